What follows belongs to an exercise in optimizing a design on an open flow for small area; a production flow would make more cautious choices. Where RTL was checked, it was by simulation tests only, not by an equivalence proof against the original. Runs are listed by start time; runs that overlapped did not see each other's results, and the first one shown may already differ from the original design. The series may have gaps, and a smaller design here may also do less where the tests do not look. Function not checked in run 1: the RTL went through the layout flow alone.

==> flow/design.v <==
module cw_acc (
    input  wire        clk,
    input  wire        rst,
    input  wire        smp_valid,
    input  wire [2:0]  smp_ch,
    input  wire [15:0] smp_code,
    input  wire [30:0] smp_sq,       
    input  wire        abt_valid,
    input  wire [2:0]  abt_ch,
    input  wire [1:0]  tb_period,
    input  wire [1:0]  tb_half,
    input  wire [5:0]  hs,
    input  wire        cfg_wr,
    input  wire        cfg_run,
    input  wire [2:0]  cfg_input,
    input  wire [1:0]  cfg_closure,
    input  wire        cfg_tbase,
    input  wire [1:0]  cfg_gate,
    input  wire [7:0]  cfg_garg,
    input  wire [23:0] cfg_length,
    output reg         running,
    output reg         rec_valid,
    output reg  [39:0] rec_sum,
    output reg  [55:0] rec_sumsq,
    output reg  [23:0] rec_count,
    output reg  [15:0] rec_min,
    output reg  [15:0] rec_max,
    output reg  [15:0] rec_aborts,
    output reg  [3:0]  rec_flags      
);
    localparam CL_PERIOD = 2'd0, CL_HALF = 2'd1, CL_TIME = 2'd2, CL_ONESHOT = 2'd3;
    localparam GT_NONE = 2'd0, GT_HS = 2'd1, GT_VECTOR = 2'd2;
    localparam [23:0] CNT_MAX = 24'hFF_FFFF;
    reg [2:0]  a_input;
    reg [1:0]  a_closure;
    reg        a_tbase;
    reg [1:0]  a_gate;
    reg [7:0]  a_garg;
    reg [23:0] a_length;
    reg        p_valid;
    reg [2:0]  p_input;
    reg [1:0]  p_closure;
    reg        p_tbase;
    reg [1:0]  p_gate;
    reg [7:0]  p_garg;
    reg [23:0] p_length;
    reg [39:0] w_sum;
    reg [55:0] w_sumsq;
    reg [23:0] w_count;
    reg [15:0] w_min;
    reg [15:0] w_max;
    reg [15:0] w_aborts;
    reg        w_sat;
    reg [23:0] w_ticks;    
    wire        pe_valid   = (cfg_wr & cfg_run) | p_valid;
    wire [2:0]  pe_input   = (cfg_wr & cfg_run) ? cfg_input   : p_input;
    wire [1:0]  pe_closure = (cfg_wr & cfg_run) ? cfg_closure : p_closure;
    wire        pe_tbase   = (cfg_wr & cfg_run) ? cfg_tbase   : p_tbase;
    wire [1:0]  pe_gate    = (cfg_wr & cfg_run) ? cfg_gate    : p_gate;
    wire [7:0]  pe_garg    = (cfg_wr & cfg_run) ? cfg_garg    : p_garg;
    wire [23:0] pe_length  = (cfg_wr & cfg_run) ? cfg_length  : p_length;
    wire stop  = running & cfg_wr & ~cfg_run;
    wire start = ~running & cfg_wr & cfg_run;
    reg edge_close;
    always @(*) begin
        case (a_closure)
            CL_PERIOD: edge_close = tb_period[a_tbase];
            CL_HALF:   edge_close = tb_half[a_tbase];
            CL_TIME:   edge_close = (w_ticks == a_length);
            default:   edge_close = 1'b0;
        endcase
    end
    wire strobe_close = running & ~stop & edge_close;
    wire        use_new = start | (strobe_close & pe_valid);
    wire [2:0]  e_input   = use_new ? pe_input   : a_input;
    wire [1:0]  e_closure = use_new ? pe_closure : a_closure;
    wire [1:0]  e_gate    = use_new ? pe_gate    : a_gate;
    wire [7:0]  e_garg    = use_new ? pe_garg    : a_garg;
    wire [23:0] e_length  = use_new ? pe_length  : a_length;
    wire [2:0] bridge_hs = e_garg[7] ? hs[5:3] : hs[2:0];
    reg gate_ok;
    always @(*) begin
        case (e_gate)
            GT_HS:     gate_ok = hs[e_garg[2:0]];
            GT_VECTOR: gate_ok = ({bridge_hs[0], bridge_hs[1], bridge_hs[2]} == e_garg[2:0]);
            default:   gate_ok = 1'b1;
        endcase
    end
    wire active = (running & ~stop) | start;
    wire hit    = active & smp_valid & (smp_ch == e_input) & gate_ok;
    wire ab_hit = active & abt_valid & (abt_ch == e_input);
    wire        fresh   = start | strobe_close;
    wire [39:0] b_sum    = fresh ? 40'd0 : w_sum;
    wire [55:0] b_sumsq  = fresh ? 56'd0 : w_sumsq;
    wire [23:0] b_count  = fresh ? 24'd0 : w_count;
    wire [15:0] b_min    = fresh ? 16'h7FFF : w_min;
    wire [15:0] b_max    = fresh ? 16'h8000 : w_max;
    wire [15:0] b_aborts = fresh ? 16'd0 : w_aborts;
    wire        b_sat    = fresh ? 1'b0 : w_sat;
    wire [23:0] b_ticks  = fresh ? 24'd0 : w_ticks;
    wire [39:0] n_sum    = hit ? b_sum + {{24{smp_code[15]}}, smp_code} : b_sum;
    wire [55:0] n_sumsq  = hit ? b_sumsq + {25'd0, smp_sq} : b_sumsq;
    wire [23:0] n_count  = hit ? b_count + 24'd1 : b_count;
    wire [15:0] n_min    = (hit && $signed(smp_code) < $signed(b_min)) ? smp_code : b_min;
    wire [15:0] n_max    = (hit && $signed(smp_code) > $signed(b_max)) ? smp_code : b_max;
    wire [15:0] n_aborts = (ab_hit && b_aborts != 16'hFFFF) ? b_aborts + 16'd1 : b_aborts;
    wire        n_sat    = b_sat | (hit & (smp_code == 16'h8000 || smp_code == 16'h7FFF));
    wire [23:0] n_ticks  = b_ticks + 24'd1;
    wire ovf_close  = hit & (n_count == CNT_MAX);
    wire shot_close = hit & (e_closure == CL_ONESHOT) & (n_count == e_length);
    wire smp_close  = ovf_close | shot_close;
    always @(posedge clk) begin
        if (rst) begin
            running   <= 1'b0;
            p_valid   <= 1'b0;
            rec_valid <= 1'b0;
        end else begin
            rec_valid <= stop | strobe_close | smp_close;
            if (start) begin
                running <= 1'b1;
                p_valid <= 1'b0;
            end else if (stop) begin
                running <= 1'b0;
                p_valid <= 1'b0;
            end else if (running) begin
                if (strobe_close) begin
                    p_valid <= 1'b0;
                end else if (smp_close) begin
                    p_valid <= 1'b0;
                    if (shot_close && !pe_valid)
                        running <= 1'b0;
                end else if (cfg_wr) begin
                    p_valid <= 1'b1;
                end
            end
        end
    end
    always @(posedge clk) begin
        if (use_new || (smp_close && pe_valid)) begin
            a_input   <= pe_input;
            a_closure <= pe_closure;
            a_tbase   <= pe_tbase;
            a_gate    <= pe_gate;
            a_garg    <= pe_garg;
            a_length  <= pe_length;
        end
        if (cfg_wr && cfg_run) begin
            p_input   <= cfg_input;
            p_closure <= cfg_closure;
            p_tbase   <= cfg_tbase;
            p_gate    <= cfg_gate;
            p_garg    <= cfg_garg;
            p_length  <= cfg_length;
        end
    end
    always @(posedge clk) begin
        if (smp_close) begin
            w_sum    <= 40'd0;
            w_sumsq  <= 56'd0;
            w_count  <= 24'd0;
            w_min    <= 16'h7FFF;
            w_max    <= 16'h8000;
            w_aborts <= 16'd0;
            w_sat    <= 1'b0;
            w_ticks  <= 24'd0;
        end else begin
            w_sum    <= n_sum;
            w_sumsq  <= n_sumsq;
            w_count  <= n_count;
            w_min    <= n_min;
            w_max    <= n_max;
            w_aborts <= n_aborts;
            w_sat    <= n_sat;
            w_ticks  <= n_ticks;
        end
        if (stop || strobe_close) begin
            rec_sum    <= w_sum;
            rec_sumsq  <= w_sumsq;
            rec_count  <= w_count;
            rec_min    <= w_min;
            rec_max    <= w_max;
            rec_aborts <= w_aborts;
            rec_flags  <= {w_aborts != 16'd0, stop, w_sat, 1'b0};
        end else if (smp_close) begin
            rec_sum    <= n_sum;
            rec_sumsq  <= n_sumsq;
            rec_count  <= n_count;
            rec_min    <= n_min;
            rec_max    <= n_max;
            rec_aborts <= n_aborts;
            rec_flags  <= {n_aborts != 16'd0, 1'b0, n_sat, ovf_close};
        end
    end
endmodule
module cw_acc_bank (
    input  wire         clk,
    input  wire         rst,
    input  wire         smp_valid,
    input  wire [2:0]   smp_ch,
    input  wire [15:0]  smp_code,
    input  wire         abt_valid,
    input  wire [2:0]   abt_ch,
    input  wire [1:0]   tb_period,
    input  wire [1:0]   tb_half,
    input  wire [5:0]   hs,
    input  wire         cfg_we,
    input  wire [2:0]   cfg_acc,
    input  wire [2:0]   cfg_input,
    input  wire [2:0]   cfg_closure,
    input  wire         cfg_tbase,
    input  wire [1:0]   cfg_gate,
    input  wire [7:0]   cfg_garg,
    input  wire [23:0]  cfg_length,
    input  wire         cfg_run,
    output reg          cfg_range,
    output wire [7:0]   acc_run,
    output wire [7:0]   rec_valid,
    output wire [319:0] rec_sum,
    output wire [447:0] rec_sumsq,
    output wire [191:0] rec_count,
    output wire [127:0] rec_min,
    output wire [127:0] rec_max,
    output wire [127:0] rec_aborts,
    output wire [31:0]  rec_flags
);
    reg cfg_ok;
    always @(*) begin
        cfg_ok = 1'b1;
        if (cfg_run) begin
            if (cfg_closure > 3'd3)
                cfg_ok = 1'b0;
            if (cfg_gate == 2'd3)
                cfg_ok = 1'b0;
            if (cfg_gate == 2'd1 && cfg_garg > 8'd5)
                cfg_ok = 1'b0;
            if (cfg_gate == 2'd2 && cfg_garg[6:3] != 4'd0)
                cfg_ok = 1'b0;
            if ((cfg_closure == 3'd2 || cfg_closure == 3'd3) && cfg_length < 24'd4)
                cfg_ok = 1'b0;
        end
    end
    always @(posedge clk) begin
        if (rst)
            cfg_range <= 1'b0;
        else
            cfg_range <= cfg_we & ~cfg_ok;
    end
    wire signed [31:0] sq_full = $signed(smp_code) * $signed(smp_code);
    wire [30:0] smp_sq = sq_full[30:0];
    genvar k;
    generate
        for (k = 0; k < 8; k = k + 1) begin : g_acc
            cw_acc u_acc (
                .clk        (clk),
                .rst        (rst),
                .smp_valid  (smp_valid),
                .smp_ch     (smp_ch),
                .smp_code   (smp_code),
                .smp_sq     (smp_sq),
                .abt_valid  (abt_valid),
                .abt_ch     (abt_ch),
                .tb_period  (tb_period),
                .tb_half    (tb_half),
                .hs         (hs),
                .cfg_wr     (cfg_we && cfg_ok && cfg_acc == k),
                .cfg_run    (cfg_run),
                .cfg_input  (cfg_input),
                .cfg_closure(cfg_closure[1:0]),
                .cfg_tbase  (cfg_tbase),
                .cfg_gate   (cfg_gate),
                .cfg_garg   (cfg_garg),
                .cfg_length (cfg_length),
                .running    (acc_run[k]),
                .rec_valid  (rec_valid[k]),
                .rec_sum    (rec_sum[40*k +: 40]),
                .rec_sumsq  (rec_sumsq[56*k +: 56]),
                .rec_count  (rec_count[24*k +: 24]),
                .rec_min    (rec_min[16*k +: 16]),
                .rec_max    (rec_max[16*k +: 16]),
                .rec_aborts (rec_aborts[16*k +: 16]),
                .rec_flags  (rec_flags[4*k +: 4])
            );
        end
    endgenerate
endmodule
==> flow/run.sh <==
#!/bin/bash
# synth_recipe.tcl (not shown) runs the flow's synth.tcl, then flattens the netlist and writes it again
# the make line also repeats each setting of config.mk as NAME=value (left out here)
make -C /OpenROAD-flow-scripts/flow DESIGN_CONFIG=/design/flow/config.mk WORK_HOME=/design/flow/orfs CLKGATE_MAP_FILE= SYNTH_SCRIPT=/design/flow/synth_recipe.tcl finish
==> flow/config.mk <==
export PLATFORM = sky130hd
export DESIGN_NAME = cw_acc_bank
export DESIGN_NICKNAME = cw_acc_bank
export VERILOG_FILES = /design/flow/design.v
export SDC_FILE = /design/flow/constraint.sdc
export NUM_CORES = 4
export LEC_CHECK = 0
export CAP_MARGIN = 20
export CORE_MARGIN = 2
export CORE_UTILIZATION = 30
export PLACE_DENSITY = 0.4
export SLEW_MARGIN = 20
==> flow/constraint.sdc <==
create_clock -name core_clock -period 12.0 [get_ports {clk}]
set_input_delay 2.4000 -clock core_clock [delete_from_list [all_inputs] [get_ports {clk}]]
set_output_delay 2.4000 -clock core_clock [all_outputs]
set_load 0.01 [all_outputs]
==> impl_metrics.toml, run 1 <==
[place]
port_buffers = 1474
dp_hpwl_mm = 724.2
gp_congestion = 0.9151
pre_cts_slack_ps = -513.4

[synthesis]
async_reset_ff_share_pct = 0
synth_ff_type = "edfxtp_1"
syn_inst = 22350
synth_area_mm2 = 0.2047
syn_avg_cell_area_um2 = 9.163
synth_warnings = 2
yosys_register_bits = 3521
yosysSeqAreaShare_pct = 43.93
synth_edf_count = 1944
synth_cell_types = 108

[sta]
rsz0062_at_grt = "false"
post-route-period-util_pct = 94.53
relSlewSlack_pct = 22.72
tightest_slew_ps = 1159
period_minus_slack_ps = 11340
fin_skew_ps = 77.48
setup_viol = 0
clock.fmax_mhz = 88.15
slew_violations = 0
hold_violations = 0
setup_ws_ps = 655.9

[floorplan]
rows = 303
start_util_pct = 30.09
die_y_um = 830.1
io_pins = 1475
core_area_mm2 = 0.6805
die-area_mm2 = 0.6891
die_x_um = 830.1

[route]
vias = 177800
routed_wl_mm = 974.3
wl_per_cell_um = 28.99
ant_nets = 0
viasPerCell = 5.288
drc_errors = 0
drt-pass1-iter-count = 6
drt_first_iter_violations = 16330

[global_route]
grt_usage_pct = 27.05
grt_pass1_vias = 167400
gr-total-overflow = 0
grt_pass1_wl_mm = 1340
grt_max_degree = 198
antenna_found_initial = 179

[final_layout]
nFillCells = 68560
multi_input_area_mm2 = 0.1086
drive_gt1_share_pct = 10.10
fin_util_pct = 36.99
fin_nets = 25410
seq_area_mm2 = 0.08995
area_delta_synth_final_pct = 22.93

[critical_path]
critPathKind = "input pin to flip-flop"
path_common_cell = "inv_1"
crit_family = "compound AO/OA/AOI/OAI gates"
cp.required_ps = 12780
critPathArrivalTime_ps = 12130
worstPathMaxFanout = 4
max_stage_delay_ps = 490
crit_buf_inv = 12
startpoint_type = "input pin"
cpMaxStageDelayCell = "fa_1"
end_kind = "flip-flop"

[clock_tree]
ctsHoldBuffers = 0
cts.clk_slew.worst_paths_ps = 60
cts_tree = "built"
htree_levels = 5
clk_latency_ps = 1100
clk_path_buf_depth = 4
cts-root-buf = "clkbuf_16"
cts_inserted_buffers = 437
clock-sinks = 3521

[hold_path]
hp-class = "flip-flop to flip-flop"

[outcome]
status = "complete, no violations"

[run]
max_cap_violations = 0
[cell type report]
class                      count  share of cell area [%]
antenna                       69                 0.06860
clock buffer                 598                   4.846
clock inverter               230                   1.035
inverter                     694                   1.054
multi-input combinational  16880                   43.15
sequential                  3521                   35.74
tap                         8997                   4.473
timing repair buffer        2624                   9.642
[worst register-to-register path, cell delays in order, from the launching register on]
cell       delay [ps]
edfxtp_1          450
xor2_1            210
nor4_1            470
nand4_1           400
o211ai_1          740
buf_4             320
nand2_1           400
o21ai_0           380
ha_1              240
inv_1              80
a211o_1           290
a2111oi_0         730
a2bb2oi_4         190
nor2_1            360
xor3_1            540
or4_1             540
or4_1             530
nor3_1            460
buf_4             230
or2_4             310
buf_4             390
and2_1            400
[cells by family after synthesis]
kind of cell             count (synthesis)  synth area share, %
XOR/XNOR                              1475                6.371
AND/OR/NAND/NOR                       8860                20.21
AO/OA/AOI/OAI                         4739                14.47
multiplexers                           635                3.274
flip-flops                            3521                43.93
adder cells (fa/ha/maj)               1170                8.025
buffers and inverters                 1945                3.726
[cells in the final DEF (no fill, tap or decap), types with 101 or more instances in the layout]
cell type,instances
nor4_1,202
nor2_1,2303
or2_2,128
a21o_1,265
nor2b_1,139
nand3_1,491
or3_1,128
nand4_1,274
ha_1,925
and3_1,302
a211oi_1,113
mux2_2,177
o22a_1,174
fa_1,240
nor3_1,592
dfxtp_1,1577
buf_4,1067
clkbuf_1,101
nand2_1,2981
nand2b_1,162
a21oi_1,1452
inv_1,663
xor2_1,693
clkbuf_16,442
a22o_1,244
a31oi_1,157
o21a_1,124
edfxtp_1,1944
and2_1,768
o21ai_0,1311
mux2i_1,448
clkdlybuf4s50_1,1404
xnor2_1,755
[layer usage]
layer / wire length (µm) / GRT usage [%]
met1: 437300 / 37.52
met2: 441900 / 43.15
met3: 61250 / 4.217
met4: 33730 / 8.710
met5: 127 / 0
[per-stage QoR]
| step | area, µm² | setup TNS (ps) | hold WS, ps | cells |
|---|---|---|---|---|
| 2_1_floorplan | 204800 | 0 | 445.0 | 22350 |
| 3_3_place_gp | 236600 | -179500 | 455.8 | 32710 |
| 3_5_place_dp | 236600 | -34110 | 463.3 | 32710 |
| 4_1_cts | 251400 | 0 | 470.9 | 33540 |
| 5_1_grt | 251600 | 0 | 492.3 | 33570 |
| 6_report | 251700 | 0 | 470.4 | 33610 |
[cell usage after synthesis (159+ instances only)]
master	instances	area share (%)
dfxtp_1	1577	15
nand2_1	3000	5.5
nor4_1	208	0.64
ha_1	926	5.7
mux2i_1	448	2.2
nor3_1	599	1.5
fa_1	240	2.3
nand3_1	494	1.2
xor2_1	697	3.0
nor2_1	2333	4.3
nand2b_1	162	0.49
edfxtp_1	1944	29
inv_1	684	1.3
a21oi_1	1473	3.6
and3_1	302	0.92
nand4_1	274	0.84
mux2_2	177	0.97
o21ai_0	1315	3.2
xnor2_1	769	3.3
a21o_1	271	0.99
clkbuf_1	963	1.8
o22a_1	174	0.74
a31oi_1	159	0.49
a22o_1	244	1.0
and2_1	768	2.3
[registers in the layout (all words and copies together) (netlist names), 192 cells and up]
name                   count
g_acc.u_acc.w_sumsq      448
g_acc.u_acc.w_count      192
g_acc.u_acc.rec_sumsq    448
g_acc.u_acc.rec_sum      320
g_acc.u_acc.rec_count    192
g_acc.u_acc.w_sum        320
g_acc.u_acc.a_length     192
g_acc.u_acc.p_length     192
g_acc.u_acc.w_ticks      192
[final timing paths]
check / startpoint / endpoint / slack [ps] / cells past startpoint
worst max-delay path: smp_code[6] / g_acc[2].u_acc.rec_sumsq[52] / 660 / 45
worst min-delay path: g_acc[1].u_acc.rec_flags[0] / g_acc[1].u_acc.rec_flags[0] / 470 / 2
worst max register to register: g_acc[7].u_acc.a_length[16] / g_acc[7].u_acc.rec_valid / 3260 / 21
worst min register to register: g_acc[1].u_acc.rec_flags[0] / g_acc[1].u_acc.rec_flags[0] / 470 / 2
[timing repair]
item	in CTS	in global routing
setup endpoints to repair	0	31
gates resized for setup	0	2
setup buffers	0	3
Power of run 1 is not shown: the default activity estimate is doubtful for this run.
==> inputs of run 2 (changes only) <==
==> flow/design.v (replaced) <==
module cw_acc (
    input  wire        clk,
    input  wire        rst,
    input  wire        smp_valid,
    input  wire [2:0]  smp_ch,
    input  wire [15:0] smp_code,
    input  wire [30:0] smp_sq,       
    input  wire        smp_sat,      
    input  wire [15:0] d_code,
    input  wire [30:0] d_sq,
    input  wire        d_sat,
    input  wire        abt_valid,
    input  wire [2:0]  abt_ch,
    input  wire [1:0]  tb_period,
    input  wire [1:0]  tb_half,
    input  wire [5:0]  hs,
    input  wire        cfg_wr,
    input  wire        cfg_run,
    input  wire [2:0]  cfg_input,
    input  wire [1:0]  cfg_closure,
    input  wire [4:0]  cfg_g,        
    input  wire [23:0] cfg_len,      
    output reg         running,
    output reg         rec_valid,
    output wire [39:0] rec_sum,
    output wire [55:0] rec_sumsq,
    output wire [23:0] rec_count,
    output wire [15:0] rec_min,
    output wire [15:0] rec_max,
    output wire [15:0] rec_aborts,
    output wire [3:0]  rec_flags      
);
    localparam CL_PERIOD = 2'd0, CL_HALF = 2'd1, CL_TIME = 2'd2, CL_ONESHOT = 2'd3;
    reg [2:0]  a_input;
    reg [1:0]  a_closure;
    reg [4:0]  a_g;
    reg [23:0] a_len;
    reg        p_valid;
    reg [2:0]  p_input;
    reg [1:0]  p_closure;
    reg [4:0]  p_g;
    reg [23:0] p_len;
    reg [39:0] w_sum;
    reg [53:0] w_sumsq;
    reg [23:0] w_count;
    reg [15:0] w_min;
    reg [15:0] w_max;
    reg [15:0] w_aborts;
    reg        w_sat;
    reg        w_part;
    reg        fresh_d;
    reg        pend_hit;
    reg        pend_ab;
    reg [23:0] r;
    wire wr    = cfg_wr & cfg_run;
    wire stop  = running & cfg_wr & ~cfg_run;
    wire start = ~running & wr;
    wire        pe_valid   = wr | p_valid;
    wire [2:0]  pe_input   = wr ? cfg_input   : p_input;
    wire [1:0]  pe_closure = wr ? cfg_closure : p_closure;
    wire [4:0]  pe_g       = wr ? cfg_g       : p_g;
    wire [23:0] pe_len     = wr ? cfg_len     : p_len;
    wire r_hi0 = ~|r[23:1];
    wire r_zero = r_hi0 & ~r[0];
    wire r_one  = r_hi0 & r[0];
    reg edge_close;
    always @(*) begin
        case (a_closure)
            CL_PERIOD: edge_close = tb_period[a_len[0]];
            CL_HALF:   edge_close = tb_half[a_len[0]];
            CL_TIME:   edge_close = r_zero;
            default:   edge_close = 1'b0;
        endcase
    end
    wire strobe_close = running & ~stop & edge_close;
    wire        use_new   = start | (strobe_close & pe_valid);
    wire [2:0]  e_input   = use_new ? pe_input   : a_input;
    wire [1:0]  e_closure = use_new ? pe_closure : a_closure;
    wire [4:0]  e_g       = use_new ? pe_g       : a_g;
    wire [2:0] bridge_hs = e_g[3] ? hs[5:3] : hs[2:0];
    wire [7:0] hs_x = {2'b11, hs};
    wire gate_ok = e_g[4] ? ({bridge_hs[0], bridge_hs[1], bridge_hs[2]} == e_g[2:0])
                          : hs_x[e_g[2:0]];
    wire active = (running & ~stop) | start;
    wire hit    = active & smp_valid & (smp_ch == e_input) & gate_ok;
    wire ab_hit = active & abt_valid & (abt_ch == e_input);
    wire a_hit  = hit & ~strobe_close;
    wire a_ab   = ab_hit & ~strobe_close;
    wire        sel_w = running & ~fresh_d;
    wire        ph    = pend_hit;
    wire [39:0] b_sum    = sel_w ? w_sum    : (ph ? {{24{d_code[15]}}, d_code} : 40'd0);
    wire [53:0] b_sumsq  = sel_w ? w_sumsq  : (ph ? {23'd0, d_sq} : 54'd0);
    wire [23:0] b_count  = sel_w ? w_count  : {23'd0, ph};
    wire [15:0] b_min    = sel_w ? w_min    : (ph ? d_code : 16'h7FFF);
    wire [15:0] b_max    = sel_w ? w_max    : (ph ? d_code : 16'h8000);
    wire [15:0] b_aborts = sel_w ? w_aborts : {15'd0, pend_ab};
    wire        b_sat    = sel_w ? w_sat    : (ph & d_sat);
    wire [39:0] n_sum    = a_hit ? b_sum + {{24{smp_code[15]}}, smp_code} : b_sum;
    wire [53:0] n_sumsq  = a_hit ? b_sumsq + {23'd0, smp_sq} : b_sumsq;
    wire [23:0] n_count  = a_hit ? b_count + 24'd1 : b_count;
    wire [15:0] n_min    = (a_hit && $signed(smp_code) < $signed(b_min)) ? smp_code : b_min;
    wire [15:0] n_max    = (a_hit && $signed(smp_code) > $signed(b_max)) ? smp_code : b_max;
    wire [15:0] n_aborts = (a_ab && b_aborts != 16'hFFFF) ? b_aborts + 16'd1 : b_aborts;
    wire        n_sat    = b_sat | (a_hit & smp_sat);
    wire ovf_close  = a_hit & sel_w & (&w_count[23:1]) & ~w_count[0];
    wire shot_close = a_hit & running & (a_closure == CL_ONESHOT) & r_one;
    wire smp_close  = ovf_close | shot_close;
    wire        take    = use_new | (smp_close & pe_valid);
    wire [23:0] a_len_d = take ? pe_len : a_len;
    wire        dec     = ~e_closure[0] | hit;
    always @(posedge clk) begin
        if (rst) begin
            running   <= 1'b0;
            p_valid   <= 1'b0;
            rec_valid <= 1'b0;
            pend_hit  <= 1'b0;
            pend_ab   <= 1'b0;
        end else begin
            rec_valid <= stop | strobe_close | smp_close;
            pend_hit  <= hit & strobe_close;
            pend_ab   <= ab_hit & strobe_close;
            if (start) begin
                running <= 1'b1;
                p_valid <= 1'b0;
            end else if (stop) begin
                running <= 1'b0;
                p_valid <= 1'b0;
            end else if (running) begin
                if (strobe_close) begin
                    p_valid <= 1'b0;
                end else if (smp_close) begin
                    p_valid <= 1'b0;
                    if (shot_close && !pe_valid)
                        running <= 1'b0;
                end else if (cfg_wr) begin
                    p_valid <= 1'b1;
                end
            end
        end
    end
    always @(posedge clk) begin
        if (take) begin
            a_input   <= pe_input;
            a_closure <= pe_closure;
            a_g       <= pe_g;
        end
        a_len <= a_len_d;
        if (wr) begin
            p_input   <= cfg_input;
            p_closure <= cfg_closure;
            p_g       <= cfg_g;
            p_len     <= cfg_len;
        end
        r <= (smp_close ? a_len_d : ((start | strobe_close) ? a_len_d : r) - {23'd0, dec});
    end
    always @(posedge clk) begin
        fresh_d  <= stop | strobe_close | smp_close;
        w_part   <= stop;
        w_sum    <= n_sum;
        w_sumsq  <= n_sumsq;
        w_count  <= n_count;
        w_min    <= n_min;
        w_max    <= n_max;
        w_aborts <= n_aborts;
        w_sat    <= n_sat;
    end
    assign rec_sum    = w_sum;
    assign rec_sumsq  = {2'b00, w_sumsq};
    assign rec_count  = w_count;
    assign rec_min    = w_min;
    assign rec_max    = w_max;
    assign rec_aborts = w_aborts;
    assign rec_flags  = {|w_aborts, w_part, w_sat, &w_count};
endmodule
module cw_acc_bank (
    input  wire         clk,
    input  wire         rst,
    input  wire         smp_valid,
    input  wire [2:0]   smp_ch,
    input  wire [15:0]  smp_code,
    input  wire         abt_valid,
    input  wire [2:0]   abt_ch,
    input  wire [1:0]   tb_period,
    input  wire [1:0]   tb_half,
    input  wire [5:0]   hs,
    input  wire         cfg_we,
    input  wire [2:0]   cfg_acc,
    input  wire [2:0]   cfg_input,
    input  wire [2:0]   cfg_closure,
    input  wire         cfg_tbase,
    input  wire [1:0]   cfg_gate,
    input  wire [7:0]   cfg_garg,
    input  wire [23:0]  cfg_length,
    input  wire         cfg_run,
    output reg          cfg_range,
    output wire [7:0]   acc_run,
    output wire [7:0]   rec_valid,
    output wire [319:0] rec_sum,
    output wire [447:0] rec_sumsq,
    output wire [191:0] rec_count,
    output wire [127:0] rec_min,
    output wire [127:0] rec_max,
    output wire [127:0] rec_aborts,
    output wire [31:0]  rec_flags
);
    reg cfg_ok;
    always @(*) begin
        cfg_ok = 1'b1;
        if (cfg_run) begin
            if (cfg_closure > 3'd3)
                cfg_ok = 1'b0;
            if (cfg_gate == 2'd3)
                cfg_ok = 1'b0;
            if (cfg_gate == 2'd1 && cfg_garg > 8'd5)
                cfg_ok = 1'b0;
            if (cfg_gate == 2'd2 && cfg_garg[6:3] != 4'd0)
                cfg_ok = 1'b0;
            if ((cfg_closure == 3'd2 || cfg_closure == 3'd3) && cfg_length < 24'd4)
                cfg_ok = 1'b0;
        end
    end
    always @(posedge clk) begin
        if (rst)
            cfg_range <= 1'b0;
        else
            cfg_range <= cfg_we & ~cfg_ok;
    end
    wire [23:0] cfg_len = cfg_closure[1] ? cfg_length : {cfg_length[23:1], cfg_tbase};
    wire [4:0]  cfg_g   = {cfg_gate[1], cfg_garg[7],
                           (cfg_gate == 2'd0) ? 3'b111 : cfg_garg[2:0]};
    wire signed [31:0] sq_full = $signed(smp_code) * $signed(smp_code);
    wire [30:0] smp_sq = sq_full[30:0];
    wire        smp_sat = (smp_code == 16'h8000) || (smp_code == 16'h7FFF);
    reg  [15:0] d_code;
    reg  [30:0] d_sq;
    always @(posedge clk) begin
        d_code <= smp_code;
        d_sq   <= smp_sq;
    end
    wire d_sat = (d_code == 16'h8000) || (d_code == 16'h7FFF);
    genvar k;
    generate
        for (k = 0; k < 8; k = k + 1) begin : g_acc
            cw_acc u_acc (
                .clk        (clk),
                .rst        (rst),
                .smp_valid  (smp_valid),
                .smp_ch     (smp_ch),
                .smp_code   (smp_code),
                .smp_sq     (smp_sq),
                .smp_sat    (smp_sat),
                .d_code     (d_code),
                .d_sq       (d_sq),
                .d_sat      (d_sat),
                .abt_valid  (abt_valid),
                .abt_ch     (abt_ch),
                .tb_period  (tb_period),
                .tb_half    (tb_half),
                .hs         (hs),
                .cfg_wr     (cfg_we && cfg_ok && cfg_acc == k),
                .cfg_run    (cfg_run),
                .cfg_input  (cfg_input),
                .cfg_closure(cfg_closure[1:0]),
                .cfg_g      (cfg_g),
                .cfg_len    (cfg_len),
                .running    (acc_run[k]),
                .rec_valid  (rec_valid[k]),
                .rec_sum    (rec_sum[40*k +: 40]),
                .rec_sumsq  (rec_sumsq[56*k +: 56]),
                .rec_count  (rec_count[24*k +: 24]),
                .rec_min    (rec_min[16*k +: 16]),
                .rec_max    (rec_max[16*k +: 16]),
                .rec_aborts (rec_aborts[16*k +: 16]),
                .rec_flags  (rec_flags[4*k +: 4])
            );
        end
    endgenerate
endmodule
==> impl_metrics.toml, run 2 <==
[clock_tree]
ctsHoldBuffers = 0
cts_inserted_buffers = 297
htree_levels = 5
cts_tree = "built"
clk_path_buf_depth = 4
post_cts_buffers = 0
cts-root-buf = "clkbuf_16"
cts.clk_slew.worst_paths_ps = 50
clk_latency_ps = 990
cts_resized = 0
clock-sinks = 2174

[floorplan]
rows = 251
die_x_um = 687.5
die-area_mm2 = 0.4726
core_area_mm2 = 0.4664
die_y_um = 687.5
io_pins = 1475
start_util_pct = 30.05

[critical_path]
timing.rr.start = "g_acc[0].u_acc.running"
startpoint_type = "input pin"
worstPathMaxFanout = 16
cp.required_ps = 12890
cpMaxStageDelayCell = "o311ai_0"
critPathArrivalTime_ps = 11780
critPathKind = "input pin to flip-flop"
crit_cells = 34
crit_family = "adder cells"
reg2reg_depth = 17
crit_start = "smp_code[3]"
end_kind = "flip-flop"
crit_buf_inv = 9
path_common_cell = "fa_1"
max_stage_delay_ps = 640

[final_layout]
largest-register = "g_acc.u_acc.w_sumsq"
final_common_cell = "nand2_1"
area_delta_synth_final_pct = 24.00
fin_nets = 19650
largest_reg_flops = 432
drive_gt1_share_pct = 8.991
final_cell_mix = "nand2_1 (2,110), dfxtp_1 (2,060), clkdlybuf4s50_1 (1,438)"
largestRegisters = "g_acc.u_acc.w_sumsq: 432 flops, g_acc.u_acc.w_sum: 320 flops"
nFillCells = 48140

[route]
vias = 134900
ant_nets = 0
wl_per_cell_um = 30.50
viasPerCell = 5.428
drc_errors = 0
drt_first_iter_violations = 11360
routed_wl_mm = 757.9
drt-pass1-iter-count = 8

[sta]
setup_viol = 0
period_minus_slack_ps = 10890
rsz0062_at_grt = "false"
fin_skew_ps = 50.20
clock.fmax_mhz = 91.86
fin_tns_setup_ps = 0
post-route-period-util_pct = 90.72
slew_violations = 0
hold_violations = 0
tightest_slew_ps = 1238
relSlewSlack_pct = 17.15

[global_route]
antenna_found_initial = 67
grt_pass1_vias = 127100
gr-total-overflow = 0
grt_max_degree = 94
grt_usage_pct = 30.69
grt_pass1_wl_mm = 1035

[outcome]
status = "complete, no violations"

[synthesis]
synth_warnings = 2
synth_ff_type = "dfxtp_1"
yosys.area.top_type = "dfxtp_1"
async_reset_ff_share_pct = 0
yosysSeqAreaShare_pct = 31.63
synth_edf_count = 80
yosys-top-cells-count = "nand2_1 (2,113), dfxtp_1 (2,094), nor2_1 (1,361)"
synth_cell_types = 110
synth_top_cells_by_area = "dfxtp_1 (30%), ha_1 (8.2%), nand2_1 (5.7%)"
synth_top_area_share_pct = 29.92
syn_inst = 17080
syn_avg_cell_area_um2 = 8.204
yosysMostFrequentCell = "nand2_1"
synth_area_mm2 = 0.1401
yosys_register_bits = 2174

[place]
port_buffers = 1458
dp_hpwl_mm = 579.5
gp_congestion = 0.9271

[hold_path]
hp-class = "flip-flop to flip-flop"
worstHoldStart = "g_acc[6].u_acc.p_closure[1]"
whs_path_depth = 2

[run]
max_cap_violations = 0
-- run 2: final cells by class --
class	count	area (µm²)	area share [%]
tap	6198	7755	4.463
clock buffer	433	8716	5.016
timing repair buffer	1997	18960	10.91
clock inverter	91	1150	0.6617
antenna	23	57.56	0.03312
multi-input combinational	13270	90230	51.92
inverter	668	2510	1.444
sequential	2174	44390	25.55
-- run 2: per-layer routing --
layer / wire length, µm / GRT usage [%] / up-vias
met5: 162 / 0.06122 / -
li1: - / - / 63440
met1: 319100 / 38.53 / 66150
met4: 45480 / 15.69 / 20
met3: 45860 / 5.422 / 1091
met2: 347200 / 50.32 / 4189
-- run 2: worst reg2reg max path, cell delays in order (launching register included) --
cell and delay, ps:
dfxtp_1 300, buf_4 270, nor2b_4 940, buf_4 670, a22o_1 800, ha_1 620
or2_2 460, a21oi_1 180, nor3_1 120, o32ai_1 650, o221ai_1 260, a41oi_1 440
a211oi_1 170, o41ai_1 720, a21oi_1 170, a21oi_1 220, xor2_1 170, a21oi_1 90
-- run 2: path summary, 6_finish.rpt --
check / end / slack, ps
hold / removal: g_acc[6].u_acc.p_closure[1] / 450
setup reg to reg: g_acc[0].u_acc.w_sum[38] / 4660
setup / recovery: g_acc[1].u_acc.w_sumsq[39] / 1110
hold reg to reg: g_acc[6].u_acc.p_closure[1] / 450
-- run 2: metrics by stage --
stage,hold slack (ps),setup WS [ps],cells,instance area (µm²),util (%)
after floorplan,407.6,816.0,17100,140200,-
after global placement,425.0,330.8,24300,163800,35.11
after detailed placement,433.2,289.0,24300,163800,35.13
after CTS,447.9,1284,24830,173700,37.25
after global routing,460.7,702.5,24830,173700,37.25
final,445.9,1114,24850,173800,37.26
-- run 2: logic make-up after synthesis --
kind of cell	Yosys count	synth area share (%)
flops	2174	31.63
mux	884	6.661
buf+inv	1655	4.661
fa+ha+maj	1163	11.67
other cells	1	0.002676
xor+xnor	1079	6.744
simple gates	6209	20.83
compound gates	3915	17.80
Power of run 2 is not shown: the default activity estimate is doubtful for this run.
==> inputs of run 3 (changes only) <==
--- a/flow/design.v
+++ b/flow/design.v
@@ -4,8 +4,6 @@
     input  wire        smp_valid,
     input  wire [2:0]  smp_ch,
     input  wire [15:0] smp_code,
-    input  wire [30:0] smp_sq,       
-    input  wire        smp_sat,      
     input  wire [15:0] d_code,
     input  wire [30:0] d_sq,
     input  wire        d_sat,
@@ -19,7 +17,7 @@
     input  wire [2:0]  cfg_input,
     input  wire [1:0]  cfg_closure,
     input  wire [4:0]  cfg_g,        
-    input  wire [23:0] cfg_len,      
+    input  wire [23:0] cfg_nlen,     
     output reg         running,
     output reg         rec_valid,
     output wire [39:0] rec_sum,
@@ -34,12 +32,12 @@
     reg [2:0]  a_input;
     reg [1:0]  a_closure;
     reg [4:0]  a_g;
-    reg [23:0] a_len;
+    reg [23:0] a_nlen;
     reg        p_valid;
     reg [2:0]  p_input;
     reg [1:0]  p_closure;
     reg [4:0]  p_g;
-    reg [23:0] p_len;
+    reg [23:0] p_nlen;
     reg [39:0] w_sum;
     reg [53:0] w_sumsq;
     reg [23:0] w_count;
@@ -48,10 +46,10 @@
     reg [15:0] w_aborts;
     reg        w_sat;
     reg        w_part;
-    reg        fresh_d;
     reg        pend_hit;
     reg        pend_ab;
-    reg [23:0] r;
+    reg        lag;           
+    reg [23:0] u;
     wire wr    = cfg_wr & cfg_run;
     wire stop  = running & cfg_wr & ~cfg_run;
     wire start = ~running & wr;
@@ -59,15 +57,15 @@
     wire [2:0]  pe_input   = wr ? cfg_input   : p_input;
     wire [1:0]  pe_closure = wr ? cfg_closure : p_closure;
     wire [4:0]  pe_g       = wr ? cfg_g       : p_g;
-    wire [23:0] pe_len     = wr ? cfg_len     : p_len;
-    wire r_hi0 = ~|r[23:1];
-    wire r_zero = r_hi0 & ~r[0];
-    wire r_one  = r_hi0 & r[0];
+    wire [23:0] pe_nlen    = wr ? cfg_nlen    : p_nlen;
+    wire u_hi1  = &u[23:1];
+    wire r_zero = u_hi1 & u[0];
+    wire r_one  = u_hi1 & ~u[0];
     reg edge_close;
     always @(*) begin
         case (a_closure)
-            CL_PERIOD: edge_close = tb_period[a_len[0]];
-            CL_HALF:   edge_close = tb_half[a_len[0]];
+            CL_PERIOD: edge_close = tb_period[~a_nlen[0]];
+            CL_HALF:   edge_close = tb_half[~a_nlen[0]];
             CL_TIME:   edge_close = r_zero;
             default:   edge_close = 1'b0;
         endcase
@@ -86,28 +84,43 @@
     wire ab_hit = active & abt_valid & (abt_ch == e_input);
     wire a_hit  = hit & ~strobe_close;
     wire a_ab   = ab_hit & ~strobe_close;
-    wire        sel_w = running & ~fresh_d;
+    wire [15:0] l_code = lag ? d_code : 16'd0;
+    wire [30:0] l_sq   = lag ? d_sq : 31'd0;
+    wire [39:0] c_sum;
+    wire [53:0] c_sumsq;
+    cw_accadd #(.N(40), .M(16), .SGN(1), .K0(6), .K(5)) u_sum (
+        .a(w_sum), .b(l_code), .s(c_sum));
+    cw_accadd #(.N(54), .M(31), .SGN(0), .K0(8), .K(6)) u_sumsq (
+        .a(w_sumsq), .b(l_sq), .s(c_sumsq));
+    wire lt_min, gt_max;
+    cw_lt #(.N(16)) u_lt_min (.a(d_code), .b(w_min), .lt(lt_min));
+    cw_lt #(.N(16)) u_gt_max (.a(w_max), .b(d_code), .lt(gt_max));
+    wire [15:0] c_min   = (lag & lt_min) ? d_code : w_min;
+    wire [15:0] c_max   = (lag & gt_max) ? d_code : w_max;
+    wire        c_sat   = w_sat | (lag & d_sat);
+    wire        sel_w = running & ~rec_valid;
     wire        ph    = pend_hit;
-    wire [39:0] b_sum    = sel_w ? w_sum    : (ph ? {{24{d_code[15]}}, d_code} : 40'd0);
-    wire [53:0] b_sumsq  = sel_w ? w_sumsq  : (ph ? {23'd0, d_sq} : 54'd0);
+    wire [39:0] b_sum    = sel_w ? c_sum    : (ph ? {{24{d_code[15]}}, d_code} : 40'd0);
+    wire [53:0] b_sumsq  = sel_w ? c_sumsq  : (ph ? {23'd0, d_sq} : 54'd0);
     wire [23:0] b_count  = sel_w ? w_count  : {23'd0, ph};
-    wire [15:0] b_min    = sel_w ? w_min    : (ph ? d_code : 16'h7FFF);
-    wire [15:0] b_max    = sel_w ? w_max    : (ph ? d_code : 16'h8000);
+    wire [15:0] b_min    = sel_w ? c_min    : (ph ? d_code : 16'h7FFF);
+    wire [15:0] b_max    = sel_w ? c_max    : (ph ? d_code : 16'h8000);
     wire [15:0] b_aborts = sel_w ? w_aborts : {15'd0, pend_ab};
-    wire        b_sat    = sel_w ? w_sat    : (ph & d_sat);
-    wire [39:0] n_sum    = a_hit ? b_sum + {{24{smp_code[15]}}, smp_code} : b_sum;
-    wire [53:0] n_sumsq  = a_hit ? b_sumsq + {23'd0, smp_sq} : b_sumsq;
-    wire [23:0] n_count  = a_hit ? b_count + 24'd1 : b_count;
-    wire [15:0] n_min    = (a_hit && $signed(smp_code) < $signed(b_min)) ? smp_code : b_min;
-    wire [15:0] n_max    = (a_hit && $signed(smp_code) > $signed(b_max)) ? smp_code : b_max;
-    wire [15:0] n_aborts = (a_ab && b_aborts != 16'hFFFF) ? b_aborts + 16'd1 : b_aborts;
-    wire        n_sat    = b_sat | (a_hit & smp_sat);
+    wire        b_sat    = sel_w ? c_sat    : (ph & d_sat);
+    wire [23:0] n_count;
+    wire [15:0] n_aborts;
+    cw_inc #(.N(24)) u_count (.a(b_count), .ci(a_hit), .s(n_count));
+    cw_inc #(.N(16)) u_aborts (.a(b_aborts), .ci(a_ab & ~&b_aborts), .s(n_aborts));
     wire ovf_close  = a_hit & sel_w & (&w_count[23:1]) & ~w_count[0];
     wire shot_close = a_hit & running & (a_closure == CL_ONESHOT) & r_one;
     wire smp_close  = ovf_close | shot_close;
     wire        take    = use_new | (smp_close & pe_valid);
-    wire [23:0] a_len_d = take ? pe_len : a_len;
+    wire [23:0] a_nlen_d = take ? pe_nlen : a_nlen;
     wire        dec     = ~e_closure[0] | hit;
+    wire [23:0] u_next;
+    cw_inc #(.N(24)) u_u (
+        .a((start | strobe_close | smp_close) ? a_nlen_d : u),
+        .ci(dec & ~smp_close), .s(u_next));
     always @(posedge clk) begin
         if (rst) begin
             running   <= 1'b0;
@@ -144,33 +157,145 @@
             a_closure <= pe_closure;
             a_g       <= pe_g;
         end
-        a_len <= a_len_d;
+        a_nlen <= a_nlen_d;
         if (wr) begin
             p_input   <= cfg_input;
             p_closure <= cfg_closure;
             p_g       <= cfg_g;
-            p_len     <= cfg_len;
+            p_nlen    <= cfg_nlen;
         end
-        r <= (smp_close ? a_len_d : ((start | strobe_close) ? a_len_d : r) - {23'd0, dec});
+        u <= u_next;
     end
     always @(posedge clk) begin
-        fresh_d  <= stop | strobe_close | smp_close;
         w_part   <= stop;
-        w_sum    <= n_sum;
-        w_sumsq  <= n_sumsq;
+        lag      <= a_hit;
+        w_sum    <= b_sum;
+        w_sumsq  <= b_sumsq;
         w_count  <= n_count;
-        w_min    <= n_min;
-        w_max    <= n_max;
+        w_min    <= b_min;
+        w_max    <= b_max;
         w_aborts <= n_aborts;
-        w_sat    <= n_sat;
+        w_sat    <= b_sat;
     end
-    assign rec_sum    = w_sum;
-    assign rec_sumsq  = {2'b00, w_sumsq};
+    assign rec_sum    = c_sum;
+    assign rec_sumsq  = {2'b00, c_sumsq};
     assign rec_count  = w_count;
-    assign rec_min    = w_min;
-    assign rec_max    = w_max;
+    assign rec_min    = c_min;
+    assign rec_max    = c_max;
     assign rec_aborts = w_aborts;
-    assign rec_flags  = {|w_aborts, w_part, w_sat, &w_count};
+    assign rec_flags  = {|w_aborts, w_part, c_sat, &w_count};
+endmodule
+module cw_add #(
+    parameter N  = 32,
+    parameter K0 = 8,
+    parameter K  = 8
+) (
+    input  wire [N-1:0] a,
+    input  wire [N-1:0] b,
+    output wire [N-1:0] s,
+    output wire         co
+);
+    genvar i;
+    generate
+        for (i = 0; i < N; i = i + 1) begin : g
+            wire ci;     
+            wire pi;     
+            wire bc;     
+            wire s0, co, po;
+            if (i == 0) begin : g_b0
+                assign ci = 1'b0;
+                assign pi = 1'b1;
+                assign bc = 1'b0;
+            end else if (i >= K0 && (i - K0) % K == 0) begin : g_bs
+                assign ci = 1'b0;
+                assign pi = 1'b1;
+                assign bc = g[i-1].co | (g[i-1].bc & g[i-1].po);
+            end else begin : g_bn
+                assign ci = g[i-1].co;
+                assign pi = g[i-1].po;
+                assign bc = g[i-1].bc;
+            end
+            assign s0   = a[i] ^ b[i] ^ ci;
+            assign co   = (a[i] & b[i]) | (ci & (a[i] ^ b[i]));
+            assign po   = pi & s0;
+            assign s[i] = s0 ^ (bc & pi);
+        end
+    endgenerate
+    assign co = g[N-1].co | (g[N-1].bc & g[N-1].po);
+endmodule
+module cw_accadd #(
+    parameter N   = 54,
+    parameter M   = 31,
+    parameter SGN = 0,
+    parameter K0  = 10,
+    parameter K   = 7
+) (
+    input  wire [N-1:0] a,
+    input  wire [M-1:0] b,
+    output wire [N-1:0] s
+);
+    wire cm;
+    cw_add #(.N(M), .K0(K0), .K(K)) u_lo (.a(a[M-1:0]), .b(b), .s(s[M-1:0]), .co(cm));
+    wire sb  = (SGN != 0) ? b[M-1] : 1'b0;
+    wire inc = cm & ~sb;
+    wire dec = ~cm & sb;
+    genvar i;
+    generate
+        for (i = M; i < N; i = i + 1) begin : g
+            wire p1;     
+            wire p0;     
+            if (i == M) begin : g_b0
+                assign p1 = 1'b1;
+                assign p0 = 1'b1;
+            end else begin : g_bn
+                assign p1 = g[i-1].p1 & a[i-1];
+                assign p0 = g[i-1].p0 & ~a[i-1];
+            end
+            assign s[i] = a[i] ^ ((inc & p1) | (dec & p0));
+        end
+    endgenerate
+endmodule
+module cw_inc #(
+    parameter N = 24
+) (
+    input  wire [N-1:0] a,
+    input  wire         ci,
+    output wire [N-1:0] s
+);
+    genvar i;
+    generate
+        for (i = 0; i < N; i = i + 1) begin : g
+            wire c;
+            if (i == 0) begin : g_b0
+                assign c = ci;
+            end else begin : g_bn
+                assign c = g[i-1].c & a[i-1];
+            end
+            assign s[i] = a[i] ^ c;
+        end
+    endgenerate
+endmodule
+module cw_lt #(
+    parameter N = 16
+) (
+    input  wire [N-1:0] a,
+    input  wire [N-1:0] b,
+    output wire         lt
+);
+    genvar i;
+    generate
+        for (i = 0; i < N; i = i + 1) begin : g
+            wire bw;     
+            wire ai = (i == N - 1) ? ~a[i] : a[i];
+            wire bi = (i == N - 1) ? ~b[i] : b[i];
+            if (i == 0) begin : g_b0
+                assign bw = ~ai & bi;
+            end else begin : g_bn
+                assign bw = (~ai & bi) | (~(ai ^ bi) & g[i-1].bw);
+            end
+        end
+    endgenerate
+    assign lt = g[N-1].bw;
 endmodule
 module cw_acc_bank (
     input  wire         clk,
@@ -225,12 +350,11 @@
         else
             cfg_range <= cfg_we & ~cfg_ok;
     end
-    wire [23:0] cfg_len = cfg_closure[1] ? cfg_length : {cfg_length[23:1], cfg_tbase};
+    wire [23:0] cfg_nlen = ~(cfg_closure[1] ? cfg_length : {cfg_length[23:1], cfg_tbase});
     wire [4:0]  cfg_g   = {cfg_gate[1], cfg_garg[7],
                            (cfg_gate == 2'd0) ? 3'b111 : cfg_garg[2:0]};
-    wire signed [31:0] sq_full = $signed(smp_code) * $signed(smp_code);
-    wire [30:0] smp_sq = sq_full[30:0];
-    wire        smp_sat = (smp_code == 16'h8000) || (smp_code == 16'h7FFF);
+    wire [30:0] smp_sq;
+    cw_sq u_sq (.x(smp_code), .y(smp_sq));
     reg  [15:0] d_code;
     reg  [30:0] d_sq;
     always @(posedge clk) begin
@@ -247,8 +371,6 @@
                 .smp_valid  (smp_valid),
                 .smp_ch     (smp_ch),
                 .smp_code   (smp_code),
-                .smp_sq     (smp_sq),
-                .smp_sat    (smp_sat),
                 .d_code     (d_code),
                 .d_sq       (d_sq),
                 .d_sat      (d_sat),
@@ -262,7 +384,7 @@
                 .cfg_input  (cfg_input),
                 .cfg_closure(cfg_closure[1:0]),
                 .cfg_g      (cfg_g),
-                .cfg_len    (cfg_len),
+                .cfg_nlen   (cfg_nlen),
                 .running    (acc_run[k]),
                 .rec_valid  (rec_valid[k]),
                 .rec_sum    (rec_sum[40*k +: 40]),
@@ -276,3 +398,923 @@
         end
     endgenerate
 endmodule
+module cw_sq (
+    input  wire [15:0] x,
+    output wire [30:0] y
+);
+    wire pp1;
+    wire pp2;
+    wire pp3;
+    wire pp4;
+    wire pp5;
+    wire pp6;
+    wire pp7;
+    wire pp8;
+    wire pp9;
+    wire pp10;
+    wire pp11;
+    wire pp12;
+    wire pp13;
+    wire pp14;
+    wire pp15;
+    wire pp16;
+    wire pp17;
+    wire pp18;
+    wire pp19;
+    wire pp20;
+    wire pp21;
+    wire pp22;
+    wire pp23;
+    wire pp24;
+    wire pp25;
+    wire pp26;
+    wire pp27;
+    wire pp28;
+    wire pp29;
+    wire pp30;
+    wire pp31;
+    wire pp32;
+    wire pp33;
+    wire pp34;
+    wire pp35;
+    wire pp36;
+    wire pp37;
+    wire pp38;
+    wire pp39;
+    wire pp40;
+    wire pp41;
+    wire pp42;
+    wire pp43;
+    wire pp44;
+    wire pp45;
+    wire pp46;
+    wire pp47;
+    wire pp48;
+    wire pp49;
+    wire pp50;
+    wire pp51;
+    wire pp52;
+    wire pp53;
+    wire pp54;
+    wire pp55;
+    wire pp56;
+    wire pp57;
+    wire pp58;
+    wire pp59;
+    wire pp60;
+    wire pp61;
+    wire pp62;
+    wire pp63;
+    wire pp64;
+    wire pp65;
+    wire pp66;
+    wire pp67;
+    wire pp68;
+    wire pp69;
+    wire pp70;
+    wire pp71;
+    wire pp72;
+    wire pp73;
+    wire pp74;
+    wire pp75;
+    wire pp76;
+    wire pp77;
+    wire pp78;
+    wire pp79;
+    wire pp80;
+    wire pp81;
+    wire pp82;
+    wire pp83;
+    wire pp84;
+    wire pp85;
+    wire pp86;
+    wire pp87;
+    wire pp88;
+    wire pp89;
+    wire pp90;
+    wire pp91;
+    wire pp92;
+    wire pp93;
+    wire pp94;
+    wire pp95;
+    wire pp96;
+    wire pp97;
+    wire pp98;
+    wire pp99;
+    wire pp100;
+    wire pp101;
+    wire pp102;
+    wire pp103;
+    wire pp104;
+    wire pp105;
+    wire pn106;
+    wire pn107;
+    wire pn108;
+    wire pn109;
+    wire pn110;
+    wire pn111;
+    wire pn112;
+    wire pn113;
+    wire pn114;
+    wire pn115;
+    wire pn116;
+    wire pn117;
+    wire pn118;
+    wire pn119;
+    wire pn120;
+    wire s121;
+    wire c122;
+    wire s123;
+    wire c124;
+    wire s125;
+    wire c126;
+    wire s127;
+    wire c128;
+    wire s129;
+    wire c130;
+    wire s131;
+    wire c132;
+    wire s133;
+    wire c134;
+    wire s135;
+    wire c136;
+    wire s137;
+    wire c138;
+    wire s139;
+    wire c140;
+    wire s141;
+    wire c142;
+    wire s143;
+    wire c144;
+    wire s145;
+    wire c146;
+    wire s147;
+    wire c148;
+    wire s149;
+    wire c150;
+    wire s151;
+    wire c152;
+    wire s153;
+    wire c154;
+    wire s155;
+    wire c156;
+    wire s157;
+    wire c158;
+    wire s159;
+    wire c160;
+    wire s161;
+    wire c162;
+    wire s163;
+    wire c164;
+    wire s165;
+    wire c166;
+    wire s167;
+    wire c168;
+    wire s169;
+    wire c170;
+    wire s171;
+    wire c172;
+    wire s173;
+    wire c174;
+    wire s175;
+    wire c176;
+    wire s177;
+    wire c178;
+    wire s179;
+    wire c180;
+    wire s181;
+    wire c182;
+    wire s183;
+    wire c184;
+    wire s185;
+    wire c186;
+    wire s187;
+    wire c188;
+    wire s189;
+    wire c190;
+    wire s191;
+    wire c192;
+    wire s193;
+    wire c194;
+    wire s195;
+    wire c196;
+    wire s197;
+    wire c198;
+    wire s199;
+    wire c200;
+    wire s201;
+    wire c202;
+    wire s203;
+    wire c204;
+    wire s205;
+    wire c206;
+    wire s207;
+    wire c208;
+    wire s209;
+    wire c210;
+    wire s211;
+    wire c212;
+    wire s213;
+    wire c214;
+    wire s215;
+    wire c216;
+    wire s217;
+    wire c218;
+    wire s219;
+    wire c220;
+    wire s221;
+    wire c222;
+    wire s223;
+    wire c224;
+    wire s225;
+    wire c226;
+    wire s227;
+    wire c228;
+    wire s229;
+    wire c230;
+    wire s231;
+    wire c232;
+    wire s233;
+    wire c234;
+    wire s235;
+    wire c236;
+    wire s237;
+    wire c238;
+    wire s239;
+    wire c240;
+    wire s241;
+    wire c242;
+    wire s243;
+    wire c244;
+    wire s245;
+    wire c246;
+    wire s247;
+    wire c248;
+    wire s249;
+    wire c250;
+    wire s251;
+    wire c252;
+    wire s253;
+    wire c254;
+    wire s255;
+    wire c256;
+    wire s257;
+    wire c258;
+    wire s259;
+    wire c260;
+    wire s261;
+    wire c262;
+    wire s263;
+    wire c264;
+    wire s265;
+    wire c266;
+    wire s267;
+    wire c268;
+    wire s269;
+    wire c270;
+    wire s271;
+    wire c272;
+    wire s273;
+    wire c274;
+    wire s275;
+    wire c276;
+    wire s277;
+    wire c278;
+    wire s279;
+    wire c280;
+    wire s281;
+    wire c282;
+    wire s283;
+    wire c284;
+    wire s285;
+    wire c286;
+    wire s287;
+    wire c288;
+    wire s289;
+    wire c290;
+    wire s291;
+    wire c292;
+    wire s293;
+    wire c294;
+    wire s295;
+    wire c296;
+    wire s297;
+    wire c298;
+    wire s299;
+    wire c300;
+    wire s301;
+    wire c302;
+    wire s303;
+    wire c304;
+    wire s305;
+    wire c306;
+    wire s307;
+    wire c308;
+    wire s309;
+    wire c310;
+    wire s311;
+    wire c312;
+    wire s313;
+    wire c314;
+    wire s315;
+    wire c316;
+    wire s317;
+    wire c318;
+    wire s319;
+    wire c320;
+    wire s321;
+    wire c322;
+    wire s323;
+    wire c324;
+    wire s325;
+    wire c326;
+    wire s327;
+    wire c328;
+    wire s329;
+    wire c330;
+    wire s331;
+    wire c332;
+    wire s333;
+    wire c334;
+    wire s335;
+    wire c336;
+    wire s337;
+    wire c338;
+    wire s339;
+    wire c340;
+    wire s341;
+    wire c342;
+    wire s343;
+    wire c344;
+    wire s345;
+    wire c346;
+    wire s347;
+    wire c348;
+    wire s349;
+    wire c350;
+    wire s351;
+    wire c352;
+    wire s353;
+    wire c354;
+    wire s355;
+    wire c356;
+    wire s357;
+    wire c358;
+    wire s359;
+    wire c360;
+    wire s361;
+    wire c362;
+    wire s363;
+    wire c364;
+    wire y365;
+    wire t366;
+    wire y367;
+    wire p368;
+    wire t369;
+    wire y370;
+    wire p371;
+    wire t372;
+    wire y373;
+    wire p374;
+    wire t375;
+    wire y376;
+    wire p377;
+    wire t378;
+    wire y379;
+    wire p380;
+    wire k381;
+    wire s382;
+    wire c383;
+    wire s384;
+    wire c385;
+    wire s386;
+    wire c387;
+    wire s388;
+    wire c389;
+    wire s390;
+    wire c391;
+    wire s392;
+    wire c393;
+    wire y394;
+    wire t395;
+    wire y396;
+    wire p397;
+    wire t398;
+    wire y399;
+    wire p400;
+    wire t401;
+    wire y402;
+    wire p403;
+    wire t404;
+    wire y405;
+    wire p406;
+    wire t407;
+    wire y408;
+    wire p409;
+    wire k410;
+    wire s411;
+    wire c412;
+    wire s413;
+    wire c414;
+    wire s415;
+    wire c416;
+    wire s417;
+    wire c418;
+    wire s419;
+    wire c420;
+    wire s421;
+    wire c422;
+    wire y423;
+    wire t424;
+    wire y425;
+    wire p426;
+    wire t427;
+    wire y428;
+    wire p429;
+    wire t430;
+    wire y431;
+    wire p432;
+    wire t433;
+    wire y434;
+    wire p435;
+    wire t436;
+    wire y437;
+    wire p438;
+    wire k439;
+    wire s440;
+    wire c441;
+    wire y442;
+    assign pp1 = x[0] & x[1];
+    assign pp2 = x[0] & x[2];
+    assign pp3 = x[0] & x[3];
+    assign pp4 = x[0] & x[4];
+    assign pp5 = x[0] & x[5];
+    assign pp6 = x[0] & x[6];
+    assign pp7 = x[0] & x[7];
+    assign pp8 = x[0] & x[8];
+    assign pp9 = x[0] & x[9];
+    assign pp10 = x[0] & x[10];
+    assign pp11 = x[0] & x[11];
+    assign pp12 = x[0] & x[12];
+    assign pp13 = x[0] & x[13];
+    assign pp14 = x[0] & x[14];
+    assign pp15 = x[1] & x[2];
+    assign pp16 = x[1] & x[3];
+    assign pp17 = x[1] & x[4];
+    assign pp18 = x[1] & x[5];
+    assign pp19 = x[1] & x[6];
+    assign pp20 = x[1] & x[7];
+    assign pp21 = x[1] & x[8];
+    assign pp22 = x[1] & x[9];
+    assign pp23 = x[1] & x[10];
+    assign pp24 = x[1] & x[11];
+    assign pp25 = x[1] & x[12];
+    assign pp26 = x[1] & x[13];
+    assign pp27 = x[1] & x[14];
+    assign pp28 = x[2] & x[3];
+    assign pp29 = x[2] & x[4];
+    assign pp30 = x[2] & x[5];
+    assign pp31 = x[2] & x[6];
+    assign pp32 = x[2] & x[7];
+    assign pp33 = x[2] & x[8];
+    assign pp34 = x[2] & x[9];
+    assign pp35 = x[2] & x[10];
+    assign pp36 = x[2] & x[11];
+    assign pp37 = x[2] & x[12];
+    assign pp38 = x[2] & x[13];
+    assign pp39 = x[2] & x[14];
+    assign pp40 = x[3] & x[4];
+    assign pp41 = x[3] & x[5];
+    assign pp42 = x[3] & x[6];
+    assign pp43 = x[3] & x[7];
+    assign pp44 = x[3] & x[8];
+    assign pp45 = x[3] & x[9];
+    assign pp46 = x[3] & x[10];
+    assign pp47 = x[3] & x[11];
+    assign pp48 = x[3] & x[12];
+    assign pp49 = x[3] & x[13];
+    assign pp50 = x[3] & x[14];
+    assign pp51 = x[4] & x[5];
+    assign pp52 = x[4] & x[6];
+    assign pp53 = x[4] & x[7];
+    assign pp54 = x[4] & x[8];
+    assign pp55 = x[4] & x[9];
+    assign pp56 = x[4] & x[10];
+    assign pp57 = x[4] & x[11];
+    assign pp58 = x[4] & x[12];
+    assign pp59 = x[4] & x[13];
+    assign pp60 = x[4] & x[14];
+    assign pp61 = x[5] & x[6];
+    assign pp62 = x[5] & x[7];
+    assign pp63 = x[5] & x[8];
+    assign pp64 = x[5] & x[9];
+    assign pp65 = x[5] & x[10];
+    assign pp66 = x[5] & x[11];
+    assign pp67 = x[5] & x[12];
+    assign pp68 = x[5] & x[13];
+    assign pp69 = x[5] & x[14];
+    assign pp70 = x[6] & x[7];
+    assign pp71 = x[6] & x[8];
+    assign pp72 = x[6] & x[9];
+    assign pp73 = x[6] & x[10];
+    assign pp74 = x[6] & x[11];
+    assign pp75 = x[6] & x[12];
+    assign pp76 = x[6] & x[13];
+    assign pp77 = x[6] & x[14];
+    assign pp78 = x[7] & x[8];
+    assign pp79 = x[7] & x[9];
+    assign pp80 = x[7] & x[10];
+    assign pp81 = x[7] & x[11];
+    assign pp82 = x[7] & x[12];
+    assign pp83 = x[7] & x[13];
+    assign pp84 = x[7] & x[14];
+    assign pp85 = x[8] & x[9];
+    assign pp86 = x[8] & x[10];
+    assign pp87 = x[8] & x[11];
+    assign pp88 = x[8] & x[12];
+    assign pp89 = x[8] & x[13];
+    assign pp90 = x[8] & x[14];
+    assign pp91 = x[9] & x[10];
+    assign pp92 = x[9] & x[11];
+    assign pp93 = x[9] & x[12];
+    assign pp94 = x[9] & x[13];
+    assign pp95 = x[9] & x[14];
+    assign pp96 = x[10] & x[11];
+    assign pp97 = x[10] & x[12];
+    assign pp98 = x[10] & x[13];
+    assign pp99 = x[10] & x[14];
+    assign pp100 = x[11] & x[12];
+    assign pp101 = x[11] & x[13];
+    assign pp102 = x[11] & x[14];
+    assign pp103 = x[12] & x[13];
+    assign pp104 = x[12] & x[14];
+    assign pp105 = x[13] & x[14];
+    assign pn106 = x[15] & ~x[0];
+    assign pn107 = x[15] & ~x[1];
+    assign pn108 = x[15] & ~x[2];
+    assign pn109 = x[15] & ~x[3];
+    assign pn110 = x[15] & ~x[4];
+    assign pn111 = x[15] & ~x[5];
+    assign pn112 = x[15] & ~x[6];
+    assign pn113 = x[15] & ~x[7];
+    assign pn114 = x[15] & ~x[8];
+    assign pn115 = x[15] & ~x[9];
+    assign pn116 = x[15] & ~x[10];
+    assign pn117 = x[15] & ~x[11];
+    assign pn118 = x[15] & ~x[12];
+    assign pn119 = x[15] & ~x[13];
+    assign pn120 = x[15] & ~x[14];
+    assign s121 = pp27 ^ pp38;
+    assign c122 = pp27 & pp38;
+    assign s123 = pp11 ^ pp23;
+    assign c124 = pp11 & pp23;
+    assign s125 = pp12 ^ pp24;
+    assign c126 = pp12 & pp24;
+    assign s127 = pp13 ^ pp25 ^ pp36;
+    assign c128 = (pp13 & pp25) | (pp36 & (pp13 ^ pp25));
+    assign s129 = pp46 ^ pp55;
+    assign c130 = pp46 & pp55;
+    assign s131 = pp14 ^ pp26 ^ pp37;
+    assign c132 = (pp14 & pp26) | (pp37 & (pp14 ^ pp26));
+    assign s133 = pp47 ^ pp56;
+    assign c134 = pp47 & pp56;
+    assign s135 = pp48 ^ pp57 ^ pp65;
+    assign c136 = (pp48 & pp57) | (pp65 & (pp48 ^ pp57));
+    assign s137 = pp72 ^ pp78 ^ x[8];
+    assign c138 = (pp72 & pp78) | (x[8] & (pp72 ^ pp78));
+    assign s139 = pn106 ^ x[15];
+    assign c140 = pn106 & x[15];
+    assign s141 = c122 ^ pp39 ^ pp49;
+    assign c142 = (c122 & pp39) | (pp49 & (c122 ^ pp39));
+    assign s143 = pp58 ^ pp66 ^ pp73;
+    assign c144 = (pp58 & pp66) | (pp73 & (pp58 ^ pp66));
+    assign s145 = pp79 ^ pn107;
+    assign c146 = pp79 & pn107;
+    assign s147 = pp50 ^ pp59 ^ pp67;
+    assign c148 = (pp50 & pp59) | (pp67 & (pp50 ^ pp59));
+    assign s149 = pp74 ^ pp80 ^ pp85;
+    assign c150 = (pp74 & pp80) | (pp85 & (pp74 ^ pp80));
+    assign s151 = x[9] ^ pn108;
+    assign c152 = x[9] & pn108;
+    assign s153 = pp60 ^ pp68 ^ pp75;
+    assign c154 = (pp60 & pp68) | (pp75 & (pp60 ^ pp68));
+    assign s155 = pp81 ^ pp86;
+    assign c156 = pp81 & pp86;
+    assign s157 = pp69 ^ pp76 ^ pp82;
+    assign c158 = (pp69 & pp76) | (pp82 & (pp69 ^ pp76));
+    assign s159 = pp87 ^ pp91;
+    assign c160 = pp87 & pp91;
+    assign s161 = pp77 ^ pp83;
+    assign c162 = pp77 & pp83;
+    assign s163 = pp84 ^ pp89;
+    assign c164 = pp84 & pp89;
+    assign s165 = pp7 ^ pp19;
+    assign c166 = pp7 & pp19;
+    assign s167 = pp8 ^ pp20;
+    assign c168 = pp8 & pp20;
+    assign s169 = pp9 ^ pp21 ^ pp32;
+    assign c170 = (pp9 & pp21) | (pp32 & (pp9 ^ pp21));
+    assign s171 = pp42 ^ pp51;
+    assign c172 = pp42 & pp51;
+    assign s173 = pp10 ^ pp22 ^ pp33;
+    assign c174 = (pp10 & pp22) | (pp33 & (pp10 ^ pp22));
+    assign s175 = pp43 ^ pp52;
+    assign c176 = pp43 & pp52;
+    assign s177 = pp34 ^ pp44 ^ pp53;
+    assign c178 = (pp34 & pp44) | (pp53 & (pp34 ^ pp44));
+    assign s179 = pp61 ^ x[6] ^ s123;
+    assign c180 = (pp61 & x[6]) | (s123 & (pp61 ^ x[6]));
+    assign s181 = c124 ^ pp35 ^ pp45;
+    assign c182 = (c124 & pp35) | (pp45 & (c124 ^ pp35));
+    assign s183 = pp54 ^ pp62 ^ s125;
+    assign c184 = (pp54 & pp62) | (s125 & (pp54 ^ pp62));
+    assign s185 = c126 ^ pp63 ^ pp70;
+    assign c186 = (c126 & pp63) | (pp70 & (c126 ^ pp63));
+    assign s187 = x[7] ^ s127 ^ s129;
+    assign c188 = (x[7] & s127) | (s129 & (x[7] ^ s127));
+    assign s189 = c128 ^ c130 ^ pp64;
+    assign c190 = (c128 & c130) | (pp64 & (c128 ^ c130));
+    assign s191 = pp71 ^ s131 ^ s133;
+    assign c192 = (pp71 & s131) | (s133 & (pp71 ^ s131));
+    assign s193 = c132 ^ c134 ^ s121;
+    assign c194 = (c132 & c134) | (s121 & (c132 ^ c134));
+    assign s195 = s135 ^ s137 ^ s139;
+    assign c196 = (s135 & s137) | (s139 & (s135 ^ s137));
+    assign s197 = c136 ^ c138 ^ c140;
+    assign c198 = (c136 & c138) | (c140 & (c136 ^ c138));
+    assign s199 = s141 ^ s143 ^ s145;
+    assign c200 = (s141 & s143) | (s145 & (s141 ^ s143));
+    assign s201 = c142 ^ c144 ^ c146;
+    assign c202 = (c142 & c144) | (c146 & (c142 ^ c144));
+    assign s203 = s147 ^ s149 ^ s151;
+    assign c204 = (s147 & s149) | (s151 & (s147 ^ s149));
+    assign s205 = c148 ^ c150 ^ c152;
+    assign c206 = (c148 & c150) | (c152 & (c148 ^ c150));
+    assign s207 = pn109 ^ s153 ^ s155;
+    assign c208 = (pn109 & s153) | (s155 & (pn109 ^ s153));
+    assign s209 = c154 ^ c156 ^ x[10];
+    assign c210 = (c154 & c156) | (x[10] & (c154 ^ c156));
+    assign s211 = pn110 ^ s157 ^ s159;
+    assign c212 = (pn110 & s157) | (s159 & (pn110 ^ s157));
+    assign s213 = c158 ^ c160 ^ pp88;
+    assign c214 = (c158 & c160) | (pp88 & (c158 ^ c160));
+    assign s215 = pp92 ^ pn111 ^ s161;
+    assign c216 = (pp92 & pn111) | (s161 & (pp92 ^ pn111));
+    assign s217 = c162 ^ pp93 ^ pp96;
+    assign c218 = (c162 & pp93) | (pp96 & (c162 ^ pp93));
+    assign s219 = x[11] ^ pn112 ^ s163;
+    assign c220 = (x[11] & pn112) | (s163 & (x[11] ^ pn112));
+    assign s221 = c164 ^ pp90 ^ pp94;
+    assign c222 = (c164 & pp90) | (pp94 & (c164 ^ pp90));
+    assign s223 = pp97 ^ pn113;
+    assign c224 = pp97 & pn113;
+    assign s225 = pp95 ^ pp98 ^ pp100;
+    assign c226 = (pp95 & pp98) | (pp100 & (pp95 ^ pp98));
+    assign s227 = x[12] ^ pn114;
+    assign c228 = x[12] & pn114;
+    assign s229 = pp99 ^ pp101;
+    assign c230 = pp99 & pp101;
+    assign s231 = pp102 ^ pp103;
+    assign c232 = pp102 & pp103;
+    assign s233 = pp5 ^ pp17;
+    assign c234 = pp5 & pp17;
+    assign s235 = pp6 ^ pp18;
+    assign c236 = pp6 & pp18;
+    assign s237 = pp30 ^ pp40 ^ x[4];
+    assign c238 = (pp30 & pp40) | (x[4] & (pp30 ^ pp40));
+    assign s239 = c166 ^ pp31 ^ pp41;
+    assign c240 = (c166 & pp31) | (pp41 & (c166 ^ pp31));
+    assign s241 = c168 ^ x[5] ^ s169;
+    assign c242 = (c168 & x[5]) | (s169 & (c168 ^ x[5]));
+    assign s243 = c170 ^ c172 ^ s173;
+    assign c244 = (c170 & c172) | (s173 & (c170 ^ c172));
+    assign s245 = c174 ^ c176 ^ s177;
+    assign c246 = (c174 & c176) | (s177 & (c174 ^ c176));
+    assign s247 = c178 ^ c180 ^ s181;
+    assign c248 = (c178 & c180) | (s181 & (c178 ^ c180));
+    assign s249 = c182 ^ c184 ^ s185;
+    assign c250 = (c182 & c184) | (s185 & (c182 ^ c184));
+    assign s251 = c186 ^ c188 ^ s189;
+    assign c252 = (c186 & c188) | (s189 & (c186 ^ c188));
+    assign s253 = c190 ^ c192 ^ s193;
+    assign c254 = (c190 & c192) | (s193 & (c190 ^ c192));
+    assign s255 = c194 ^ c196 ^ s197;
+    assign c256 = (c194 & c196) | (s197 & (c194 ^ c196));
+    assign s257 = c198 ^ c200 ^ s201;
+    assign c258 = (c198 & c200) | (s201 & (c198 ^ c200));
+    assign s259 = c202 ^ c204 ^ s205;
+    assign c260 = (c202 & c204) | (s205 & (c202 ^ c204));
+    assign s261 = c206 ^ c208 ^ s209;
+    assign c262 = (c206 & c208) | (s209 & (c206 ^ c208));
+    assign s263 = c210 ^ c212 ^ s213;
+    assign c264 = (c210 & c212) | (s213 & (c210 ^ c212));
+    assign s265 = c214 ^ c216 ^ s217;
+    assign c266 = (c214 & c216) | (s217 & (c214 ^ c216));
+    assign s267 = c218 ^ c220 ^ s221;
+    assign c268 = (c218 & c220) | (s221 & (c218 ^ c220));
+    assign s269 = c222 ^ c224 ^ s225;
+    assign c270 = (c222 & c224) | (s225 & (c222 ^ c224));
+    assign s271 = c226 ^ c228 ^ pn115;
+    assign c272 = (c226 & c228) | (pn115 & (c226 ^ c228));
+    assign s273 = c230 ^ x[13] ^ pn116;
+    assign c274 = (c230 & x[13]) | (pn116 & (c230 ^ x[13]));
+    assign s275 = c232 ^ pp104;
+    assign c276 = c232 & pp104;
+    assign s277 = pp105 ^ x[14];
+    assign c278 = pp105 & x[14];
+    assign s279 = pp3 ^ pp15;
+    assign c280 = pp3 & pp15;
+    assign s281 = pp4 ^ pp16;
+    assign c282 = pp4 & pp16;
+    assign s283 = pp28 ^ x[3] ^ s233;
+    assign c284 = (pp28 & x[3]) | (s233 & (pp28 ^ x[3]));
+    assign s285 = c234 ^ pp29 ^ s235;
+    assign c286 = (c234 & pp29) | (s235 & (c234 ^ pp29));
+    assign s287 = c236 ^ s165 ^ s237;
+    assign c288 = (c236 & s165) | (s237 & (c236 ^ s165));
+    assign s289 = c238 ^ s167 ^ s239;
+    assign c290 = (c238 & s167) | (s239 & (c238 ^ s167));
+    assign s291 = c240 ^ s171 ^ s241;
+    assign c292 = (c240 & s171) | (s241 & (c240 ^ s171));
+    assign s293 = c242 ^ s175 ^ s243;
+    assign c294 = (c242 & s175) | (s243 & (c242 ^ s175));
+    assign s295 = c244 ^ s179 ^ s245;
+    assign c296 = (c244 & s179) | (s245 & (c244 ^ s179));
+    assign s297 = c246 ^ s183 ^ s247;
+    assign c298 = (c246 & s183) | (s247 & (c246 ^ s183));
+    assign s299 = c248 ^ s187 ^ s249;
+    assign c300 = (c248 & s187) | (s249 & (c248 ^ s187));
+    assign s301 = c250 ^ s191 ^ s251;
+    assign c302 = (c250 & s191) | (s251 & (c250 ^ s191));
+    assign s303 = c252 ^ s195 ^ s253;
+    assign c304 = (c252 & s195) | (s253 & (c252 ^ s195));
+    assign s305 = c254 ^ s199 ^ s255;
+    assign c306 = (c254 & s199) | (s255 & (c254 ^ s199));
+    assign s307 = c256 ^ s203 ^ s257;
+    assign c308 = (c256 & s203) | (s257 & (c256 ^ s203));
+    assign s309 = c258 ^ s207 ^ s259;
+    assign c310 = (c258 & s207) | (s259 & (c258 ^ s207));
+    assign s311 = c260 ^ s211 ^ s261;
+    assign c312 = (c260 & s211) | (s261 & (c260 ^ s211));
+    assign s313 = c262 ^ s215 ^ s263;
+    assign c314 = (c262 & s215) | (s263 & (c262 ^ s215));
+    assign s315 = c264 ^ s219 ^ s265;
+    assign c316 = (c264 & s219) | (s265 & (c264 ^ s219));
+    assign s317 = c266 ^ s223 ^ s267;
+    assign c318 = (c266 & s223) | (s267 & (c266 ^ s223));
+    assign s319 = c268 ^ s227 ^ s269;
+    assign c320 = (c268 & s227) | (s269 & (c268 ^ s227));
+    assign s321 = c270 ^ s229 ^ s271;
+    assign c322 = (c270 & s229) | (s271 & (c270 ^ s229));
+    assign s323 = c272 ^ s231 ^ s273;
+    assign c324 = (c272 & s231) | (s273 & (c272 ^ s231));
+    assign s325 = c274 ^ pn117 ^ s275;
+    assign c326 = (c274 & pn117) | (s275 & (c274 ^ pn117));
+    assign s327 = c276 ^ pn118 ^ s277;
+    assign c328 = (c276 & pn118) | (s277 & (c276 ^ pn118));
+    assign s329 = c278 ^ pn119;
+    assign c330 = c278 & pn119;
+    assign s331 = pn120 ^ x[15];
+    assign c332 = pn120 & x[15];
+    assign s333 = pp1 ^ x[1] ^ 1'b0;
+    assign c334 = (pp1 & x[1]) | (1'b0 & (pp1 ^ x[1]));
+    assign s335 = pp2 ^ c334;
+    assign c336 = pp2 & c334;
+    assign s337 = x[2] ^ s279 ^ c336;
+    assign c338 = (x[2] & s279) | (c336 & (x[2] ^ s279));
+    assign s339 = c280 ^ s281 ^ c338;
+    assign c340 = (c280 & s281) | (c338 & (c280 ^ s281));
+    assign s341 = c282 ^ s283 ^ c340;
+    assign c342 = (c282 & s283) | (c340 & (c282 ^ s283));
+    assign s343 = c284 ^ s285 ^ c342;
+    assign c344 = (c284 & s285) | (c342 & (c284 ^ s285));
+    assign s345 = c286 ^ s287 ^ c344;
+    assign c346 = (c286 & s287) | (c344 & (c286 ^ s287));
+    assign s347 = c288 ^ s289 ^ c346;
+    assign c348 = (c288 & s289) | (c346 & (c288 ^ s289));
+    assign s349 = c290 ^ s291 ^ c348;
+    assign c350 = (c290 & s291) | (c348 & (c290 ^ s291));
+    assign s351 = c292 ^ s293 ^ c350;
+    assign c352 = (c292 & s293) | (c350 & (c292 ^ s293));
+    assign s353 = c294 ^ s295 ^ 1'b0;
+    assign c354 = (c294 & s295) | (1'b0 & (c294 ^ s295));
+    assign s355 = c296 ^ s297 ^ c354;
+    assign c356 = (c296 & s297) | (c354 & (c296 ^ s297));
+    assign s357 = c298 ^ s299 ^ c356;
+    assign c358 = (c298 & s299) | (c356 & (c298 ^ s299));
+    assign s359 = c300 ^ s301 ^ c358;
+    assign c360 = (c300 & s301) | (c358 & (c300 ^ s301));
+    assign s361 = c302 ^ s303 ^ c360;
+    assign c362 = (c302 & s303) | (c360 & (c302 ^ s303));
+    assign s363 = c304 ^ s305 ^ c362;
+    assign c364 = (c304 & s305) | (c362 & (c304 ^ s305));
+    assign y365 = s353 ^ c352;
+    assign t366 = c352 & s353;
+    assign y367 = s355 ^ t366;
+    assign p368 = s353 & s355;
+    assign t369 = c352 & p368;
+    assign y370 = s357 ^ t369;
+    assign p371 = p368 & s357;
+    assign t372 = c352 & p371;
+    assign y373 = s359 ^ t372;
+    assign p374 = p371 & s359;
+    assign t375 = c352 & p374;
+    assign y376 = s361 ^ t375;
+    assign p377 = p374 & s361;
+    assign t378 = c352 & p377;
+    assign y379 = s363 ^ t378;
+    assign p380 = p377 & s363;
+    assign k381 = c364 | (c352 & p380);
+    assign s382 = c306 ^ s307 ^ 1'b0;
+    assign c383 = (c306 & s307) | (1'b0 & (c306 ^ s307));
+    assign s384 = c308 ^ s309 ^ c383;
+    assign c385 = (c308 & s309) | (c383 & (c308 ^ s309));
+    assign s386 = c310 ^ s311 ^ c385;
+    assign c387 = (c310 & s311) | (c385 & (c310 ^ s311));
+    assign s388 = c312 ^ s313 ^ c387;
+    assign c389 = (c312 & s313) | (c387 & (c312 ^ s313));
+    assign s390 = c314 ^ s315 ^ c389;
+    assign c391 = (c314 & s315) | (c389 & (c314 ^ s315));
+    assign s392 = c316 ^ s317 ^ c391;
+    assign c393 = (c316 & s317) | (c391 & (c316 ^ s317));
+    assign y394 = s382 ^ k381;
+    assign t395 = k381 & s382;
+    assign y396 = s384 ^ t395;
+    assign p397 = s382 & s384;
+    assign t398 = k381 & p397;
+    assign y399 = s386 ^ t398;
+    assign p400 = p397 & s386;
+    assign t401 = k381 & p400;
+    assign y402 = s388 ^ t401;
+    assign p403 = p400 & s388;
+    assign t404 = k381 & p403;
+    assign y405 = s390 ^ t404;
+    assign p406 = p403 & s390;
+    assign t407 = k381 & p406;
+    assign y408 = s392 ^ t407;
+    assign p409 = p406 & s392;
+    assign k410 = c393 | (k381 & p409);
+    assign s411 = c318 ^ s319 ^ 1'b0;
+    assign c412 = (c318 & s319) | (1'b0 & (c318 ^ s319));
+    assign s413 = c320 ^ s321 ^ c412;
+    assign c414 = (c320 & s321) | (c412 & (c320 ^ s321));
+    assign s415 = c322 ^ s323 ^ c414;
+    assign c416 = (c322 & s323) | (c414 & (c322 ^ s323));
+    assign s417 = c324 ^ s325 ^ c416;
+    assign c418 = (c324 & s325) | (c416 & (c324 ^ s325));
+    assign s419 = c326 ^ s327 ^ c418;
+    assign c420 = (c326 & s327) | (c418 & (c326 ^ s327));
+    assign s421 = c328 ^ s329 ^ c420;
+    assign c422 = (c328 & s329) | (c420 & (c328 ^ s329));
+    assign y423 = s411 ^ k410;
+    assign t424 = k410 & s411;
+    assign y425 = s413 ^ t424;
+    assign p426 = s411 & s413;
+    assign t427 = k410 & p426;
+    assign y428 = s415 ^ t427;
+    assign p429 = p426 & s415;
+    assign t430 = k410 & p429;
+    assign y431 = s417 ^ t430;
+    assign p432 = p429 & s417;
+    assign t433 = k410 & p432;
+    assign y434 = s419 ^ t433;
+    assign p435 = p432 & s419;
+    assign t436 = k410 & p435;
+    assign y437 = s421 ^ t436;
+    assign p438 = p435 & s421;
+    assign k439 = c422 | (k410 & p438);
+    assign s440 = c330 ^ s331 ^ 1'b0;
+    assign c441 = (c330 & s331) | (1'b0 & (c330 ^ s331));
+    assign y442 = s440 ^ k439;
+    assign y[0] = x[0];
+    assign y[1] = 1'b0;
+    assign y[2] = s333;
+    assign y[3] = s335;
+    assign y[4] = s337;
+    assign y[5] = s339;
+    assign y[6] = s341;
+    assign y[7] = s343;
+    assign y[8] = s345;
+    assign y[9] = s347;
+    assign y[10] = s349;
+    assign y[11] = s351;
+    assign y[12] = y365;
+    assign y[13] = y367;
+    assign y[14] = y370;
+    assign y[15] = y373;
+    assign y[16] = y376;
+    assign y[17] = y379;
+    assign y[18] = y394;
+    assign y[19] = y396;
+    assign y[20] = y399;
+    assign y[21] = y402;
+    assign y[22] = y405;
+    assign y[23] = y408;
+    assign y[24] = y423;
+    assign y[25] = y425;
+    assign y[26] = y428;
+    assign y[27] = y431;
+    assign y[28] = y434;
+    assign y[29] = y437;
+    assign y[30] = y442;
+endmodule
==> impl_metrics.toml, run 3 <==
[outcome]
status = "complete, no violations"

[floorplan]
die_y_um = 625.2
core_area_mm2 = 0.3848
rows = 228
io_pins = 1475
start_util_pct = 30.08
die-area_mm2 = 0.3909
die_x_um = 625.2

[synthesis]
synth_area_mm2 = 0.1158
synth_top_cells_by_area = "dfxtp_1 (36%), ha_1 (9.8%), fa_1 (7.0%)"
synth_cell_types = 104
yosysMostFrequentCell = "dfxtp_1"
syn_avg_cell_area_um2 = 9.294
synth_top_area_share_pct = 36.21
yosys-top-cells-count = "dfxtp_1 (2,094), nand2_1 (2,005), ha_1 (906)"
synth_edf_count = 80
synth_ff_type = "dfxtp_1"
yosys_register_bits = 2174
yosysSeqAreaShare_pct = 38.29
syn_inst = 12460
async_reset_ff_share_pct = 0
yosys.area.top_type = "dfxtp_1"
synth_warnings = 2

[sta]
setup_ws_ps = 346.6
setup_viol = 0
fin_tns_setup_ps = 0
tightest_slew_ps = 1114
slew_violations = 0
period_minus_slack_ps = 11650
relSlewSlack_pct = 25.74
post-route-period-util_pct = 97.11
fin_skew_ps = 67.28
clock.fmax_mhz = 85.81
whs_ps = 436.3
hold_violations = 0

[place]
port_buffers = 1458
dp_hpwl_mm = 404.6
gp_congestion = 0.8992
pre_cts_slack_ps = 4.395
post_dp_cell_area_mm2 = 0.1356

[clock_tree]
cts_inserted_buffers = 284
clk_latency_ps = 940
ctsHoldBuffers = 0
cts.clk_slew.worst_paths_ps = 60
cts_tree = "built"
clock-sinks = 2174
htree_levels = 5
cts-root-buf = "clkbuf_16"
clk_path_buf_depth = 4

[critical_path]
max_stage_delay_ps = 810
cpMaxStageDelayCell = "clkdlybuf4s50_1"
end_kind = "output port"
critPathArrivalTime_ps = 9250
path_common_cell = "fa_1"
crit_family = "simple AND/OR/NAND/NOR gates"
crit_buf_inv = 4
critPathKind = "flip-flop to output port"
startpoint_type = "flip-flop"
worstPathMaxFanout = 28
cp.required_ps = 9600

[route]
drt_first_iter_violations = 6041
drc_errors = 0
drt-pass1-iter-count = 6
vias = 94450
viasPerCell = 4.977
routed_wl_mm = 521.9
ant_nets = 0
wl_per_cell_um = 27.50

[global_route]
grt_pass1_vias = 92970
antenna_found_initial = 61
grt_pass1_wl_mm = 724.1
gr-total-overflow = 0
grt_max_degree = 89
grt_usage_pct = 25.81

[final_layout]
fin_nets = 15070
largestRegisters = "g_acc.u_acc.w_sumsq: 432 flops, g_acc.u_acc.w_sum: 320 flops"
multi_input_area_mm2 = 0.06526
largest-register = "g_acc.u_acc.w_sumsq"
final_common_cell = "dfxtp_1"
area_delta_synth_final_pct = 25.73
nFillCells = 38320
largest_reg_flops = 432
final_cell_mix = "dfxtp_1 (2,062), nand2_1 (2,002), clkdlybuf4s50_1 (1,450)"
stdcell_area_mm2 = 0.1455
seq_area_mm2 = 0.04441
drive_gt1_share_pct = 10.01

[run]
max_cap_violations = 0

[hold_path]
hp-class = "flip-flop to flip-flop"
run 3: tightest hold or removal path, stage by stage (launching register included):
cell and delay [ps]:
dfxtp_1 300, nand2_1 40, nand2_1 60
run 3: per-stage QoR:
stage | util (%) | instances
after global placement | 35.24 | 18450
after global routing | 37.81 | 18970
after floorplan | - | 12470
after detailed placement | 35.25 | 18450
after CTS | 37.74 | 18960
final | 37.82 | 18980
run 3: layout make-up:
class,instances,share of cell area (%)
multi-input combinational,8666,44.84
sequential,2174,30.51
timing repair buffer,1764,11.64
clock buffer,397,5.712
tap,5060,4.350
inverter,791,2.040
clock inverter,107,0.8751
antenna,18,0.03095
run 3: cell families (layout without fill, tap and decap cells):
| logic type | Yosys count | after routing | share of synthesized area, % |
|---|---|---|---|
| buffers and inverters | 1631 | 3059 | 5.893 |
| DFF | 2174 | 2174 | 38.29 |
| muxes | 705 | 705 | 6.734 |
| xor gates and xnor gates | 668 | 668 | 5.054 |
| and+or+nand+nor | 4406 | 4406 | 18.36 |
| other | 1 | 34 | 0.003239 |
| AOI/OAI and AO/OA | 1562 | 1562 | 8.905 |
| adders and majority gates | 1309 | 1309 | 16.76 |
run 3: final timing paths:
kind	start	to	slack [ps]	cells after the start
min reg2reg	g_acc[4].u_acc.p_closure[1]	g_acc[4].u_acc.p_closure[1]	440	2
max	g_acc[1].u_acc.lag	rec_sum[76]	350	26
min	g_acc[4].u_acc.p_closure[1]	g_acc[4].u_acc.p_closure[1]	440	2
max reg2reg	g_acc[0].u_acc.a_closure[1]	g_acc[0].u_acc.u[23]	3060	35
run 3: what timing repair did:
action,CTS,global route
resized for setup,3,43
setup buffers,0,1
setup endpoints to repair,3,49
pin swaps,0,4
run 3: metal layers:
metal	vias to the layer above	global-route usage (%)	share of wire, %
li1	44290	-	-
met1	46910	32.05	42
met2	2568	43.54	47
met3	683	5.246	6.5
met4	10	10.33	4.6
met5	-	0	0.013
Power of run 3 is not shown: the default activity estimate is doubtful for this run.
==> inputs of run 4 (changes only) <==
==> flow/flow/run.sh (new file) <==
#!/bin/bash
# The standard layout (standard.sh: the standard synthesis, then
# floorplan, placement, CTS, routing and finish), with two changes:
#  - port buffers of the smallest buffer cell (buffer_ports -buffer_cell)
#    rather than the delay-cell buffer buffer_ports picks by default;
#  - CTS without dummy loads and with sink clusters of at most 20 flip-flops
#    within 100 um.
# make's full output goes to standard_flow.log here; each ORFS step keeps its
# own log under orfs/logs.
set -euo pipefail
bash standard.sh \
    "BUFFER_PORTS_ARGS=-buffer_cell sky130_fd_sc_hd__buf_1" \
    "CTS_ARGS=-sink_clustering_enable -repair_clock_nets -dont_use_dummy_load -sink_clustering_size 20 -sink_clustering_max_diameter 100" \
    finish > standard_flow.log 2>&1
==> flow/standard.sh (new file) <==
#!/bin/bash
# synth_recipe.tcl (not shown) runs the flow's synth.tcl, then flattens the netlist and writes it again
# the make line also repeats each setting of config.mk as NAME=value (left out here)
make -C /OpenROAD-flow-scripts/flow DESIGN_CONFIG=/design/flow/config.mk WORK_HOME=/design/flow/orfs CLKGATE_MAP_FILE= SYNTH_SCRIPT=/design/flow/synth_recipe.tcl "${@:-finish}"
removed: flow/run.sh
==> impl_metrics.toml, run 4 <==
[global_route]
grt_pass1_vias = 90900
antenna_found_initial = 64
grt_usage_pct = 24.83
gr-total-overflow = 0
grt_pass1_wl_mm = 697.8
grt_max_degree = 89

[route]
wl_per_cell_um = 27.06
viasPerCell = 5.018
ant_nets = 0
routed_wl_mm = 504.0
drc_errors = 0
drt_first_iter_violations = 6144
drt-pass1-iter-count = 5
vias = 93460

[sta]
slew_violations = 0
whs_ps = 447.2
tightest_slew_ps = 1151
relSlewSlack_pct = 23.27
rsz0062_at_grt = "false"
post-route-period-util_pct = 96.10
fin_skew_ps = 115.5
clock.fmax_mhz = 86.72
fin_tns_setup_ps = 0
period_minus_slack_ps = 11530
hold_violations = 0
setup_viol = 0

[final_layout]
final_common_cell = "dfxtp_1"
largest_reg_flops = 432
area_delta_synth_final_pct = 12.57
drive_gt1_share_pct = 7.855
stdcell_area_mm2 = 0.1303
fin_util_pct = 33.86
largestRegisters = "g_acc.u_acc.w_sumsq: 432 flops, g_acc.u_acc.w_sum: 320 flops"
largest-register = "g_acc.u_acc.w_sumsq"
fin_nets = 14930
final_cell_mix = "dfxtp_1 (2,062), nand2_1 (2,002), buf_1 (1,450)"

[synthesis]
synth_top_area_share_pct = 36.21
synth_area_mm2 = 0.1158
synth_warnings = 2
synth_compound_area_share_pct = 8.905
synth_top_cells_by_area = "dfxtp_1 (36%), ha_1 (9.8%), fa_1 (7.0%)"
syn_inst = 12460
yosys.area.top_type = "dfxtp_1"
yosys-top-cells-count = "dfxtp_1 (2,094), nand2_1 (2,005), ha_1 (906)"
yosysSeqAreaShare_pct = 38.29
yosys_register_bits = 2174
synthAdderAreaFrac_pct = 16.76
yosys.area_share.simple_pct = 18.36
async_reset_ff_share_pct = 0
yosysMostFrequentCell = "dfxtp_1"
synth_mux_area_share_pct = 6.734
syn_avg_cell_area_um2 = 9.294
synth_xor_area_share_pct = 5.054
synth_edf_count = 80
synth_ff_type = "dfxtp_1"
synth_cell_types = 104
synth_comb_area_leader = "simple AND/OR/NAND/NOR gates"

[clock_tree]
post_cts_buffers = 0
cts_tree = "built"
cts.clk_slew.worst_paths_ps = 90
cts-root-buf = "clkbuf_16"
clk_path_buf_depth = 4
cts_inserted_buffers = 150
clock-sinks = 2174
clk_latency_ps = 900
htree_levels = 4

[critical_path]
startpoint_type = "flip-flop"
reg2reg_depth = 36
crit_cells = 32
cpMaxStageDelayCell = "or4b_1"
crit_start = "d_code[0]"
crit_buf_inv = 5
crit_end = "rec_sum[278]"
end_kind = "output port"
critPathArrivalTime_ps = 9130
crit_family = "simple AND/OR/NAND/NOR gates"
critPathKind = "flip-flop to output port"
worstPathMaxFanout = 8
max_stage_delay_ps = 560
timing.rr.start = "g_acc[4].u_acc.u[14]"
r2r_end = "g_acc[4].u_acc.u[23]"
r2r_slack_ps = 3240
cp.required_ps = 9600

[place]
dp_hpwl_mm = 392.1
port_buffers = 1458
post_dp_cell_area_mm2 = 0.1264
gp_congestion = 0.8956

[floorplan]
die_y_um = 625.2
die-area_mm2 = 0.3909
io_pins = 1475
die_x_um = 625.2
start_util_pct = 30.08
core_area_mm2 = 0.3848
rows = 228

[hold_path]
hp-class = "flip-flop to flip-flop"

[run]
max_cap_violations = 0

[outcome]
status = "complete, no violations"
[run 4: changes by cell type in the layout (fill, tap and decap cells not counted), moves of 8 or more]
cell | before | now
clkbuf_1 | 45 | 0
buf_1 | 0 | 1450
clkbuf_2 | 0 | 8
buf_4 | 302 | 290
bufinv_16 | 18 | 0
clkbuf_8 | 59 | 0
diode_2 | 18 | 34
clkdlybuf4s50_1 | 1450 | 0
clkinv_2 | 50 | 0
clkbuf_16 | 293 | 150
inv_6 | 10 | 0
[run 4: how the worst min path moves through the flow]
stage / depth (start not counted) / endpoint / slack [ps] / start
after floorplan: 2 / g_acc[4].u_acc.p_closure[1] / 410 / g_acc[4].u_acc.p_closure[1]
after global placement: 2 / g_acc[7].u_acc.p_closure[1] / 420 / g_acc[7].u_acc.p_closure[1]
after detailed placement: 2 / g_acc[7].u_acc.p_closure[1] / 430 / g_acc[7].u_acc.p_closure[1]
after CTS: 2 / g_acc[7].u_acc.p_closure[1] / 450 / g_acc[7].u_acc.p_closure[1]
after global routing: 1 / g_acc[2].u_acc.a_nlen[21] / 480 / g_acc[2].u_acc.a_nlen[21]
final: 2 / g_acc[7].u_acc.p_closure[1] / 450 / g_acc[7].u_acc.p_closure[1]
[run 4: kinds of logic after synthesis]
kind of cell	count (synthesis)
other	1
adders and majority gates	1309
DFF	2174
AOI/OAI and AO/OA	1562
xor gates and xnor gates	668
muxes	705
buffers and inverters	1631
and+or+nand+nor	4406
[run 4: stage by stage]
step                      cells  worst slack, ps
after CTS                 18590            211.9
after detailed placement  18440            860.0
after global placement    18440            860.5
after global routing      18600           0.2327
final                     18630            468.0
after floorplan           12470             1215
[run 4: metal layers]
layer	track usage, %	up-vias	share of wire, %
met4	9.485	12	4.6
met3	4.464	616	6.1
li1	-	43760	-
met5	0.07408	-	0.016
met2	42.68	2515	48
met1	30.71	46550	41
[run 4: timing repair]
action / CTS / global route
gates resized for setup: 0 / 6
hold buffers: 0 / 0
endpoints found under the setup margin: 0 / 7
[run 4: final cells by class]
| class | instances | area (µm²) |
|---|---|---|
| clock buffer | 150 | 3754 |
| inverter | 791 | 2969 |
| tap | 5060 | 6331 |
| fill | 39820 | 254500 |
| multi-input combinational | 8666 | 65070 |
| antenna | 34 | 85.08 |
| timing repair buffer | 1751 | 7702 |
| sequential | 2174 | 44410 |
[run 4: worst register-to-register path: cells and delay by family, from the launching register on]
kind / cells / cell delay [ps]
DFF: 1 / 370
adders and majority gates: 23 / 4250
AOI/OAI and AO/OA: 6 / 2460
buffers and inverters: 1 / 310
xor gates and xnor gates: 2 / 280
and+or+nand+nor: 4 / 990
Power of run 4 is not shown: the default activity estimate is doubtful for this run.
==> inputs of run 5 (changes only) <==
--- a/flow/design.v
+++ b/flow/design.v
@@ -32,7 +32,7 @@
     reg [2:0]  a_input;
     reg [1:0]  a_closure;
     reg [4:0]  a_g;
-    reg [23:0] a_nlen;
+    reg        a_ntb;         
     reg        p_valid;
     reg [2:0]  p_input;
     reg [1:0]  p_closure;
@@ -45,7 +45,6 @@
     reg [15:0] w_max;
     reg [15:0] w_aborts;
     reg        w_sat;
-    reg        w_part;
     reg        pend_hit;
     reg        pend_ab;
     reg        lag;           
@@ -64,8 +63,8 @@
     reg edge_close;
     always @(*) begin
         case (a_closure)
-            CL_PERIOD: edge_close = tb_period[~a_nlen[0]];
-            CL_HALF:   edge_close = tb_half[~a_nlen[0]];
+            CL_PERIOD: edge_close = tb_period[~a_ntb];
+            CL_HALF:   edge_close = tb_half[~a_ntb];
             CL_TIME:   edge_close = r_zero;
             default:   edge_close = 1'b0;
         endcase
@@ -115,11 +114,10 @@
     wire shot_close = a_hit & running & (a_closure == CL_ONESHOT) & r_one;
     wire smp_close  = ovf_close | shot_close;
     wire        take    = use_new | (smp_close & pe_valid);
-    wire [23:0] a_nlen_d = take ? pe_nlen : a_nlen;
     wire        dec     = ~e_closure[0] | hit;
     wire [23:0] u_next;
     cw_inc #(.N(24)) u_u (
-        .a((start | strobe_close | smp_close) ? a_nlen_d : u),
+        .a((start | strobe_close | smp_close) ? pe_nlen : u),
         .ci(dec & ~smp_close), .s(u_next));
     always @(posedge clk) begin
         if (rst) begin
@@ -156,8 +154,8 @@
             a_input   <= pe_input;
             a_closure <= pe_closure;
             a_g       <= pe_g;
+            a_ntb     <= pe_nlen[0];
         end
-        a_nlen <= a_nlen_d;
         if (wr) begin
             p_input   <= cfg_input;
             p_closure <= cfg_closure;
@@ -167,7 +165,6 @@
         u <= u_next;
     end
     always @(posedge clk) begin
-        w_part   <= stop;
         lag      <= a_hit;
         w_sum    <= b_sum;
         w_sumsq  <= b_sumsq;
@@ -183,7 +180,7 @@
     assign rec_min    = c_min;
     assign rec_max    = c_max;
     assign rec_aborts = w_aborts;
-    assign rec_flags  = {|w_aborts, w_part, c_sat, &w_count};
+    assign rec_flags  = {|w_aborts, ~running & ~lag, c_sat, &w_count};
 endmodule
 module cw_add #(
     parameter N  = 32,
--- a/flow/config.mk
+++ b/flow/config.mk
@@ -7,6 +7,6 @@
 export LEC_CHECK = 0
 export CAP_MARGIN = 20
 export CORE_MARGIN = 2
-export CORE_UTILIZATION = 30
-export PLACE_DENSITY = 0.4
+export CORE_UTILIZATION = 45
+export PLACE_DENSITY = 0.55
 export SLEW_MARGIN = 20
==> impl_metrics.toml, run 5 <==
[critical_path]
cp.required_ps = 9600
max_stage_delay_ps = 520
r2r_slack_ps = 2370
r2r_end = "g_acc[7].u_acc.u[23]"
crit_start = "g_acc[0].u_acc.lag"
crit_cells = 32
crit_buf_inv = 5
crit_end = "rec_sum[38]"
path_common_cell = "fa_1"
end_kind = "output port"
critPathKind = "flip-flop to output port"
cpMaxStageDelayCell = "or4b_1"
crit_family = "simple AND/OR/NAND/NOR gates"
critPathArrivalTime_ps = 9000
worstPathMaxFanout = 18
reg2reg_depth = 35
startpoint_type = "flip-flop"
timing.rr.start = "g_acc[7].u_acc.a_closure[1]"

[synthesis]
synth_top_cells_by_area = "dfxtp_1 (35%), ha_1 (11%), fa_1 (7.5%)"
synth_cell_types = 100
synth_edf_count = 88
synth_warnings = 2
syn_inst = 11700
syn_avg_cell_area_um2 = 9.229
async_reset_ff_share_pct = 0
yosysSeqAreaShare_pct = 37.58
synth_ff_type = "dfxtp_1"
yosys_register_bits = 1982
yosys.area.top_type = "dfxtp_1"
synth_area_mm2 = 0.1079
yosys-top-cells-count = "nand2_1 (1,896), dfxtp_1 (1,894), ha_1 (906)"
yosysMostFrequentCell = "nand2_1"
synth_top_area_share_pct = 35.13

[route]
drt-pass1-iter-count = 5
routed_wl_mm = 438.5
viasPerCell = 5.598
vias = 89200
wl_per_cell_um = 27.52
drt_first_iter_violations = 7250
drc_errors = 0
ant_nets = 0

[place]
gp_congestion = 0.9793
dp_hpwl_mm = 340.4
port_buffers = 1458

[floorplan]
die-area_mm2 = 0.2438
start_util_pct = 45.30
die_y_um = 493.8
rows = 179
io_pins = 1475
core_area_mm2 = 0.2383
die_x_um = 493.8

[sta]
fin_tns_setup_ps = 0
period_minus_slack_ps = 11400
tightest_slew_ps = 1206
slew_violations = 0
relSlewSlack_pct = 18.93
clock.fmax_mhz = 87.70
fin_skew_ps = 112.2
setup_viol = 0
hold_violations = 0
post-route-period-util_pct = 95.02
rsz0062_at_grt = "false"

[global_route]
grt_pass1_vias = 85700
grt_pass1_wl_mm = 618.0
top_usage_layer = "met2"
grt_use_met1_pct = 41.92
grt_max_degree = 139
grt_usage_pct = 34.68
antenna_found_initial = 48
gr-total-overflow = 0
grtUsageMet3_pct = 10.86
grtUsageMet2_pct = 55.09

[final_layout]
largest_reg_flops = 432
fin_nets = 14150
nFillCells = 22780
area_delta_synth_final_pct = 10.32
largestRegisters = "g_acc.u_acc.w_sumsq: 432 flops, g_acc.u_acc.w_sum: 320 flops"
drive_gt1_share_pct = 6.913
final_cell_mix = "nand2_1 (1,895), dfxtp_1 (1,862), buf_1 (1,453)"
final_common_cell = "nand2_1"
largest-register = "g_acc.u_acc.w_sumsq"

[clock_tree]
clk_path_buf_depth = 3
cts_tree = "built"
clk_latency_ps = 850
cts_inserted_buffers = 115
ctsHoldBuffers = 0
cts.clk_slew.worst_paths_ps = 90
cts-root-buf = "clkbuf_16"
cts_resized = 0
clock-sinks = 1982
post_cts_buffers = 0
htree_levels = 3

[run]
max_cap_violations = 0

[outcome]
status = "complete, no violations"

[hold_path]
hp-class = "flip-flop to flip-flop"
[run 5: cell types whose count changed after synthesis, sizes merged, moves of 14 or more]
cell	previous run	this run
a21oi	220	172
mux2	423	361
a21o	93	107
dfxtp	2094	1894
or2	24	38
buf	258	229
nor3	142	121
nor2	395	345
clkbuf	582	542
mux2i	271	86
o21ai	608	534
nand2	2009	1896
[run 5: cell type report]
| cell class | instances | area (µm²) | share of cell area (%) |
|---|---|---|---|
| multi-input cells | 8175 | 61300 | 51.47 |
| inverters | 783 | 2939 | 2.468 |
| flip-flops and latches | 1982 | 40640 | 34.13 |
| diodes | 10 | 25.02 | 0.02101 |
| repair buffers | 1704 | 7338 | 6.163 |
| well taps | 3167 | 3963 | 3.328 |
| clock buffers | 115 | 2878 | 2.417 |
[run 5: kinds of logic after synthesis]
group	share of synthesized area (%)
XOR/XNOR	5.339
flip-flops	37.58
AO/OA/AOI/OAI	9.231
adder cells (fa/ha/maj)	17.98
AND/OR/NAND/NOR	19.22
other	0.003474
buffers and inverters	5.987
multiplexers	4.671
[run 5: worst register-to-register path: cells and delay by family (launching register included)]
| family | cells | cell delay (ps) |
|---|---|---|
| muxes | 2 | 650 |
| adders and majority gates | 22 | 4030 |
| xor gates and xnor gates | 1 | 120 |
| buffers and inverters | 1 | 380 |
| and+or+nand+nor | 3 | 1770 |
| DFF | 1 | 670 |
| AOI/OAI and AO/OA | 6 | 1940 |
[run 5: worst min-delay path by stage]
| stage | startpoint | cells after the start | to |
|---|---|---|---|
| floorplan | g_acc[1].u_acc.p_closure[1] | 2 | g_acc[1].u_acc.p_closure[1] |
| global placement | g_acc[2].u_acc.p_closure[1] | 2 | g_acc[2].u_acc.p_closure[1] |
| detailed placement | g_acc[2].u_acc.p_closure[1] | 2 | g_acc[2].u_acc.p_closure[1] |
| CTS | g_acc[2].u_acc.p_closure[1] | 2 | g_acc[2].u_acc.p_closure[1] |
| global route | g_acc[2].u_acc.p_closure[1] | 2 | g_acc[2].u_acc.p_closure[1] |
| finish | g_acc[2].u_acc.p_closure[1] | 2 | g_acc[2].u_acc.p_closure[1] |
[run 5: per-layer routing]
| metal | vias up | share of wire, % | wire (µm) |
|---|---|---|---|
| li1 | 41170 | - | - |
| met1 | 44030 | 39 | 172200 |
| met2 | 3166 | 45 | 195900 |
| met3 | 803 | 9.7 | 42390 |
| met4 | 38 | 6.3 | 27770 |
| met5 | - | 0.053 | 234 |
[run 5: stage by stage]
step | setup slack (ps) | utilization, % | area [µm²] | hold slack [ps] | instances
2_1_floorplan | 843.0 | - | 108000 | 407.6 | 11710
3_3_place_gp | 316.5 | 48.73 | 116100 | 419.1 | 15810
3_5_place_dp | 256.7 | 48.74 | 116200 | 427.4 | 15810
4_1_cts | 524.6 | 49.95 | 119000 | 446.6 | 15930
5_1_grt | 147.6 | 49.97 | 119100 | 472.0 | 15930
6_report | 597.5 | 49.97 | 119100 | 449.2 | 15940
Power of run 5 is not shown: the default activity estimate is doubtful for this run.
==> inputs of run 6 (changes only) <==
==> flow/flow/run.sh (replaced) <==
#!/bin/bash
# The standard layout (standard.sh: the standard synthesis, then
# floorplan, placement, CTS, routing and finish), with two changes:
#  - port buffers of the smallest buffer cell (buffer_ports -buffer_cell)
#    rather than the delay-cell buffer buffer_ports picks by default;
#  - CTS without dummy loads and with sink clusters of at most 20 flip-flops
#    within 150 um.
# make's full output goes to standard_flow.log here; each ORFS step keeps its
# own log under orfs/logs.
set -euo pipefail
bash standard.sh \
    "BUFFER_PORTS_ARGS=-buffer_cell sky130_fd_sc_hd__buf_1" \
    "CTS_ARGS=-sink_clustering_enable -repair_clock_nets -dont_use_dummy_load -sink_clustering_size 20 -sink_clustering_max_diameter 150" \
    finish > standard_flow.log 2>&1
==> impl_metrics.toml, run 6 <==
[route]
met1_length_mm = 172.7
viasPerCell = 5.598
top_layer = "met5"
drt_first_iter_violations = 7463
routed-wl-met2_mm = 196.4
routed_wl_mm = 438.1
ant_nets = 0
met3_wirelength_mm = 40.85
drc_errors = 0
wl_per_cell_um = 27.49
vias = 89220
drt-pass1-iter-count = 6

[final_layout]
largestRegisters = "g_acc.u_acc.w_sumsq: 432 flops, g_acc.u_acc.w_sum: 320 flops"
final_common_cell = "nand2_1"
multi_input_area_mm2 = 0.06129
largest-register = "g_acc.u_acc.w_sumsq"
drive_gt1_share_pct = 6.869
seq_area_mm2 = 0.04064
nFillCells = 22790
final_cell_mix = "nand2_1 (1,895), dfxtp_1 (1,862), buf_1 (1,453)"
largest_reg_flops = 432
area_delta_synth_final_pct = 10.19
fin_nets = 14150

[synthesis]
synthAdderAreaFrac_pct = 17.98
synth_xor_area_share_pct = 5.339
synth_cell_types = 100
synth_edf_count = 88
yosys-top-cells-count = "nand2_1 (1,896), dfxtp_1 (1,894), ha_1 (906)"
yosys.area_share.simple_pct = 19.22
yosysMostFrequentCell = "nand2_1"
yosys.area.top_type = "dfxtp_1"
synth_compound_area_share_pct = 9.231
async_reset_ff_share_pct = 0
synth_comb_area_leader = "simple AND/OR/NAND/NOR gates"
yosys_register_bits = 1982
synth_top_cells_by_area = "dfxtp_1 (35%), ha_1 (11%), fa_1 (7.5%)"
synth_warnings = 2
syn_inst = 11700
synth_ff_type = "dfxtp_1"
yosysSeqAreaShare_pct = 37.58
synth_mux_area_share_pct = 4.671
syn_avg_cell_area_um2 = 9.229
synth_area_mm2 = 0.1079
synth_top_area_share_pct = 35.13

[floorplan]
io_pins = 1475
die-area_mm2 = 0.2438
rows = 179
start_util_pct = 45.30
die_x_um = 493.8
die_y_um = 493.8
core_area_mm2 = 0.2383

[clock_tree]
clock-sinks = 1982
cts_resized = 0
cts.clk_slew.worst_paths_ps = 90
ctsHoldBuffers = 0
cts_tree = "built"
cts_inserted_buffers = 109
htree_levels = 3
post_cts_buffers = 0
clk_latency_ps = 850
cts-root-buf = "clkbuf_16"
clk_path_buf_depth = 3

[sta]
setup_viol = 0
tightest_slew_ps = 1167
slew_violations = 0
rsz0062_at_grt = "false"
fin_skew_ps = 116.9
clock.fmax_mhz = 87.37
post-route-period-util_pct = 95.38
relSlewSlack_pct = 22.53
hold_violations = 0
fin_tns_setup_ps = 0
period_minus_slack_ps = 11450
whs_ps = 450.5

[hold_path]
hp-class = "flip-flop to flip-flop"

[place]
gp_congestion = 0.9793
dp_hpwl_mm = 340.4
port_buffers = 1458

[run]
max_cap_violations = 0

[critical_path]
end_kind = "output port"
worstPathMaxFanout = 19
path_common_cell = "fa_1"
startpoint_type = "flip-flop"
max_stage_delay_ps = 530
critPathKind = "flip-flop to output port"
cpMaxStageDelayCell = "or4b_1"
cp.required_ps = 9600
critPathArrivalTime_ps = 9050

[global_route]
grt_max_degree = 139
gr-total-overflow = 0
grt_pass1_wl_mm = 617.1
grt_pass1_vias = 85470
grt_usage_pct = 34.64
antenna_found_initial = 48

[outcome]
status = "complete, no violations"
==> run 6: worst max-delay path: cells and delay by family (launching register included) <==
family	cells	cell delay [ps]
simple gates	16	4430
xor+xnor	1	240
buf+inv	5	500
compound gates	2	370
mux	1	180
flops	1	470
fa+ha+maj	7	1990
==> run 6: cell type report <==
type	instances	area share, %
multi-input combinational	8175	51.53
sequential	1982	34.17
tap	3167	3.332
antenna	17	0.03577
timing repair buffer	1704	6.170
inverter	783	2.471
clock buffer	109	2.293
==> run 6: worst paths after layout <==
path / start / end / slack, ps / depth (start not counted)
worst max-delay path: g_acc[0].u_acc.lag / rec_sum[38] / 550 / 32
worst min-delay path: g_acc[2].u_acc.p_closure[1] / g_acc[2].u_acc.p_closure[1] / 450 / 2
worst max register to register: g_acc[7].u_acc.a_closure[1] / g_acc[7].u_acc.u[23] / 2500 / 35
worst min register to register: g_acc[2].u_acc.p_closure[1] / g_acc[2].u_acc.p_closure[1] / 450 / 2
==> run 6: layer usage <==
layer / up-vias / global-route usage [%]
met5: - / 0
met4: 40 / 18.42
met3: 786 / 10.46
met2: 3161 / 54.93
met1: 44070 / 42.22
li1: 41170 / -
==> run 6: through the flow <==
stage	std cells	area [µm²]	worst slack [ps]	util [%]
floorplan	11710	108000	843.0	-
global placement	15810	116100	316.5	48.73
detailed placement	15810	116200	256.7	48.74
CTS	15920	118900	457.7	49.89
global route	15920	118900	66.17	49.90
finish	15940	118900	554.9	49.91
==> run 6: cell families after synthesis <==
group | count (synthesis)
AND/OR/NAND/NOR | 4259
buffers and inverters | 1554
XOR/XNOR | 658
flip-flops | 1982
adder cells (fa/ha/maj) | 1309
AO/OA/AOI/OAI | 1481
other | 1
multiplexers | 452
Power of run 6 is not shown: the default activity estimate is doubtful for this run.
==> inputs of run 7 (changes only) <==
--- a/flow/config.mk
+++ b/flow/config.mk
@@ -7,6 +7,6 @@
 export LEC_CHECK = 0
 export CAP_MARGIN = 20
 export CORE_MARGIN = 2
-export CORE_UTILIZATION = 45
-export PLACE_DENSITY = 0.55
+export CORE_UTILIZATION = 55
+export PLACE_DENSITY = 0.65
 export SLEW_MARGIN = 20
==> impl_metrics.toml, run 7 <==
[hold_path]
whs_path_depth = 2
hp-class = "flip-flop to flip-flop"
worstHoldStart = "g_acc[7].u_acc.p_closure[1]"

[floorplan]
die_x_um = 447.0
core_area_mm2 = 0.1950
rows = 162
start_util_pct = 55.36
die_y_um = 447.0
io_pins = 1475
die-area_mm2 = 0.1998

[sta]
setup_viol = 0
slew_violations = 0
clock.fmax_mhz = 88.58
setup_ws_ps = 710.3
fin_skew_ps = 104.3
tightest_slew_ps = 1201
rsz0062_at_grt = "false"
period_minus_slack_ps = 11290
hold_violations = 0
relSlewSlack_pct = 19.34
fin_tns_setup_ps = 0
post-route-period-util_pct = 94.08

[place]
port_buffers = 1458
gp_congestion = 1.045
pre_cts_slack_ps = 292.9
dp_hpwl_mm = 328.6

[route]
wl_per_cell_um = 27.32
drt_first_iter_violations = 8039
viasPerCell = 5.871
drc_errors = 0
drt-pass1-iter-count = 6
ant_nets = 0
routed_wl_mm = 420.4
vias = 90340

[synthesis]
yosys_register_bits = 1982
syn_inst = 11700
synth_cell_types = 100
yosys-top-cells-count = "nand2_1 (1,896), dfxtp_1 (1,894), ha_1 (906)"
synth_top_area_share_pct = 35.13
yosysMostFrequentCell = "nand2_1"
yosys.area.top_type = "dfxtp_1"
synth_ff_type = "dfxtp_1"
yosysSeqAreaShare_pct = 37.58
synth_top_cells_by_area = "dfxtp_1 (35%), ha_1 (11%), fa_1 (7.5%)"
async_reset_ff_share_pct = 0
synth_warnings = 2
synth_area_mm2 = 0.1079
synth_edf_count = 88
syn_avg_cell_area_um2 = 9.229

[global_route]
antenna_found_initial = 46
grt_pass1_vias = 85410
top_usage_layer = "met2"
grt_pass1_wl_mm = 595.2
grtUsageMet3_pct = 13.82
grt_usage_pct = 40.69
grt_max_degree = 139
grtUsageMet2_pct = 62.22
grt_use_met1_pct = 49.25
gr-total-overflow = 0

[clock_tree]
cts.clk_slew.worst_paths_ps = 100
clk_latency_ps = 850
post_cts_buffers = 0
cts-root-buf = "clkbuf_16"
clk_path_buf_depth = 3
cts_inserted_buffers = 109
ctsHoldBuffers = 0
htree_levels = 3
clock-sinks = 1982
cts_tree = "built"
cts_resized = 0

[critical_path]
startpoint_type = "flip-flop"
critPathKind = "flip-flop to output port"
reg2reg_depth = 34
path_common_cell = "fa_1"
timing.rr.start = "g_acc[7].u_acc.a_closure[1]"
worstPathMaxFanout = 8
cpMaxStageDelayCell = "dfxtp_2"
max_stage_delay_ps = 490
critPathArrivalTime_ps = 8890
end_kind = "output port"
crit_start = "g_acc[2].u_acc.lag"
cp.required_ps = 9600

[final_layout]
fin_nets = 14140
seq_area_mm2 = 0.04064
largest_reg_flops = 432
area_delta_synth_final_pct = 9.519
drive_gt1_share_pct = 6.739
fin_util_pct = 60.62
largest-register = "g_acc.u_acc.w_sumsq"
final_cell_mix = "nand2_1 (1,896), dfxtp_1 (1,863), buf_1 (1,455)"
multi_input_area_mm2 = 0.06128
nFillCells = 17340
largestRegisters = "g_acc.u_acc.w_sumsq: 432 flops, g_acc.u_acc.w_sum: 320 flops"
final_common_cell = "nand2_1"

[outcome]
status = "complete, no violations"

[run]
max_cap_violations = 0
## run 7: cell counts after synthesis
Identical to the previous run, type by type.
## run 7: worst paths after layout
| check | end | slack [ps] |
|---|---|---|
| worst max-delay path | rec_sum[118] | 710 |
| worst min-delay path | g_acc[7].u_acc.p_closure[1] | 450 |
| worst max register to register | g_acc[7].u_acc.u[23] | 2080 |
| worst min register to register | g_acc[7].u_acc.p_closure[1] | 450 |
## run 7: cell families (layout without fill, tap and decap cells)
family | Yosys count | count (layout) | synth area share, %
flip-flops | 1982 | 1982 | 37.58
AND/OR/NAND/NOR | 4259 | 4259 | 19.22
buffers and inverters | 1554 | 2590 | 5.987
adder cells (fa/ha/maj) | 1309 | 1309 | 17.98
XOR/XNOR | 658 | 658 | 5.339
AO/OA/AOI/OAI | 1481 | 1481 | 9.231
multiplexers | 452 | 452 | 4.671
other | 1 | 32 | 0.003474
## run 7: critical path: cells and delay by family (launching register included)
kind | cells | cell delay, ps
simple gates | 16 | 4120
fa+ha+maj | 7 | 2030
flops | 1 | 490
buf+inv | 5 | 480
compound gates | 2 | 400
xor+xnor | 1 | 320
mux | 1 | 180
## run 7: final cells by class
class | instances | share of cell area, %
well taps | 2624 | 2.777
multi-input cells | 8175 | 51.83
diodes | 16 | 0.03387
flip-flops and latches | 1982 | 34.38
inverters | 783 | 2.486
repair buffers | 1698 | 6.180
clock buffers | 109 | 2.307
## run 7: stage by stage
stage / hold slack [ps] / area [µm²] / cells
floorplan: 407.6 / 108000 / 11710
global placement: 417.5 / 115400 / 15260
detailed placement: 429.6 / 115400 / 15260
CTS: 451.2 / 118100 / 15370
global route: 469.3 / 118200 / 15380
finish: 449.0 / 118200 / 15390
## run 7: per-layer routing
layer,vias up,part of all wire (%)
met5,-,0.049
met4,34,7.8
met3,1024,11
met2,3761,43
met1,44380,38
li1,41130,-
Power of run 7 is not shown: the default activity estimate is doubtful for this run.
==> inputs of run 8 (changes only) <==
==> flow/flow/run.sh (replaced) <==
#!/bin/bash
# The standard layout (standard.sh: the standard synthesis, then
# floorplan, placement, CTS, routing and finish), with two changes:
#  - port buffers of the smallest buffer cell (buffer_ports -buffer_cell)
#    rather than the delay-cell buffer buffer_ports picks by default;
#  - CTS without dummy loads and with sink clusters of at most 25 flip-flops
#    within 120 um.
# make's full output goes to standard_flow.log here; each ORFS step keeps its
# own log under orfs/logs.
set -euo pipefail
bash standard.sh \
    "BUFFER_PORTS_ARGS=-buffer_cell sky130_fd_sc_hd__buf_1" \
    "CTS_ARGS=-sink_clustering_enable -repair_clock_nets -dont_use_dummy_load -sink_clustering_size 25 -sink_clustering_max_diameter 120" \
    finish > standard_flow.log 2>&1
--- a/flow/config.mk
+++ b/flow/config.mk
@@ -7,6 +7,6 @@
 export LEC_CHECK = 0
 export CAP_MARGIN = 20
 export CORE_MARGIN = 2
-export CORE_UTILIZATION = 55
-export PLACE_DENSITY = 0.65
+export CORE_UTILIZATION = 60
+export PLACE_DENSITY = 0.7
 export SLEW_MARGIN = 20
==> impl_metrics.toml, run 8 <==
[global_route]
gr-total-overflow = 0
grt_max_degree = 143
antenna_found_initial = 57
grt_pass1_vias = 87500
grt_usage_pct = 44.07
grt_pass1_wl_mm = 598.1

[sta]
tightest_slew_ps = 1220
fin_tns_setup_ps = 0
relSlewSlack_pct = 18.42
setup_viol = 0
fin_skew_ps = 60.50
hold_violations = 0
period_minus_slack_ps = 11490
post-route-period-util_pct = 95.78
slew_violations = 0
clock.fmax_mhz = 87.01
rsz0062_at_grt = "false"

[clock_tree]
htree_levels = 3
clock-sinks = 1982
cts_tree = "built"
post_cts_buffers = 0
cts-root-buf = "clkbuf_16"
cts.clk_slew.worst_paths_ps = 110
clk_latency_ps = 800
clk_path_buf_depth = 3
cts_inserted_buffers = 89

[final_layout]
largest-register = "g_acc.u_acc.w_sumsq"
multi_input_area_mm2 = 0.06133
drive_gt1_share_pct = 7.008
area_delta_synth_final_pct = 9.117
largest_reg_flops = 432
nFillCells = 14920
fin_nets = 14160
seq_area_mm2 = 0.04064
final_common_cell = "nand2_1"
final_cell_mix = "nand2_1 (1,896), dfxtp_1 (1,860), buf_1 (1,456)"
largestRegisters = "g_acc.u_acc.w_sumsq: 432 flops, g_acc.u_acc.w_sum: 320 flops"
stdcell_area_mm2 = 0.1178

[synthesis]
yosys_register_bits = 1982
syn_avg_cell_area_um2 = 9.229
synth_edf_count = 88
syn_inst = 11700
synth_warnings = 2
yosys-top-cells-count = "nand2_1 (1,896), dfxtp_1 (1,894), ha_1 (906)"
yosys.area.top_type = "dfxtp_1"
yosysMostFrequentCell = "nand2_1"
synth_cell_types = 100
synth_ff_type = "dfxtp_1"
synth_top_cells_by_area = "dfxtp_1 (35%), ha_1 (11%), fa_1 (7.5%)"
async_reset_ff_share_pct = 0
yosysSeqAreaShare_pct = 37.58
synth_area_mm2 = 0.1079
synth_top_area_share_pct = 35.13

[route]
wl_per_cell_um = 27.47
routed_wl_mm = 416.3
ant_nets = 0
vias = 91990
viasPerCell = 6.071
drt_first_iter_violations = 9237
drt-pass1-iter-count = 7
drc_errors = 0

[floorplan]
io_pins = 1475
start_util_pct = 60.43
die_x_um = 428.1
core_area_mm2 = 0.1786
rows = 155
die-area_mm2 = 0.1833
die_y_um = 428.1

[critical_path]
r2r_slack_ps = 2790
critPathKind = "flip-flop to output port"
timing.rr.start = "g_acc[7].u_acc.a_closure[1]"
crit_end = "rec_sumsq[109]"
critPathArrivalTime_ps = 9090
worstPathMaxFanout = 24
reg2reg_depth = 35
r2r_end = "g_acc[7].u_acc.u[23]"
end_kind = "output port"
cp.required_ps = 9600
startpoint_type = "flip-flop"
crit_start = "d_code[0]"

[place]
port_buffers = 1458
gp_congestion = 1.038
post_dp_cell_area_mm2 = 0.1154
dp_hpwl_mm = 327.2

[outcome]
status = "complete, no violations"

[hold_path]
hp-class = "flip-flop to flip-flop"

[run]
max_cap_violations = 0
==> run 8: layout make-up <==
class / count / area share [%]
clock buffer: 89 / 1.891
tap: 2355 / 2.502
timing repair buffer: 1742 / 6.480
antenna: 26 / 0.05524
inverter: 783 / 2.495
sequential: 1982 / 34.51
multi-input combinational: 8175 / 52.07
==> run 8: timing repair <==
| action | 4_1_cts | 5_1_grt |
|---|---|---|
| gates resized for setup | 0 | 1 |
| endpoints found under the setup margin | 0 | 5 |
| hold buffers | 0 | 0 |
==> run 8: critical path, cell delays in order, from the launching register on <==
cell      delay [ps]
dfxtp_4          650
and2_1           390
ha_1             220
ha_1             160
inv_1             70
fa_1             410
inv_1             90
fa_1             200
fa_1             210
fa_1             210
fa_1             180
inv_1             50
fa_1             460
or4b_2           690
o41ai_1          660
nand4b_1         360
o31ai_1          560
a41oi_1          330
nor4b_2         1080
nand3_1          250
nor2_1           250
and3_1           250
and3_1           180
xor2_1           170
buf_1            240
==> run 8: how the worst min path moves through the flow <==
stage                           startpoint  depth (start not counted)  slack, ps                           to
2_1_floorplan  g_acc[1].u_acc.p_closure[1]                          2        410  g_acc[1].u_acc.p_closure[1]
3_3_place_gp   g_acc[7].u_acc.p_closure[1]                          2        420  g_acc[7].u_acc.p_closure[1]
3_5_place_dp   g_acc[7].u_acc.p_closure[1]                          2        430  g_acc[7].u_acc.p_closure[1]
4_1_cts        g_acc[7].u_acc.p_closure[1]                          2        450  g_acc[7].u_acc.p_closure[1]
5_1_grt        g_acc[7].u_acc.p_closure[1]                          2        470  g_acc[7].u_acc.p_closure[1]
6_report       g_acc[7].u_acc.p_closure[1]                          2        450  g_acc[7].u_acc.p_closure[1]
==> run 8: logic make-up after synthesis <==
kind of cell | share of synthesized area (%)
buf+inv | 5.987
other cells | 0.003474
xor+xnor | 5.339
mux | 4.671
flops | 37.58
fa+ha+maj | 17.98
simple gates | 19.22
compound gates | 9.231
==> run 8: metrics by stage <==
stage                     hold WS [ps]  instances  utilization [%]  setup WS (ps)
after floorplan                  407.6      11710                -          843.0
after global placement           416.3      15040            64.58          381.0
after detailed placement         431.4      15040            64.60          413.2
after CTS                        454.3      15120            65.85          241.8
after global routing             473.5      15130            65.92          66.13
final                            452.8      15150            65.94          506.4
==> run 8: metal layers <==
metal	routed length, µm	track usage, %	part of all wire (%)
met5	299	0	0.072
met1	153600	53.59	37
met2	176000	65.93	42
met3	51120	15.20	12
met4	35250	29.61	8.5
Power of run 8 is not shown: the default activity estimate is doubtful for this run.
==> inputs of run 9 (changes only) <==
--- a/flow/config.mk
+++ b/flow/config.mk
@@ -7,6 +7,6 @@
 export LEC_CHECK = 0
 export CAP_MARGIN = 20
 export CORE_MARGIN = 2
-export CORE_UTILIZATION = 60
-export PLACE_DENSITY = 0.7
+export CORE_UTILIZATION = 55
+export PLACE_DENSITY = 0.65
 export SLEW_MARGIN = 20
==> impl_metrics.toml, run 9 <==
[outcome]
status = "complete, no violations"

[sta]
relSlewSlack_pct = 13.71
clock.fmax_mhz = 88.52
tightest_slew_ps = 1285
slew_violations = 0
fin_tns_setup_ps = 0
setup_ws_ps = 702.9
period_minus_slack_ps = 11300
post-route-period-util_pct = 94.14
setup_viol = 0
fin_skew_ps = 73.15
rsz0062_at_grt = "false"
hold_violations = 0

[clock_tree]
clk_latency_ps = 830
cts_resized = 0
cts-root-buf = "clkbuf_16"
clk_path_buf_depth = 3
ctsHoldBuffers = 0
cts_tree = "built"
clock-sinks = 1982
post_cts_buffers = 0
cts.clk_slew.worst_paths_ps = 110
htree_levels = 3
cts_inserted_buffers = 89

[run]
max_cap_violations = 0

[route]
routed_wl_mm = 419.9
drt-pass1-iter-count = 8
wl_per_cell_um = 27.32
drt_first_iter_violations = 8307
vias = 90530
drc_errors = 0
viasPerCell = 5.889
ant_nets = 0

[synthesis]
synth_edf_count = 88
synth_cell_types = 100
synth_warnings = 2
synth_area_mm2 = 0.1079
yosysSeqAreaShare_pct = 37.58
synth_ff_type = "dfxtp_1"
yosysMostFrequentCell = "nand2_1"
synth_top_cells_by_area = "dfxtp_1 (35%), ha_1 (11%), fa_1 (7.5%)"
yosys_register_bits = 1982
async_reset_ff_share_pct = 0
syn_inst = 11700
yosys-top-cells-count = "nand2_1 (1,896), dfxtp_1 (1,894), ha_1 (906)"
synth_top_area_share_pct = 35.13
syn_avg_cell_area_um2 = 9.229
yosys.area.top_type = "dfxtp_1"

[floorplan]
die_y_um = 447.0
rows = 162
die-area_mm2 = 0.1998
die_x_um = 447.0
core_area_mm2 = 0.1950
start_util_pct = 55.36
io_pins = 1475

[global_route]
grt_max_degree = 139
grt_usage_pct = 40.59
gr-total-overflow = 0
grt_pass1_vias = 85220
grt_pass1_wl_mm = 593.6
antenna_found_initial = 45

[place]
pre_cts_slack_ps = 292.9
gp_congestion = 1.045
dp_cells = 15260
dp_hpwl_mm = 328.6
port_buffers = 1458

[critical_path]
path_common_cell = "fa_1"
reg2reg_depth = 34
critPathKind = "flip-flop to output port"
worstPathMaxFanout = 16
cpMaxStageDelayCell = "or4b_1"
max_stage_delay_ps = 530
cp.required_ps = 9600
end_kind = "output port"
startpoint_type = "flip-flop"
critPathArrivalTime_ps = 8900

[final_layout]
nFillCells = 17390
layout.cells.non_filler = 15370
fin_nets = 14120
drive_gt1_share_pct = 6.592
fin_util_pct = 60.38
final_common_cell = "nand2_1"
largest-register = "g_acc.u_acc.w_sumsq"
final_cell_mix = "nand2_1 (1,896), dfxtp_1 (1,863), buf_1 (1,455)"
largest_reg_flops = 432
area_delta_synth_final_pct = 9.069
largestRegisters = "g_acc.u_acc.w_sumsq: 432 flops, g_acc.u_acc.w_sum: 320 flops"

[hold_path]
hp-class = "flip-flop to flip-flop"
whs_path_depth = 2
## run 9: kinds of logic after synthesis
group	count (synthesis)	synth area share, %
AOI/OAI and AO/OA	1481	9.231
adders and majority gates	1309	17.98
and+or+nand+nor	4259	19.22
other	1	0.003474
muxes	452	4.671
buffers and inverters	1554	5.987
DFF	1982	37.58
xor gates and xnor gates	658	5.339
## run 9: path summary, 6_finish.rpt
check / endpoint / slack [ps] / from
min reg2reg: g_acc[7].u_acc.p_closure[1] / 450 / g_acc[7].u_acc.p_closure[1]
min: g_acc[7].u_acc.p_closure[1] / 450 / g_acc[7].u_acc.p_closure[1]
max: rec_sum[38] / 700 / d_code[0]
max reg2reg: g_acc[7].u_acc.u[23] / 2620 / g_acc[7].u_acc.a_closure[1]
## run 9: routing by layer
layer,track usage [%],wire [µm]
met5,0,355
met4,25.01,32220
met3,13.40,45380
met2,62.14,182200
met1,49.32,159800
## run 9: through the flow
| stage | cell area, µm² | hold slack [ps] |
|---|---|---|
| global placement | 115400 | 417.5 |
| global route | 117700 | 473.5 |
| detailed placement | 115400 | 429.6 |
| finish | 117700 | 452.7 |
| CTS | 117600 | 453.5 |
| floorplan | 108000 | 407.6 |
## run 9: worst max-delay path: cells and delay by family (launching register included)
kind	cells	cell delay [ps]
buffers and inverters	5	470
multiplexers	1	180
adder cells (fa/ha/maj)	7	2010
AND/OR/NAND/NOR	16	4410
XOR/XNOR	1	200
AO/OA/AOI/OAI	2	340
flip-flops	1	470
## run 9: area by class of cell
| type | count | area, µm² | area share, % |
|---|---|---|---|
| multi-input combinational | 8175 | 61270 | 52.05 |
| antenna | 22 | 55.05 | 0.04676 |
| clock buffer | 89 | 2227 | 1.892 |
| tap | 2624 | 3283 | 2.789 |
| inverter | 783 | 2939 | 2.497 |
| timing repair buffer | 1698 | 7306 | 6.206 |
| sequential | 1982 | 40640 | 34.52 |
Power of run 9 is not shown: the default activity estimate is doubtful for this run.

-- re-timing with driven ports --
No port has a modelled driver above. Below, the same layouts with a new extraction and two added sets of constraints. Step 1, drivers: a clkbuf_16 drives clk and a buf_2 each remaining input, both assumed. Step 2 moves the port delays by t, midway between the first and last clock arrival at a register: inputs arrive t later, outputs are due t later. That takes back most of the time a late clock gives input paths. Slacks: ideal / step 1 / step 2; pairs: ideal / step 1.
| run | shift t [ns] | setup slack, ns | worst register clock-pin slew, ns |
|---|---|---|---|
| run 1 | 1.204 | 0.656 / 0.757 / -0.447 | 0.07 / 0.07 |
| run 2 | 1.090 | 1.114 / 1.178 / 0.088 | 0.07 / 0.07 |
| run 3 | 1.014 | 0.347 / 0.238 / -0.011 | 0.07 / 0.07 |
| run 4 | 0.964 | 0.468 / 0.354 / 0.791 | 0.10 / 0.10 |
| run 5 | 0.893 | 0.597 / 0.495 / 0.213 | 0.10 / 0.10 |
| run 6 | 0.894 | 0.555 / 0.454 / 0.215 | 0.10 / 0.10 |
| run 7 | 0.903 | 0.710 / 0.607 / 0.203 | 0.10 / 0.10 |
| run 8 | 0.843 | 0.506 / 0.437 / 0.292 | 0.11 / 0.11 |
| run 9 | 0.894 | 0.703 / 0.602 / 0.195 | 0.11 / 0.11 |
With both steps, setup timing fails in run 1 and run 3, where it was met with ideal ports. The setup slack of run 1, which loses most, moves by +0.101 ns with the drivers and by -1.103 ns with both steps.
